This is an optimization exercise on Yosys and OpenROAD, whose aim is a short achievable clock period and few clock cycles per item, not a production implementation. In this exercise RTL edits were held to simulation tests only and were not proved equivalent to the original. Order is by start time. A run may have started before the one above it ended, and the first run may already hold edits. The series may have gaps, and a smaller design here may also do less where the tests do not look. Power and IR drop assume default switching activity.

$ cat design/flow/run.sh
#!/bin/bash
# synth_recipe.tcl (not shown) runs the flow's synth.tcl, then flattens the netlist and writes it again
# the make line also repeats each setting of config.mk as NAME=value (left out here)
make -C /OpenROAD-flow-scripts/flow DESIGN_CONFIG=/design/flow/config.mk WORK_HOME=/design/flow/orfs CLKGATE_MAP_FILE= SYNTH_SCRIPT=/design/flow/synth_recipe.tcl finish
$ cat design/flow/config.mk
export PLATFORM = sky130hd
export DESIGN_NAME = cvu
export DESIGN_NICKNAME = cvu
export VERILOG_FILES = /design/flow/design.v
export SDC_FILE = /design/flow/constraint.sdc
export NUM_CORES = 4
export LEC_CHECK = 0
export CAP_MARGIN = 20
export CORE_MARGIN = 2
export CORE_UTILIZATION = 40
export SLEW_MARGIN = 20
$ cat design/flow/constraint.sdc
create_clock -name core_clock -period 10.0 [get_ports {clk}]
set_input_delay 2.0000 -clock core_clock [delete_from_list [all_inputs] [get_ports {clk}]]
set_output_delay 2.0000 -clock core_clock [all_outputs]
set_load 0.01 [all_outputs]
$ cat design/flow/design.v
module cvu (
    input  wire        clk,
    input  wire        rst,
    input  wire        go,
    input  wire        abort,
    input  wire [3:0]  cfg_preset,
    input  wire        cfg_custom,
    input  wire [6:0]  cfg_width,
    input  wire        cfg_refin,
    input  wire        cfg_refout,
    input  wire [63:0] cfg_poly,
    input  wire [63:0] cfg_init,
    input  wire [63:0] cfg_xorout,
    input  wire [35:0] cfg_len,
    input  wire        range_ok,
    input  wire        held,
    input  wire        mp_on,
    input  wire        in_valid,
    input  wire [63:0] in_data,
    input  wire        in_ecc_err,
    input  wire        in_closed,
    output wire        in_ready,
    output wire        busy,
    output wire        done,
    output wire        aborted,
    output wire [7:0]  status,
    output wire [31:0] scans,
    output wire [63:0] result
);
    localparam [7:0] ST_OK       = 8'h00;
    localparam [7:0] ST_MISMATCH = 8'h01;
    localparam [7:0] ST_UNCORR   = 8'h62;
    localparam [7:0] ST_CLOSED   = 8'h67;
    localparam [6:0]  P0_WIDTH  = 7'd32;
    localparam [63:0] P0_POLY   = 64'h0000_0000_1EDC_6F41;
    localparam [63:0] P0_INIT   = 64'h0000_0000_FFFF_FFFF;
    localparam [63:0] P0_XOROUT = 64'h0000_0000_FFFF_FFFF;
    reg        busy_q, done_q, aborted_q;
    reg [7:0]  status_q;
    reg [31:0] scans_q;
    reg [63:0] result_q;
    reg [63:0] crc_q;        
    reg [63:0] poly_q;       
    reg [63:0] xorout_q;
    reg [5:0]  shift_q;      
    reg        refin_q, refout_q;
    reg [35:0] left_q;       
    reg [63:0] buf_q;        
    reg [3:0]  cnt_q;        
    wire [6:0]  sel_width  = cfg_custom ? cfg_width  : P0_WIDTH;
    wire        sel_refin  = cfg_custom ? cfg_refin  : 1'b1;
    wire        sel_refout = cfg_custom ? cfg_refout : 1'b1;
    wire [63:0] sel_poly   = cfg_custom ? cfg_poly   : P0_POLY;
    wire [63:0] sel_init   = cfg_custom ? cfg_init   : P0_INIT;
    wire [63:0] sel_xorout = cfg_custom ? cfg_xorout : P0_XOROUT;
    wire [5:0]  sel_shift  = 7'd64 - sel_width;
    wire width_ok  = (cfg_width >= 7'd1) && (cfg_width <= 7'd64);
    wire fields_ok = ((cfg_poly   >> cfg_width) == 64'd0) &&
                     ((cfg_init   >> cfg_width) == 64'd0) &&
                     ((cfg_xorout >> cfg_width) == 64'd0);
    wire cfg_ok    = cfg_custom ? (width_ok && fields_ok) : (cfg_preset == 4'd0);
    wire go_ok     = !busy_q && !held && range_ok && cfg_ok && mp_on;
    function [63:0] crc_byte;
        input [63:0] r;
        input [63:0] p;
        input [7:0]  b;
        integer i;
        reg fb;
        begin
            crc_byte = r;
            for (i = 7; i >= 0; i = i - 1) begin
                fb = crc_byte[63] ^ b[i];
                crc_byte = crc_byte << 1;
                if (fb)
                    crc_byte = crc_byte ^ p;
            end
        end
    endfunction
    function [7:0] rev8;
        input [7:0] b;
        integer i;
        begin
            for (i = 0; i < 8; i = i + 1)
                rev8[i] = b[7 - i];
        end
    endfunction
    function [63:0] rev64;
        input [63:0] v;
        integer i;
        begin
            for (i = 0; i < 64; i = i + 1)
                rev64[i] = v[63 - i];
        end
    endfunction
    wire [7:0]  cur_byte  = refin_q ? rev8(buf_q[7:0]) : buf_q[7:0];
    wire [63:0] crc_next  = crc_byte(crc_q, poly_q, cur_byte);
    wire [63:0] crc_final = (refout_q ? rev64(crc_q) : (crc_q >> shift_q)) ^ xorout_q;
    assign in_ready = busy_q && (left_q != 36'd0) && (cnt_q <= 4'd1);
    wire   take     = in_valid && in_ready;
    wire   word_err = in_ecc_err || in_closed;
    wire [3:0] take_cnt = (left_q >= 36'd8) ? 4'd8 : left_q[3:0];
    wire   finish   = busy_q && (left_q == 36'd0) && (cnt_q == 4'd0);
    always @(posedge clk) begin
        if (rst) begin
            busy_q    <= 1'b0;
            done_q    <= 1'b0;
            aborted_q <= 1'b0;
            status_q  <= ST_OK;
            scans_q   <= 32'd0;
            result_q  <= 64'd0;
        end else if (!busy_q) begin
            if (go) begin
                if (go_ok) begin
                    busy_q    <= 1'b1;
                    done_q    <= 1'b0;
                    aborted_q <= 1'b0;
                    status_q  <= ST_OK;
                    result_q  <= 64'd0;
                    crc_q     <= sel_init << sel_shift;
                    poly_q    <= sel_poly << sel_shift;
                    xorout_q  <= sel_xorout;
                    shift_q   <= sel_shift;
                    refin_q   <= sel_refin;
                    refout_q  <= sel_refout;
                    left_q    <= cfg_len;
                    cnt_q     <= 4'd0;
                end else begin
                    status_q  <= ST_MISMATCH;
                end
            end
        end else begin
            if (go)
                status_q <= ST_MISMATCH;
            if (abort || !mp_on) begin
                busy_q    <= 1'b0;
                aborted_q <= 1'b1;
                status_q  <= ST_OK;
                scans_q   <= scans_q + 32'd1;
            end else if (take && word_err) begin
                busy_q    <= 1'b0;
                status_q  <= in_closed ? ST_CLOSED : ST_UNCORR;
                scans_q   <= scans_q + 32'd1;
            end else if (finish) begin
                busy_q    <= 1'b0;
                done_q    <= 1'b1;
                status_q  <= ST_OK;
                result_q  <= crc_final;
                scans_q   <= scans_q + 32'd1;
            end else begin
                if (cnt_q != 4'd0) begin
                    crc_q <= crc_next;
                    buf_q <= buf_q >> 8;
                    cnt_q <= cnt_q - 4'd1;
                end
                if (take) begin
                    buf_q  <= in_data;
                    cnt_q  <= take_cnt;
                    left_q <= left_q - {32'd0, take_cnt};
                end
            end
        end
    end
    assign busy    = busy_q;
    assign done    = done_q;
    assign aborted = aborted_q;
    assign status  = status_q;
    assign scans   = scans_q;
    assign result  = result_q;
endmodule
==> summary.txt, run 1 <==
Timing
  – Final Skew: 0.08022 ns
  – Final Cycle Share: between 80% and 90%
  – Final hold viol count: 0
  – Slew Viols, Final: 0
  – Final min period: 8.439 ns
  – Final setup vio count: 0
  – RSZ-0062 raised after global routing: false
  – Fmax achieved: 118.5 MHz
  – Tightest Pin Transition: 1.036 ns
  – Final WS setup: 1.561 ns
  – Fin Setup TNS: 0 ns
  – Rel. slew slack: a little under a third

Clock tree
  – Clk Latency, worst-skew pair: 0.65 ns
  – Post-CTS Resized: 0
  – CTS Sinks: between 400 and 500
  – Hold_buf cts: 0
  – CTS tree: done
  – CTS max path bufs: 3
  – Clk slew on worst S/H paths: 0.06 ns
  – Num CTS Buffers: 47
  – Root buf cell: clkbuf_16
  – CTS HTree Levels: 2
  – Post-CTS Setup Repair Bufs: 0

Floorplan
  – Die area: 106500 sq um
  – Initial core utilization: around two fifths
  – Die X-Extent: 326.3 microns
  – Core area: 103200 sq um
  – # IOs: 424
  – Vert. Die Dim: approximately 330 microns
  – FP Rows: approximately 120

GRT
  – Gr usage total: 31.75%
  – First-pass GRT wire length: 254.3 mm
  – GRT overflow: 0
  – Initial antenna violation count: 14
  – Vias in the first global route: 36610
  – Pin count of the biggest net entering global routing: 133

Critical path
  – Worst EP required: 10.19 ns
  – Crit path kind: in -> reg
  – Crit start category: input port
  – Critical Path AT: 8.63 ns
  – Maximum net fanout on the critical path: 114
  – Largest stage delay on the critical path: 0.78 ns
  – CP endpoint kind: register
  – Buf/Inv on CP: 2
  – CP max-delay cell: a2111oi_0
  – Cell chain of the critical path: buf_8, mux2_2, or2_1, mux4_2, a2111oi_0, o221ai_1, or3_1, a222oi_1, a32oi_1, a211oi_1, o21ai_1, nor3b_2, o21ai_0, nor2_4, buf_4
  – Crit-path leading delay family: compound AO/OA/AOI/OAI gates

Synthesis
  – Simple-Gate Fraction of Synth Area: 19.66%
  – Synthesized area: 41550 sq um
  – EDFF count, synth: ~300
  – XOR/XNOR Fraction of Synth Area: 14.20%
  – Complex-gate fraction of the synthesized area: around 17%
  – Mapped Cells: 4971
  – Post-synthesis mux area share: 17.18%
  – Synthesis Warnings: 1
  – Yosys reg bits: 406
  – Sequential cell area fraction in the yosys report: 26.89%
  – Yosys cell types: 94
  – Fraction of registers with async set/reset: 0%
  – Adder-cell share of the synthesized area: 0.1807%
  – Largest family of logic cells by synthesized area: simple AND/OR/NAND/NOR gates
  – Most common flop cell mapped by yosys: edfxtp_1
  – Avg Cell Area, Syn: 8.358 sq um

Drt
  – Via total after detailed routing: roughly 40000
  – WL/cell: 26.90 microns
  – Top sig layer: met5
  – Post-DRT Antenna Nets: 0
  – WL final: 175.9 mm
  – M1 wire length: 73.59 mm
  – Vias/cell: 6.080
  – First-pass iteration count of the detailed router: 6
  – Met3 WL: 14.98 mm
  – Number of DRC markers in iteration 0: around 5300
  – Number of remaining DRC errors: 0
  – DR WL met2: 79.62 mm

Pwr
  – PwrDens: 113.8 nW/um^2
  – Lkg Pwr: 17.66 nW
  – Worst vdd ir: between 0.0001 and 0.00015 V

Placed design
  – Pre-CTS setup slack: 1.244 ns
  – PortBufs: 420
  – DPL Wire Length: 134.0 mm
  – Gpl congestion: 0.9896

Cells and area
  – Share of cells above drive strength 1: 9.538%
  – Final net count: 5431
  – Synth-to-Final Area Change: 16.15%
  – Register area: roughly 11000 sq um
  – Multi-input gate area: 28700 sq um
  – Fillers: 10110

Flow run
  – Max Cap Violations: 0

Worst hold path
  – Worst hold path class: reg -> reg

Outcome
  – Status: finished clean
-- metal layers --
metal	up-vias	GRT usage [%]
li1	18190	-
met1	19340	43.94
met2	1895	49.52
met3	333	4.991
met4	2	12.87
met5	-	0
-- path summary, 6_finish.rpt --
check | startpoint | slack [ns] | cells past startpoint | end
setup / recovery | cfg_width[0] | 1.56 | 15 | crc_q[22]
hold / removal | done_q | 0.47 | 1 | done_q
setup reg to reg | refin_q | 2.95 | 16 | crc_q[39]
hold reg to reg | done_q | 0.47 | 1 | done_q
-- metrics by stage --
stage / instance area [sq um] / total power [mW] / hold WS, ns / std cells / utilization, %
finish: 48260 / 5.490 / 0.4650 / 6539 / 46.76
global route: 48250 / 5.689 / 0.4896 / 6537 / 46.76
CTS: 48230 / 5.478 / 0.4629 / 6528 / 46.73
detailed placement: 46560 / 3.639 / 0.4510 / 6440 / 45.12
global placement: 46560 / 3.635 / 0.4362 / 6440 / 45.12
floorplan: 41560 / 3.047 / 0.4898 / 4973 / -
-- layout by cell type (no fill, tap or decap), drive strengths merged, types with 32 or more instances in the layout --
| cell | netlist | layout |
|---|---|---|
| a211oi | 74 | 74 |
| a21oi | 281 | 281 |
| a22o | 80 | 80 |
| a31oi | 38 | 38 |
| and2 | 62 | 62 |
| buf | 137 | 74 |
| clkbuf | 265 | 56 |
| clkdlybuf4s50 | 0 | 415 |
| dfxtp | 102 | 102 |
| edfxtp | 304 | 304 |
| inv | 47 | 52 |
| mux2 | 122 | 122 |
| mux2i | 237 | 237 |
| mux4 | 150 | 150 |
| nand2 | 946 | 946 |
| nand2b | 60 | 60 |
| nand3 | 77 | 77 |
| nor2 | 452 | 452 |
| nor2b | 56 | 56 |
| nor3 | 94 | 94 |
| o211ai | 51 | 51 |
| o21ai | 346 | 346 |
| o22ai | 44 | 44 |
| or3 | 32 | 32 |
| xnor2 | 408 | 408 |
| xnor3 | 64 | 64 |
| xor2 | 98 | 98 |
-- sequential cells by signal (all words and copies together), names as in the netlist, 3 cells and up --
register,cells
shift_q,6
crc_q,64
result_q,64
poly_q,64
xorout_q,64
buf_q,64
scans_q,32
cnt_q,4
status_q,3
left_q,36
-- cells by family after synthesis --
logic type      after synthesis
buf+inv                     453
flops                       406
mux                         509
xor+xnor                    570
fa+ha+maj                     6
simple gates               1885
compound gates             1140
other cells                   2
-- cells in the mapped netlist, types with 12 or more instances --
cell,number,area (sq um)
buf_1,81,304.0
a22o_1,80,700.7
o211ai_1,51,382.9
nor4_1,30,187.7
inv_1,43,161.4
o2bb2ai_1,14,122.6
nand2b_1,60,375.4
and3_1,22,137.6
edfxtp_1,304,9129
nand3_1,77,385.4
nand2_1,946,3551
dfxtp_1,102,2042
nor2b_1,56,350.3
a211oi_1,74,555.5
o22ai_1,44,275.3
xor2_1,98,858.3
xnor3_1,64,1441
mux2i_1,236,2362
a2111oi_0,19,166.4
o32ai_1,15,131.4
xnor2_1,406,3556
o21a_1,13,97.59
nor2_1,452,1697
o21ai_0,291,1456
mux4_2,150,3378
mux2_2,122,1374
and2_1,61,381.6
buf_2,43,215.2
a31oi_1,37,231.5
clkbuf_1,261,979.7
a21oi_1,281,1406
a22oi_1,30,225.2
or3_1,31,193.9
a21o_1,15,112.6
o21ai_1,46,230.2
a211o_1,12,105.1
nand4_1,13,81.33
nor3_1,94,470.5
-- where the power goes --
part	switching [mW]	internal (mW)
logic	1.04	0.768
registers	0.0165	1.82
clock network	0.772	1.07
total	1.83	3.66
-- cell type report --
class,instances,share of cell area [%]
Timing Repair Buffer,489,9.881
Multi-Input combinational cell,4114,59.48
Tap cell,1380,3.578
Clock buffer,56,2.590
Antenna cell,11,0.05704
Sequential cell,406,23.16
Clock inverter,32,0.8660
Inverter,51,0.3967
Testbench counts, summed over its fixed seeds: cycles 189,336, bytes 188,376.
==> inputs of run 2 (changes only) <==
==> design/flow/design.v (replaced) <==
module cvu (
    input  wire        clk,
    input  wire        rst,
    input  wire        go,
    input  wire        abort,
    input  wire [3:0]  cfg_preset,
    input  wire        cfg_custom,
    input  wire [6:0]  cfg_width,
    input  wire        cfg_refin,
    input  wire        cfg_refout,
    input  wire [63:0] cfg_poly,
    input  wire [63:0] cfg_init,
    input  wire [63:0] cfg_xorout,
    input  wire [35:0] cfg_len,
    input  wire        range_ok,
    input  wire        held,
    input  wire        mp_on,
    input  wire        in_valid,
    input  wire [63:0] in_data,
    input  wire        in_ecc_err,
    input  wire        in_closed,
    output wire        in_ready,
    output wire        busy,
    output wire        done,
    output wire        aborted,
    output wire [7:0]  status,
    output wire [31:0] scans,
    output wire [63:0] result
);
    localparam [7:0] ST_OK       = 8'h00;
    localparam [7:0] ST_MISMATCH = 8'h01;
    localparam [7:0] ST_UNCORR   = 8'h62;
    localparam [7:0] ST_CLOSED   = 8'h67;
    localparam [63:0] P0_POLY_AL = 64'h1EDC_6F41_0000_0000;
    localparam [63:0] P0_INIT_AL = 64'hFFFF_FFFF_0000_0000;
    localparam [63:0] P0_XOROUT  = 64'h0000_0000_FFFF_FFFF;
    function [63:0] rev64;
        input [63:0] v;
        integer i;
        begin
            for (i = 0; i < 64; i = i + 1)
                rev64[i] = v[63 - i];
        end
    endfunction
    function [63:0] bswap;
        input [63:0] v;
        integer i;
        begin
            for (i = 0; i < 8; i = i + 1)
                bswap[8*i +: 8] = v[8*(7-i) +: 8];
        end
    endfunction
    localparam [4095:0] M_P0 = 4096'he4be3c9200000000725f1e4900000000b641b884000000005b20dc42000000002d906e210000000099a600b0000000004cd30058000000002669802c000000001334c01600000000099a600b000000008ba307a500000000cabfb47200000000655fda3900000000bdc1dabc000000005ee0ed5e000000002f7076af0000000098d60cf700000000c30531db00000000eeecaf4d00000000f8186006000000007c0c300300000000b1682fa100000000d7da2070000000006bed10380000000035f6881c000000001afb440e000000000d7da2070000000089d0e6a300000000cb8644f100000000eaad15d80000000075568aec000000003aab4576000000001d55a2bb0000000081c4e6fd00000000cf8c44de0000000067c6226f00000000bc8d269700000000d128a4eb00000000e7fa65d500000000fc93054a000000007e4982a500000000b04af6f20000000058257b7900000000a37c8a1c0000000051be450e0000000028df2287000000009b01a6e300000000c2eee4d100000000ee1945c800000000770ca2e4000000003b865172000000001dc328b900000000818fa3fc0000000040c7d1fe000000002063e8ff000000009f5fc3df00000000c0c1d64f00000000ef0edc8700000000f8e959e300000000f31a9b5100000000f6e37a08000000007b71bd04000000003db8de82000000001edc6f4100000000;
    reg        busy_q, done_q, aborted_q;
    reg [7:0]  status_q;
    reg [31:0] scans_q;
    reg [63:0] result_q;
    reg        rdy_q;
    reg        c_custom, c_refin, c_refout;
    reg [6:0]  c_width;
    reg [63:0] c_poly, c_init, c_xorout;
    reg [35:0] left_q;           
    reg [3:0]  ph_q;             
    reg [3:0]  k_q;              
    reg [63:0] kmask_q;          
    reg [63:0] xp_q;             
    reg [5:0]  sh_q;             
    reg        len0_q, fixmode_q, aok_q, fix_q;
    reg [4095:0] m_q;            
    reg [4095:0] a_q;            
    reg [63:0] s_q;              
    reg [63:0] r_q;              
    reg        rv_q, rlast_q, rerr_q, rclosed_q;
    wire width_ok  = (cfg_width >= 7'd1) && (cfg_width <= 7'd64);
    wire fields_ok = (((cfg_poly | cfg_init | cfg_xorout) >> cfg_width) == 64'd0);
    wire cfg_ok    = cfg_custom ? (width_ok && fields_ok) : (cfg_preset == 4'd0);
    wire go_ok     = !held && range_ok && cfg_ok && mp_on;
    wire [63:0] t_loop = s_q ^ r_q;
    wire [63:0] t_fin  = s_q ^ (r_q & kmask_q);
    wire [63:0] loop_nx, fin_nx;
    genvar gb, gi;
    generate
        for (gb = 0; gb < 64; gb = gb + 1) begin : g_row
            wire [63:0] mrow, arow;
            for (gi = 0; gi < 64; gi = gi + 1) begin : g_col
                assign mrow[gi] = m_q[64*gi + gb];
                assign arow[gi] = a_q[64*gi + gb];
            end
            assign loop_nx[gb] = ^(mrow & t_loop);
            assign fin_nx[gb]  = (^(arow & t_fin)) ^ xp_q[gb];
        end
    endgenerate
    wire [63:0] p_al = ({c_poly, 64'd0} >> c_width);
    wire [63:0] i_al = ({c_init, 64'd0} >> c_width);
    wire [63:0] c0 = m_q[63:0];
    wire [63:0] c1, c2, c3;
    wire [255:0] c4_7;
    wire [511:0] c8_15;
    wire [1023:0] j16_out;
    wire [1023:0] j16_src = (ph_q == 4'd4) ? m_q[1023:0] :
                            (ph_q == 4'd5) ? m_q[2047:1024] : m_q[3071:2048];
    cvu_jmp #(.K(1)) u_c1 (.v(c0), .base(c0), .o(c1));
    cvu_jmp #(.K(2)) u_c2 (.v(c0), .base({c1, c0}), .o(c2));
    cvu_jmp #(.K(2)) u_c3 (.v(c1), .base({c1, c0}), .o(c3));
    generate
        for (gi = 0; gi < 4; gi = gi + 1) begin : g_j4
            cvu_jmp #(.K(4)) u (.v(gi == 0 ? c0 : gi == 1 ? c1 : gi == 2 ? c2 : c3),
                                .base({c3, c2, c1, c0}), .o(c4_7[64*gi +: 64]));
        end
        for (gi = 0; gi < 8; gi = gi + 1) begin : g_j8
            cvu_jmp #(.K(8)) u (.v(m_q[64*gi +: 64]), .base(m_q[511:0]), .o(c8_15[64*gi +: 64]));
        end
        for (gi = 0; gi < 16; gi = gi + 1) begin : g_j16
            cvu_jmp #(.K(16)) u (.v(j16_src[64*gi +: 64]), .base(m_q[1023:0]), .o(j16_out[64*gi +: 64]));
        end
    endgenerate
    wire [8:0] k_hot;
    wire [4095:0] a_src;
    generate
        for (gi = 0; gi < 9; gi = gi + 1) begin : g_khot
            assign k_hot[gi] = (k_q == gi);
        end
        for (gi = 0; gi < 64; gi = gi + 1) begin : g_acol
            wire [63:0] cand [0:8];
            wire [63:0] col;
            genvar kk;
            for (kk = 0; kk <= 8; kk = kk + 1) begin : g_k
                if (gi >= 64 - 8*kk) begin : g_c
                    assign cand[kk] = m_q[64*(gi - 64 + 8*kk) +: 64] & {64{k_hot[kk]}};
                end else begin : g_e
                    assign cand[kk] = (64'd1 << (gi + 8*kk)) & {64{k_hot[kk]}};
                end
            end
            assign col = cand[0] | cand[1] | cand[2] | cand[3] | cand[4] |
                         cand[5] | cand[6] | cand[7] | cand[8];
            assign a_src[64*gi +: 64] = c_refout ? rev64(col) : col;
        end
    endgenerate
    wire [3:0] k_now = (left_q == 36'd0) ? 4'd0 :
                       (left_q[2:0] == 3'd0) ? 4'd8 : {1'b0, left_q[2:0]};
    wire take     = in_valid && rdy_q;
    wire is_last  = (left_q <= 36'd8);
    wire word_err = in_ecc_err || in_closed;
    wire fin      = (rv_q && rlast_q && !rerr_q) || (len0_q && aok_q);
    wire err_end  = rv_q && rerr_q;
    wire done_end = (fin && !fixmode_q) || fix_q;
    wire own_end  = err_end || done_end;
    always @(posedge clk) begin
        r_q       <= c_refin ? rev64(in_data) : bswap(in_data);
        rerr_q    <= word_err;
        rclosed_q <= in_closed;
        if (rst) begin
            busy_q    <= 1'b0;
            done_q    <= 1'b0;
            aborted_q <= 1'b0;
            status_q  <= ST_OK;
            scans_q   <= 32'd0;
            rdy_q     <= 1'b0;
            rv_q      <= 1'b0;
            fix_q     <= 1'b0;
            len0_q    <= 1'b0;
            aok_q     <= 1'b0;
        end else if (!busy_q) begin
            c_custom <= cfg_custom;
            c_refin  <= cfg_custom ? cfg_refin  : 1'b1;
            c_refout <= cfg_custom ? cfg_refout : 1'b1;
            c_width  <= cfg_width;
            c_poly   <= cfg_poly;
            c_init   <= cfg_init;
            c_xorout <= cfg_xorout;
            left_q   <= cfg_len;
            ph_q     <= 4'd1;
            rdy_q    <= go && !cfg_custom && (cfg_len > 36'd8);
            rv_q     <= 1'b0;
            fix_q    <= 1'b0;
            len0_q   <= 1'b0;
            aok_q    <= 1'b0;
            if (go) begin
                if (go_ok) begin
                    busy_q    <= 1'b1;
                    done_q    <= 1'b0;
                    aborted_q <= 1'b0;
                    status_q  <= ST_OK;
                end else begin
                    status_q  <= ST_MISMATCH;
                end
            end
        end else begin
            if (ph_q != 4'd15)
                ph_q <= ph_q + 4'd1;
            if (ph_q == 4'd1) begin
                k_q       <= k_now;
                kmask_q   <= ~(64'hFFFF_FFFF_FFFF_FFFF >> (8 * k_now));
                len0_q    <= (left_q == 36'd0);
                fixmode_q <= c_custom && !c_refout;
                sh_q      <= c_custom ? (7'd64 - c_width) : 6'd32;
                xp_q      <= !c_custom ? P0_XOROUT : (c_refout ? c_xorout : 64'd0);
                if (c_custom) begin
                    m_q[63:0] <= p_al;
                    s_q       <= i_al;
                end else begin
                    m_q       <= M_P0;
                    s_q       <= P0_INIT_AL;
                end
            end
            if (c_custom) begin
                case (ph_q)
                    4'd2: m_q[511:64]    <= {c4_7, c3, c2, c1};
                    4'd3: m_q[1023:512]  <= c8_15;
                    4'd4: m_q[2047:1024] <= j16_out;
                    4'd5: m_q[3071:2048] <= j16_out;
                    4'd6: m_q[4095:3072] <= j16_out;
                    default: ;
                endcase
            end
            if (ph_q <= 4'd7)
                a_q <= a_src;
            if (ph_q == (c_custom ? 4'd7 : 4'd2))
                aok_q <= 1'b1;
            rv_q    <= take;
            rlast_q <= is_last;
            if (take)
                left_q <= left_q - 36'd8;
            if (rv_q && !rlast_q)
                s_q <= loop_nx;
            if ((c_custom && !len0_q && ((ph_q == 4'd5 && !is_last) || ph_q == 4'd6)) ||
                (!c_custom && ph_q == 4'd1 && left_q != 36'd0))
                rdy_q <= 1'b1;
            if (take && (is_last || word_err))
                rdy_q <= 1'b0;
            if (fin) begin
                result_q <= fin_nx;
                len0_q   <= 1'b0;
            end
            else if (fix_q)
                result_q <= (result_q >> sh_q) ^ c_xorout;
            fix_q <= fin && fixmode_q && !err_end;
            if (err_end) begin
                busy_q    <= 1'b0;
                status_q  <= rclosed_q ? ST_CLOSED : ST_UNCORR;
                scans_q   <= scans_q + 32'd1;
            end else if (done_end) begin
                busy_q    <= 1'b0;
                done_q    <= 1'b1;
                status_q  <= ST_OK;
                scans_q   <= scans_q + 32'd1;
            end else if (abort || !mp_on) begin
                busy_q    <= 1'b0;
                aborted_q <= 1'b1;
                status_q  <= ST_OK;
                scans_q   <= scans_q + 32'd1;
            end else if (go) begin
                status_q  <= ST_MISMATCH;
            end
            if (own_end || abort || !mp_on)
                rdy_q <= 1'b0;
        end
    end
    assign in_ready = rdy_q;
    assign busy     = busy_q;
    assign done     = done_q;
    assign aborted  = aborted_q;
    assign status   = status_q;
    assign scans    = scans_q;
    assign result   = result_q;
endmodule
module cvu_jmp #(parameter K = 1) (
    input  wire [63:0]     v,
    input  wire [64*K-1:0] base,
    output wire [63:0]     o
);
    genvar b, q;
    generate
        for (b = 0; b < 64; b = b + 1) begin : g_b
            wire [K-1:0] pv;
            for (q = 0; q < K; q = q + 1) begin : g_q
                assign pv[q] = v[64 - K + q] & base[64*q + b];
            end
            if (b >= K) begin : g_s
                assign o[b] = v[b - K] ^ (^pv);
            end else begin : g_n
                assign o[b] = ^pv;
            end
        end
    endgenerate
endmodule
--- a/design/flow/config.mk
+++ b/design/flow/config.mk
@@ -9,3 +9,4 @@
 export CORE_MARGIN = 2
-export CORE_UTILIZATION = 40
+export CORE_UTILIZATION = 50
+export SETUP_SLACK_MARGIN = 5
 export SLEW_MARGIN = 20
==> summary.txt, run 2 <==
Outcome
  – Error: [ERROR GRT-0116] Global routing finished with congestion. Check the congestion regions in the DRC Viewer.
  – Status: did not finish
  – Exit stage: global routing

Synthesis
  – Sequential cell area fraction in the yosys report: 29.28% (+2.4 points)
  – Most frequent cell after synthesis: nand2_1
  – Yosys reg bits: 8754 (+2100%)
  – Most area-consuming cells after synthesis: edfxtp_1 29%, xnor2_1 21%, nand2_1 14%
  – Synthesis Warnings: 1 (unchanged)
  – Most common flop cell mapped by yosys: edfxtp_1
  – Mapped Cells: 114200 (+2200%)
  – Fraction of registers with async set/reset: 0% (unchanged)
  – Yosys cell types: 85 (-9.6%)
  – Synthesized area: 893900 sq um (+2100%)
  – Avg Cell Area, Syn: 7.828 sq um (-6.3%)
  – Area leader, netlist: edfxtp_1
  – Top cells by count, synth: 32350 x nand2_1, 21130 x xnor2_1, 8789 x clkbuf_1
  – Top-area cell type share of the netlist area: 29.04% (+7.1 points)
  – EDFF count, synth: 8645 (+2700%)

Clock tree
  – Root buf cell: clkbuf_16
  – Num CTS Buffers: 1193 (+2400%)
  – CTS Sinks: 8754 (+2100%)
  – CTS max path bufs: 6 (+3)
  – Hold_buf cts: 0 (unchanged)
  – CTS HTree Levels: 7 (+5)

Placed design
  – PortBufs: 420 (unchanged)
  – Pre-CTS setup slack: 2.920 ns (+1.676 ns)
  – Area after DPL: 940400 sq um (+1900%)
  – DPL Wire Length: 5608 mm (+4100%)
  – Dpl cells: 131700 (+1900%)
  – Gpl congestion: 1.252 (+26%)

Floorplan
  – Vert. Die Dim: 1.341 mm (+310%)
  – Die X-Extent: 1.341 mm (+310%)
  – # IOs: 424 (unchanged)
  – Initial core utilization: 50.07% (+9.8 points)
  – FP Rows: 491 (+320%)

GRT
  – Pin count of the biggest net entering global routing: 196
  – GRT overflow: 14640
  – Vias in the first global route: 1068000
  – Gr usage total: 93.93%
  – First-pass GRT wire length: about 12000 mm
run 2: worst min path at each step:
stage	from	to	cells after the start
4_1_cts	status_q[2]	status_q[2]	2
3_5_place_dp	status_q[2]	status_q[2]	2
3_3_place_gp	status_q[2]	status_q[2]	2
2_1_floorplan	aok_q	aok_q	2
run 2: layer usage:
| metal | GRT usage, % | overflow |
|---|---|---|
| met5 | 82.18 | 262 |
| met4 | 91.76 | 4143 |
| met1 | 94.56 | 1947 |
| met2 | 97.89 | 6060 |
| met3 | 90.65 | 2230 |
run 2: power groups by stage:
stage               sequential, mW  clock (mW)  combinational, mW
floorplan                     41.1           0               13.9
detailed placement            41.1           0               38.9
CTS                           40.4        43.5               40.6
global placement              41.1           0               38.7
run 2: cells by family after synthesis:
logic type               Yosys count  synth area share [%]
other                              1             0.0004195
XOR/XNOR                       28730                 29.76
adder cells (fa/ha/maj)           13               0.01820
flip-flops                      8754                 29.28
buffers and inverters          12660                 5.669
AND/OR/NAND/NOR                44520                 19.57
multiplexers                    1522                 1.989
AO/OA/AOI/OAI                  18010                 13.71
run 2: repair_timing:
action,4_1_cts
gates resized for setup,2268
setup buffers,868
pin swaps,258
gates cloned,107
setup endpoints to repair,3420
Testbench counts for the RTL of run 2, summed over its fixed seeds: cycles 25,127, bytes 188,376.
==> inputs of run 3 (changes only) <==
==> design/flow/design.v (replaced) <==
module cvu (
    input  wire        clk,
    input  wire        rst,
    input  wire        go,
    input  wire        abort,
    input  wire [3:0]  cfg_preset,
    input  wire        cfg_custom,
    input  wire [6:0]  cfg_width,
    input  wire        cfg_refin,
    input  wire        cfg_refout,
    input  wire [63:0] cfg_poly,
    input  wire [63:0] cfg_init,
    input  wire [63:0] cfg_xorout,
    input  wire [35:0] cfg_len,
    input  wire        range_ok,
    input  wire        held,
    input  wire        mp_on,
    input  wire        in_valid,
    input  wire [63:0] in_data,
    input  wire        in_ecc_err,
    input  wire        in_closed,
    output wire        in_ready,
    output wire        busy,
    output wire        done,
    output wire        aborted,
    output wire [7:0]  status,
    output wire [31:0] scans,
    output wire [63:0] result
);
    localparam [7:0] ST_OK       = 8'h00;
    localparam [7:0] ST_MISMATCH = 8'h01;
    localparam [7:0] ST_UNCORR   = 8'h62;
    localparam [7:0] ST_CLOSED   = 8'h67;
    localparam [63:0] P0_INIT_AL = 64'hFFFF_FFFF_0000_0000;
    localparam [63:0] P0_XOROUT  = 64'h0000_0000_FFFF_FFFF;
    localparam [4095:0] M_P0 = 4096'he4be3c9200000000725f1e4900000000b641b884000000005b20dc42000000002d906e210000000099a600b0000000004cd30058000000002669802c000000001334c01600000000099a600b000000008ba307a500000000cabfb47200000000655fda3900000000bdc1dabc000000005ee0ed5e000000002f7076af0000000098d60cf700000000c30531db00000000eeecaf4d00000000f8186006000000007c0c300300000000b1682fa100000000d7da2070000000006bed10380000000035f6881c000000001afb440e000000000d7da2070000000089d0e6a300000000cb8644f100000000eaad15d80000000075568aec000000003aab4576000000001d55a2bb0000000081c4e6fd00000000cf8c44de0000000067c6226f00000000bc8d269700000000d128a4eb00000000e7fa65d500000000fc93054a000000007e4982a500000000b04af6f20000000058257b7900000000a37c8a1c0000000051be450e0000000028df2287000000009b01a6e300000000c2eee4d100000000ee1945c800000000770ca2e4000000003b865172000000001dc328b900000000818fa3fc0000000040c7d1fe000000002063e8ff000000009f5fc3df00000000c0c1d64f00000000ef0edc8700000000f8e959e300000000f31a9b5100000000f6e37a08000000007b71bd04000000003db8de82000000001edc6f4100000000;
    function [63:0] rev64;
        input [63:0] v;
        integer i;
        begin
            for (i = 0; i < 64; i = i + 1)
                rev64[i] = v[63 - i];
        end
    endfunction
    function [63:0] bswap;
        input [63:0] v;
        integer i;
        begin
            for (i = 0; i < 8; i = i + 1)
                bswap[8*i +: 8] = v[8*(7-i) +: 8];
        end
    endfunction
    reg        busy_q, done_q, aborted_q;
    reg [31:0] scans_inc_q;      
    reg [7:0]  status_q;
    reg [31:0] scans_q;
    reg [63:0] result_q;
    reg        rdy_q;
    reg        c_custom, c_refin, c_refout;
    reg [6:0]  c_width;
    reg [63:0] c_poly, c_init, c_xorout;
    reg [35:0] left_q;           
    reg [7:0]  ph_q;             
    reg [8:0]  khot_q;           
    reg [7:0]  rmask_q;          
    reg [63:0] xp_q;             
    reg [5:0]  sh_q;             
    reg        len0_q, fixmode_q, aok_q, fix_q;
    reg [4095:0] m_q;            
    reg [4095:0] a_q;            
    reg [63:0] s_q, sn_q;        
    reg [63:0] r_q, rn_q;        
    reg        rv_q, rlast_q, rerr_q, rclosed_q;
    wire [63:0] cfg_x = cfg_poly | cfg_init | cfg_xorout;
    wire [3:0]  wa = cfg_width[6:3];
    wire [2:0]  wb = cfg_width[2:0];
    wire [7:0]  bad_grp;
    genvar gb, gi;
    generate
        for (gi = 0; gi < 8; gi = gi + 1) begin : g_grp
            wire [7:0] xg = cfg_x[8*gi +: 8];
            wire [7:0] ge_b;         
            genvar gd;
            for (gd = 0; gd < 8; gd = gd + 1) begin : g_d
                assign ge_b[gd] = (wb <= gd);
            end
            assign bad_grp[gi] = ((wa < gi) && (|xg)) || ((wa == gi) && (|(xg & ge_b)));
        end
    endgenerate
    wire width_ok  = (cfg_width != 7'd0) && (!cfg_width[6] || (cfg_width[5:0] == 6'd0));
    wire cfg_ok    = cfg_custom ? (width_ok && !(|bad_grp)) : (cfg_preset == 4'd0);
    wire go_ok     = !held && range_ok && cfg_ok && mp_on;
    wire [63:0] t1 = s_q ^ r_q;          
    wire [63:0] t2 = sn_q ^ rn_q;        
    wire [63:0] u3 = s_q ^ rn_q;         
    wire [63:0] u4 = sn_q ^ r_q;         
    wire [63:0] loop_nx, fin_nx;
    generate
        for (gb = 0; gb < 64; gb = gb + 1) begin : g_row
            wire [63:0] mrow, arow;
            for (gi = 0; gi < 64; gi = gi + 1) begin : g_col
                assign mrow[gi] = m_q[64*gi + gb];
                assign arow[gi] = a_q[64*gi + gb];
            end
            if (gb < 32) begin : g_lo
                assign loop_nx[gb] = ^(mrow & t1);
                assign fin_nx[gb]  = (^(arow & ~u3)) ^ xp_q[gb];
            end else begin : g_hi
                assign loop_nx[gb] = ^(mrow & t2);
                assign fin_nx[gb]  = (^(arow & ~u4)) ^ xp_q[gb];
            end
        end
    endgenerate
    wire [63:0] p_al = c_width[6] ? c_poly : ({c_poly, 64'd0} >> c_width[5:0]);
    wire [63:0] i_al = c_width[6] ? c_init : ({c_init, 64'd0} >> c_width[5:0]);
    wire [63:0] c0 = m_q[63:0];
    wire [63:0] c1, c2, c3;
    wire [255:0] c4_7;
    wire [511:0] c8_15;
    wire [1023:0] j16_out;
    cvu_jmp #(.K(1)) u_c1 (.v(c0), .base(c0), .o(c1));
    cvu_jmp #(.K(2)) u_c2 (.v(c0), .base({c1, c0}), .o(c2));
    cvu_jmp #(.K(2)) u_c3 (.v(c1), .base({c1, c0}), .o(c3));
    generate
        for (gi = 0; gi < 4; gi = gi + 1) begin : g_j4
            cvu_jmp #(.K(4)) u (.v(gi == 0 ? c0 : gi == 1 ? c1 : gi == 2 ? c2 : c3),
                                .base({c3, c2, c1, c0}), .o(c4_7[64*gi +: 64]));
        end
        for (gi = 0; gi < 8; gi = gi + 1) begin : g_j8
            cvu_jmp #(.K(8)) u (.v(m_q[64*gi +: 64]), .base(m_q[511:0]), .o(c8_15[64*gi +: 64]));
        end
        for (gi = 0; gi < 16; gi = gi + 1) begin : g_j16
            cvu_jmp #(.K(16)) u (.v(m_q[3072 + 64*gi +: 64]), .base(m_q[1023:0]),
                                 .o(j16_out[64*gi +: 64]));
        end
    endgenerate
    wire [4095:0] a_src;
    wire [4095:0] msrc = m_q;
    generate
        for (gi = 0; gi < 64; gi = gi + 1) begin : g_acol
            wire [63:0] cand [0:8];
            wire [63:0] col;
            genvar kk;
            for (kk = 0; kk <= 8; kk = kk + 1) begin : g_k
                if (gi >= 64 - 8*kk) begin : g_c
                    assign cand[kk] = msrc[64*(gi - 64 + 8*kk) +: 64] & {64{khot_q[kk]}};
                end else begin : g_e
                    assign cand[kk] = (64'd1 << (gi + 8*kk)) & {64{khot_q[kk]}};
                end
            end
            assign col = cand[0] | cand[1] | cand[2] | cand[3] | cand[4] |
                         cand[5] | cand[6] | cand[7] | cand[8];
            assign a_src[64*gi +: 64] = c_refout ? rev64(col) : col;
        end
    endgenerate
    wire take     = in_valid && rdy_q;
    wire le8      = (left_q[35:4] == 32'd0) && (!left_q[3] || (left_q[2:0] == 3'd0));
    wire le16     = (left_q[35:5] == 31'd0) && (!left_q[4] || (left_q[3:0] == 4'd0));
    wire word_err = in_ecc_err || in_closed;
    wire [7:0] kbytes = (left_q[2:0] == 3'd0) ? 8'hFF : ~(8'hFF << left_q[2:0]);
    wire [63:0] rmask64;
    generate
        for (gi = 0; gi < 8; gi = gi + 1) begin : g_rm
            assign rmask64[63 - 8*gi -: 8] = {8{rmask_q[gi]}};
        end
    endgenerate
    wire fin      = (rv_q && rlast_q && !rerr_q) || (len0_q && aok_q);
    wire err_end  = rv_q && rerr_q;
    wire done_end = (fin && !fixmode_q) || fix_q;
    wire own_end  = err_end || done_end;
    wire stop     = abort || !mp_on;
    wire m_pre = ph_q[0] && !c_custom;       
    wire m_c0  = ph_q[0] && c_custom;
    wire m_c1  = ph_q[1] && c_custom;
    wire m_c2  = ph_q[2] && c_custom;
    wire m_j   = (ph_q[3] || ph_q[4] || ph_q[5]) && c_custom;
    wire [63:0] perm_in = (c_refin ? rev64(in_data) : bswap(in_data)) & rmask64;
    always @(posedge clk) begin
        r_q  <= perm_in;
        rn_q <= ~perm_in;
        a_q  <= a_src;
        if (m_pre)
            m_q <= M_P0;
        if (m_c0) begin
            m_q[63:0]      <= p_al;
            m_q[3135:3072] <= p_al;
        end
        if (m_c1) begin
            m_q[511:64]    <= {c4_7, c3, c2, c1};
            m_q[3583:3136] <= {c4_7, c3, c2, c1};
        end
        if (m_c2) begin
            m_q[1023:512]  <= c8_15;
            m_q[4095:3584] <= c8_15;
        end
        if (m_j)
            m_q[4095:1024] <= {j16_out, m_q[4095:2048]};
        if (ph_q[0]) begin
            s_q  <= c_custom ? i_al : P0_INIT_AL;
            sn_q <= ~(c_custom ? i_al : P0_INIT_AL);
        end else if (rv_q && !rlast_q) begin
            s_q  <= loop_nx;
            sn_q <= ~loop_nx;
        end
        if (busy_q && fin)
            result_q <= fin_nx;
        else if (busy_q && fix_q)
            result_q <= (result_q >> sh_q) ^ c_xorout;
    end
    always @(posedge clk) begin
        rerr_q    <= word_err;
        rclosed_q <= in_closed;
        if (rst) begin
            busy_q      <= 1'b0;
            done_q      <= 1'b0;
            aborted_q   <= 1'b0;
            status_q    <= ST_OK;
            scans_q     <= 32'd0;
            scans_inc_q <= 32'd1;
            rdy_q       <= 1'b0;
            rv_q        <= 1'b0;
            fix_q       <= 1'b0;
            len0_q      <= 1'b0;
            aok_q       <= 1'b0;
            ph_q        <= 8'd0;
        end else begin
            scans_inc_q <= scans_q + 32'd1;
            if (!busy_q) begin
                c_custom <= cfg_custom;
                c_refin  <= cfg_custom ? cfg_refin  : 1'b1;
                c_refout <= cfg_custom ? cfg_refout : 1'b1;
                c_width  <= cfg_width;
                c_poly   <= cfg_poly;
                c_init   <= cfg_init;
                c_xorout <= cfg_xorout;
                left_q   <= cfg_len;
                ph_q     <= 8'd1;
                rmask_q  <= 8'hFF;
                rdy_q    <= go && !cfg_custom && (cfg_len[35:4] != 32'd0 || (cfg_len[3] && cfg_len[2:0] != 3'd0));
                rv_q     <= 1'b0;
                fix_q    <= 1'b0;
                len0_q   <= 1'b0;
                aok_q    <= 1'b0;
                if (go) begin
                    if (go_ok) begin
                        busy_q    <= 1'b1;
                        done_q    <= 1'b0;
                        aborted_q <= 1'b0;
                        status_q  <= ST_OK;
                    end else begin
                        status_q  <= ST_MISMATCH;
                    end
                end
            end else begin
                ph_q <= {ph_q[6:0], 1'b0};
                if (ph_q[0]) begin
                    khot_q    <= (left_q == 36'd0) ? 9'd1 :
                                 (left_q[2:0] == 3'd0) ? 9'h100 : (9'd1 << left_q[2:0]);
                    len0_q    <= (left_q == 36'd0);
                    fixmode_q <= c_custom && !c_refout;
                    sh_q      <= c_custom ? (7'd64 - c_width) : 6'd32;
                    xp_q      <= !c_custom ? P0_XOROUT : (c_refout ? c_xorout : 64'd0);
                end
                if (c_custom ? ph_q[6] : ph_q[1])
                    aok_q <= 1'b1;
                rv_q    <= take;
                rlast_q <= le8;
                if (take)
                    left_q <= left_q - 36'd8;
                if (ph_q[0] && left_q == 36'd0)
                    rmask_q <= 8'h00;
                else if (take ? le16 : le8)
                    rmask_q <= kbytes;
                else
                    rmask_q <= 8'hFF;
                if ((c_custom && !len0_q && ((ph_q[4] && !le8) || ph_q[5])) ||
                    (!c_custom && ph_q[0] && left_q != 36'd0))
                    rdy_q <= 1'b1;
                if (take && (le8 || word_err))
                    rdy_q <= 1'b0;
                if (fin)
                    len0_q <= 1'b0;
                fix_q <= fin && fixmode_q && !err_end;
                if (err_end) begin
                    busy_q    <= 1'b0;
                    status_q  <= rclosed_q ? ST_CLOSED : ST_UNCORR;
                    scans_q   <= scans_inc_q;
                end else if (done_end) begin
                    busy_q    <= 1'b0;
                    done_q    <= 1'b1;
                    status_q  <= ST_OK;
                    scans_q   <= scans_inc_q;
                end else if (stop) begin
                    busy_q    <= 1'b0;
                    aborted_q <= 1'b1;
                    status_q  <= ST_OK;
                    scans_q   <= scans_inc_q;
                end else if (go) begin
                    status_q  <= ST_MISMATCH;
                end
                if (own_end || stop)
                    rdy_q <= 1'b0;
            end
        end
    end
    assign in_ready = rdy_q;
    assign busy     = busy_q;
    assign done     = done_q;
    assign aborted  = aborted_q;
    assign status   = status_q;
    assign scans    = scans_q;
    assign result   = result_q;
endmodule
module cvu_jmp #(parameter K = 1) (
    input  wire [63:0]     v,
    input  wire [64*K-1:0] base,
    output wire [63:0]     o
);
    genvar b, q;
    generate
        for (b = 0; b < 64; b = b + 1) begin : g_b
            wire [K-1:0] pv;
            for (q = 0; q < K; q = q + 1) begin : g_q
                assign pv[q] = v[64 - K + q] & base[64*q + b];
            end
            if (b >= K) begin : g_s
                assign o[b] = v[b - K] ^ (^pv);
            end else begin : g_n
                assign o[b] = ^pv;
            end
        end
    endgenerate
endmodule
--- a/design/flow/config.mk
+++ b/design/flow/config.mk
@@ -7,6 +7,7 @@
 export LEC_CHECK = 0
-export CAP_MARGIN = 20
+export CAP_MARGIN = 30
 export CORE_MARGIN = 2
-export CORE_UTILIZATION = 50
+export CORE_UTILIZATION = 35
+export PLACE_DENSITY = 0.45
 export SETUP_SLACK_MARGIN = 5
-export SLEW_MARGIN = 20
+export SLEW_MARGIN = 40
==> summary.txt, run 3 <==
Synthesis
  – Sequential cell area fraction in the yosys report: 27.81% (-1.5 points)
  – Top-area cell type share of the netlist area: 24.86% (-4.2 points)
  – Mapped Cells: 105700 (-7.4%)
  – EDFF count, synth: 4615 (-47%)
  – Most area-consuming cells after synthesis: xnor2_1 25%, edfxtp_1 17%, nand2_1 14%
  – Synthesis Warnings: 1 (unchanged)
  – Fraction of registers with async set/reset: 0% (unchanged)
  – Synthesized area: 808400 sq um (-9.6%)
  – Yosys cell types: 84 (-1.2%)
  – Yosys reg bits: 8923 (+1.9%)
  – Area leader, netlist: xnor2_1
  – Avg Cell Area, Syn: 7.645 sq um (-2.3%)
  – Most frequent cell after synthesis: nand2_1
  – Most common flop cell mapped by yosys: edfxtp_1
  – Top cells by count, synth: 31140 x nand2_1, 22950 x xnor2_1, 8061 x clkbuf_1

Clock tree
  – CTS HTree Levels: 7 (unchanged)
  – CTS Sinks: 8923 (+1.9%)
  – Num CTS Buffers: 1239 (+3.9%)
  – CTS max path bufs: 6 (unchanged)
  – Hold_buf cts: 0 (unchanged)
  – Root buf cell: clkbuf_16

GRT
  – Pin count of the biggest net entering global routing: 181
  – First-pass GRT wire length: 13260 mm
  – Gr usage total: 87.25%
  – Vias in the first global route: 974700
  – GRT overflow: 16600

Outcome
  – Status: did not finish
  – Exit stage: global routing
  – Error: [ERROR GRT-0116] Global routing finished with congestion. Check the congestion regions in the DRC Viewer.

Floorplan
  – # IOs: 424 (unchanged)
  – FP Rows: 558 (+14%)
  – Die X-Extent: 1.524 mm (+14%)
  – Vert. Die Dim: 1.524 mm (+14%)
  – Initial core utilization: 35.05% (-15 points)

Placed design
  – Gpl congestion: 1.245 (-0.54%)
  – PortBufs: 420 (unchanged)
  – Pre-CTS setup slack: 3.854 ns (+0.9339 ns)
  – DPL Wire Length: 7091 mm (+26%)
  – Area after DPL: 888400 sq um (-5.5%)
## run 3: cell types whose count changed after synthesis, sizes merged, moves of 272 or more
cell | before | now
clkbuf | 8913 | 8061
nand3 | 4118 | 1325
a31oi | 1185 | 913
o21ai | 5249 | 998
dfxtp | 109 | 4308
a21oi | 2413 | 1550
and2 | 32 | 1599
xnor3 | 1017 | 79
nand2b | 93 | 610
edfxtp | 8645 | 4615
xnor2 | 21187 | 23179
nand2 | 32345 | 31143
nor2 | 6966 | 6627
buf | 3681 | 2360
## run 3: per-stage QoR
stage	std cells	hold WS (ns)	utilization [%]
3_3_place_gp	133300	0.4351	37.95
3_5_place_dp	133800	0.4302	38.52
2_1_floorplan	105700	0.4174	-
4_1_cts	136100	0.4386	40.44
## run 3: kinds of logic after synthesis
| kind of cell | synth area share, % |
|---|---|
| xor gates and xnor gates | 32.66 |
| muxes | 2.130 |
| AOI/OAI and AO/OA | 11.51 |
| buffers and inverters | 5.061 |
| adders and majority gates | 0.01857 |
| DFF | 27.81 |
| and+or+nand+nor | 20.81 |
| other | 0.0004639 |
## run 3: worst max-delay path by stage
stage	end	cells after the start
4_1_cts	result_q[34]	12
3_5_place_dp	result_q[34]	12
3_3_place_gp	result_q[34]	11
2_1_floorplan	m_q[1024]	6
## run 3: power by group through the flow
stage / combinational, mW / clock [mW] / sequential [mW]
CTS: 286 / 48.3 / 43.6
detailed placement: 282 / 0 / 44.4
global placement: 271 / 0 / 44.3
floorplan: 107 / 0 / 43.2
## run 3: timing repair
| action | 4_1_cts |
|---|---|
| resized for setup | 351 |
| gates cloned | 2 |
| pin swaps | 46 |
| setup endpoints to repair | 300 |
| setup buffers | 63 |
## run 3: routing by layer
layer	GRT overflow	track usage, %
met1	1588	88.64
met2	9379	93.38
met3	1564	82.24
met4	3841	82.96
met5	232	67.43
Testbench counts for the RTL of run 3, summed over its fixed seeds: cycles 25,127, bytes 188,376.
==> inputs of run 4 (changes only) <==
--- a/design/flow/design.v
+++ b/design/flow/design.v
@@ -65,7 +65,8 @@
     reg [7:0]  rmask_q;          
-    reg [63:0] xp_q;             
+    reg [63:0] xpr_q;            
     reg [5:0]  sh_q;             
-    reg        len0_q, fixmode_q, aok_q, fix_q;
+    reg        len0_q, fixmode_q, f2_q, fix_q;
     reg [4095:0] m_q;            
-    reg [4095:0] a_q;            
+    reg [63:0] yl_q, yln_q;      
+    reg [63:0] yh_q;             
     reg [63:0] s_q, sn_q;        
@@ -94,3 +95,2 @@
     wire [63:0] t2 = sn_q ^ rn_q;        
-    wire [63:0] u3 = s_q ^ rn_q;         
     wire [63:0] u4 = sn_q ^ r_q;         
@@ -99,6 +99,5 @@
         for (gb = 0; gb < 64; gb = gb + 1) begin : g_row
-            wire [63:0] mrow, arow;
+            wire [63:0] mrow;
             for (gi = 0; gi < 64; gi = gi + 1) begin : g_col
                 assign mrow[gi] = m_q[64*gi + gb];
-                assign arow[gi] = a_q[64*gi + gb];
             end
@@ -106,6 +105,6 @@
                 assign loop_nx[gb] = ^(mrow & t1);
-                assign fin_nx[gb]  = (^(arow & ~u3)) ^ xp_q[gb];
+                assign fin_nx[gb]  = (^(mrow & yl_q)) ^ yh_q[gb] ^ xpr_q[gb];
             end else begin : g_hi
                 assign loop_nx[gb] = ^(mrow & t2);
-                assign fin_nx[gb]  = (^(arow & ~u4)) ^ xp_q[gb];
+                assign fin_nx[gb]  = (^(mrow & ~yln_q)) ^ yh_q[gb] ^ xpr_q[gb];
             end
@@ -136,19 +135,19 @@
     endgenerate
-    wire [4095:0] a_src;
-    wire [4095:0] msrc = m_q;
+    wire [63:0] t_last = ~u4;
+    wire [63:0] yl_nx, yh_nx;
     generate
-        for (gi = 0; gi < 64; gi = gi + 1) begin : g_acol
-            wire [63:0] cand [0:8];
-            wire [63:0] col;
+        for (gi = 0; gi < 64; gi = gi + 1) begin : g_rot
+            wire [8:0] cl, ch;
             genvar kk;
             for (kk = 0; kk <= 8; kk = kk + 1) begin : g_k
-                if (gi >= 64 - 8*kk) begin : g_c
-                    assign cand[kk] = msrc[64*(gi - 64 + 8*kk) +: 64] & {64{khot_q[kk]}};
-                end else begin : g_e
-                    assign cand[kk] = (64'd1 << (gi + 8*kk)) & {64{khot_q[kk]}};
+                if (gi < 8*kk) begin : g_l
+                    assign cl[kk] = khot_q[kk] & t_last[(gi - 8*kk + 64) % 64];
+                    assign ch[kk] = 1'b0;
+                end else begin : g_h
+                    assign cl[kk] = 1'b0;
+                    assign ch[kk] = khot_q[kk] & t_last[(gi - 8*kk + 64) % 64];
                 end
             end
-            assign col = cand[0] | cand[1] | cand[2] | cand[3] | cand[4] |
-                         cand[5] | cand[6] | cand[7] | cand[8];
-            assign a_src[64*gi +: 64] = c_refout ? rev64(col) : col;
+            assign yl_nx[gi] = |cl;
+            assign yh_nx[gi] = |ch;
         end
@@ -166,5 +165,5 @@
     endgenerate
-    wire fin      = (rv_q && rlast_q && !rerr_q) || (len0_q && aok_q);
+    wire fin      = (rv_q && rlast_q && !rerr_q) || (len0_q && ph_q[2]);
     wire err_end  = rv_q && rerr_q;
-    wire done_end = (fin && !fixmode_q) || fix_q;
+    wire done_end = (f2_q && !fixmode_q) || fix_q;
     wire own_end  = err_end || done_end;
@@ -180,3 +179,5 @@
         rn_q <= ~perm_in;
-        a_q  <= a_src;
+        yl_q  <= yl_nx;
+        yln_q <= ~yl_nx;
+        yh_q  <= yh_nx;
         if (m_pre)
@@ -204,4 +205,4 @@
         end
-        if (busy_q && fin)
-            result_q <= fin_nx;
+        if (busy_q && f2_q)
+            result_q <= c_refout ? rev64(fin_nx) : fin_nx;
         else if (busy_q && fix_q)
@@ -223,3 +224,3 @@
             len0_q      <= 1'b0;
-            aok_q       <= 1'b0;
+            f2_q        <= 1'b0;
             ph_q        <= 8'd0;
@@ -242,3 +243,3 @@
                 len0_q   <= 1'b0;
-                aok_q    <= 1'b0;
+                f2_q     <= 1'b0;
                 if (go) begin
@@ -261,6 +262,4 @@
                     sh_q      <= c_custom ? (7'd64 - c_width) : 6'd32;
-                    xp_q      <= !c_custom ? P0_XOROUT : (c_refout ? c_xorout : 64'd0);
+                    xpr_q     <= rev64(!c_custom ? P0_XOROUT : (c_refout ? c_xorout : 64'd0));
                 end
-                if (c_custom ? ph_q[6] : ph_q[1])
-                    aok_q <= 1'b1;
                 rv_q    <= take;
@@ -275,3 +274,3 @@
                     rmask_q <= 8'hFF;
-                if ((c_custom && !len0_q && ((ph_q[4] && !le8) || ph_q[5])) ||
+                if ((c_custom && !len0_q && ph_q[4]) ||
                     (!c_custom && ph_q[0] && left_q != 36'd0))
@@ -282,3 +281,4 @@
                     len0_q <= 1'b0;
-                fix_q <= fin && fixmode_q && !err_end;
+                f2_q  <= fin && !err_end;
+                fix_q <= f2_q && fixmode_q;
                 if (err_end) begin
--- a/design/flow/config.mk
+++ b/design/flow/config.mk
@@ -9,4 +9,4 @@
 export CORE_MARGIN = 2
-export CORE_UTILIZATION = 35
-export PLACE_DENSITY = 0.45
+export CORE_UTILIZATION = 40
+export PLACE_DENSITY = 0.5
 export SETUP_SLACK_MARGIN = 5
==> summary.txt, run 4 <==
Synthesis
  – Avg Cell Area, Syn: 7.542 sq um (-1.3%)
  – Fraction of registers with async set/reset: 0% (unchanged)
  – Synthesized area: 601700 sq um (-26%)
  – Post-synthesis mux area share: 1.238% (-0.89 points)
  – Most area-consuming cells after synthesis: xnor2_1 34%, edfxtp_1 23%, nand2_1 18%
  – Top cells by count, synth: 28670 x nand2_1, 23560 x xnor2_1, 6134 x xor2_1
  – Most frequent cell after synthesis: nand2_1
  – Simple-Gate Fraction of Synth Area: 23.87% (+3.1 points)
  – Sequential cell area fraction in the yosys report: 24.37% (-3.4 points)
  – Yosys cell types: 95 (+13%)
  – Most common flop cell mapped by yosys: edfxtp_1
  – Complex-gate fraction of the synthesized area: 2.350% (-9.2 points)
  – EDFF count, synth: 4615 (unchanged)
  – Adder-cell share of the synthesized area: 0.02495% (+0.0064 points)
  – Area leader, netlist: xnor2_1
  – Top-area cell type share of the netlist area: 34.30% (+9.4 points)
  – XOR/XNOR Fraction of Synth Area: 43.66% (+11 points)
  – Yosys reg bits: 5018 (-44%)
  – Synthesis Warnings: 1 (unchanged)
  – Largest family of logic cells by synthesized area: XOR/XNOR gates
  – Mapped Cells: 79780 (-25%)

Floorplan
  – # IOs: 424 (unchanged)
  – Vert. Die Dim: 1.230 mm (-19%)
  – FP Rows: 450 (-19%)
  – Die X-Extent: 1.230 mm (-19%)
  – Initial core utilization: 40.10% (+5.0 points)

Placed design
  – PortBufs: 420 (unchanged)
  – Gpl congestion: 1.217 (-2.3%)
  – DPL Wire Length: 4603 mm (-35%)
  – Area after DPL: 657600 sq um (-26%)
  – Dpl cells: 98310 (-27%)

Clock tree
  – Num CTS Buffers: 732 (-41%)
  – Root buf cell: clkbuf_16
  – CTS Sinks: 5018 (-44%)
  – CTS HTree Levels: 6 (-1)
  – CTS max path bufs: 5 (-1)

Outcome
  – Status: did not finish
  – Error: [ERROR GRT-0116] Global routing finished with congestion. Check the congestion regions in the DRC Viewer.
  – Exit stage: global routing

GRT
  – Vias in the first global route: 640000
  – Pin count of the biggest net entering global routing: 195
  – GRT overflow: 957
  – Gr usage total: 85.33%
  – First-pass GRT wire length: 8305 mm
run 4: power by group through the flow:
stage               clock (mW)  combinational, mW  sequential, mW
detailed placement           0                212            30.6
CTS                       28.8                213            30.2
floorplan                    0               79.8            26.8
global placement             0                201            31.3
run 4: logic make-up after synthesis:
| family | Yosys count |
|---|---|
| XOR/XNOR | 29820 |
| other | 1 |
| adder cells (fa/ha/maj) | 12 |
| multiplexers | 525 |
| flip-flops | 5018 |
| AND/OR/NAND/NOR | 35170 |
| AO/OA/AOI/OAI | 2277 |
| buffers and inverters | 6962 |
run 4: worst max path at each step:
stage                  from   endpoint  slack [ns]  depth (start not counted)
detailed placement  m_q[62]  m_q[3573]        4.26                         12
global placement    m_q[62]  m_q[3390]        3.94                         14
CTS                 m_q[62]  m_q[3559]        5.00                         13
floorplan           ph_q[5]  m_q[1024]        0.27                          6
run 4: routing by layer:
| metal | GRT overflow | GRT usage [%] |
|---|---|---|
| met1 | 30 | 87.79 |
| met2 | 593 | 91.78 |
| met3 | 24 | 78.52 |
| met4 | 306 | 80.40 |
| met5 | 4 | 66.22 |
run 4: through the flow:
stage | power, mW | worst slack (ns)
floorplan | 106.6 | 0.2669
global placement | 232.6 | 3.941
detailed placement | 243.0 | 4.259
CTS | 272.0 | 5.000
run 4: repair_timing:
action	in CTS
gates cloned	0
gates resized for setup	23
setup buffers	2
hold endpoints to repair	0
setup endpoints to repair	187
hold buffers	0
pin swaps	1
Testbench counts for the RTL of run 4, summed over its fixed seeds: cycles 25,443, bytes 188,376.
==> inputs of run 5 (changes only) <==
==> design/flow/design.v: back to that of run 1 <==
--- a/design/flow/config.mk
+++ b/design/flow/config.mk
@@ -7,7 +7,6 @@
 export LEC_CHECK = 0
-export CAP_MARGIN = 30
+export CAP_MARGIN = 20
 export CORE_MARGIN = 2
 export CORE_UTILIZATION = 40
-export PLACE_DENSITY = 0.5
 export SETUP_SLACK_MARGIN = 5
-export SLEW_MARGIN = 40
+export SLEW_MARGIN = 20
==> summary.txt, run 5 <==
Synthesis
  – Most common flop cell mapped by yosys: edfxtp_1
  – Synthesized area: 41550 sq um (-93%)
  – Yosys cell types: 94 (-1.1%)
  – Area leader, netlist: edfxtp_1
  – Yosys reg bits: 406 (-92%)
  – Fraction of registers with async set/reset: 0% (unchanged)
  – Mapped Cells: 4971 (-94%)
  – Top-area cell type share of the netlist area: 21.97% (-12 points)
  – Top cells by count, synth: 946 x nand2_1, 452 x nor2_1, 406 x xnor2_1
  – Synthesis Warnings: 1 (unchanged)
  – Most area-consuming cells after synthesis: edfxtp_1 22%, xnor2_1 8.6%, nand2_1 8.5%
  – Sequential cell area fraction in the yosys report: 26.89% (+2.5 points)
  – EDFF count, synth: 304 (-93%)
  – Most frequent cell after synthesis: nand2_1
  – Avg Cell Area, Syn: 8.358 sq um (+11%)

Worst hold path
  – Hold_sp: done_q
  – Worst hold path class: reg -> reg

GRT
  – GRT overflow: 0
  – Initial antenna violation count: 17
  – Gr usage total: between 30% and 40%
  – Pin count of the biggest net entering global routing: 89
  – First-pass GRT wire length: 268.3 mm
  – Vias in the first global route: ~39000

Timing
  – Tightest Pin Transition: around 1.0 ns
  – Final setup vio count: 0
  – Rel. slew slack: 29.84%
  – Hold slack: 0.4596 ns
  – Final min period: roughly 6.1 ns
  – Final WS setup: between 3 and 4 ns
  – Slew Viols, Final: 0
  – Final hold viol count: 0
  – Final Skew: just over 0.05 ns
  – Fin Setup TNS: 0 ns
  – Final Cycle Share: 61.09%
  – RSZ-0062 raised after global routing: true
  – Fmax achieved: roughly 160 MHz

Drt
  – Post-DRT Antenna Nets: 0
  – First-pass iteration count of the detailed router: 6
  – Via total after detailed routing: 42430
  – Number of DRC markers in iteration 0: between 5000 and 6000
  – WL final: 189.7 mm
  – Number of remaining DRC errors: 0
  – WL/cell: 28.03 microns
  – Vias/cell: 6.269

Pwr
  – PwrDens: 107.3 nW/um^2
  – Worst vdd ir: 0.0001282 V
  – Overall power: 5.733 mW
  – Lkg Pwr: 20.12 nW

Clock tree
  – Hold_buf cts: 0 (unchanged)
  – CTS HTree Levels: 2 (-4)
  – Clk Latency, worst-skew pair: roughly 0.64 ns
  – CTS tree: done
  – Root buf cell: clkbuf_16
  – CTS max path bufs: 3 (-2)
  – CTS Sinks: 406 (-92%)
  – Clk slew on worst S/H paths: 0.06 ns
  – Num CTS Buffers: 47 (-94%)

Placed design
  – DPL Wire Length: 126.9 mm (-97%)
  – Gpl congestion: 1.034 (-15%)
  – PortBufs: 420 (unchanged)
  – Pre-CTS setup slack: 1.276 ns (-2.983 ns)
  – Area after DPL: 46580 sq um (-93%)
  – Dpl cells: 6434 (-93%)

Cells and area
  – Most common cell after layout, fill and taps aside: nand2_1
  – Synth-to-Final Area Change: 28.63%
  – Finished Cell Area: 53440 sq um
  – Commonest non-fill, non-tap cells in the layout: 942 x nand2_1, 440 x nor2_1, 392 x xnor2_1
  – Final core occ: ~52%
  – Final net count: ~5700
  – Share of cells above drive strength 1: 16.94%
  – Final cell count without fillers: ~6800

Critical path
  – CP max-delay cell: clkdlybuf4s50_1
  – CP endpoint kind: register
  – Maximum net fanout on the critical path: 6
  – Cell chain of the critical path: clkdlybuf4s50_1, nor2_2, o211ai_1, a2111oi_4, o221ai_2, or3_1, a222oi_1, a32oi_2, a211oi_4, o21ai_4, nor3b_4, buf_4, nor2b_4, buf_12, buf_12, buf_8, buf_12, buf_16
  – Worst r2r src: refin_q
  – Buf/Inv on CP: 7
  – Top cell by count, worst path: buf_12
  – Critical Path AT: 6.46 ns
  – Largest stage delay on the critical path: 0.62 ns
  – Worst EP required: 10.35 ns
  – Crit start category: input port
  – Crit path kind: in -> reg
  – Crit-path leading delay family: compound AO/OA/AOI/OAI gates
  – Crit. Startpoint: cfg_init[27]

Floorplan
  – Initial core utilization: 40.26% (+0.16 points)
  – Die X-Extent: 326.3 microns (-73%)
  – FP Rows: 118 (-74%)
  – Vert. Die Dim: 326.3 microns (-73%)
  – Core area: 103200 sq um
  – # IOs: 424 (unchanged)
  – Die area: 106500 sq um

Flow run
  – Max Cap Violations: 0

Outcome
  – Status: finished clean
-- run 5: changes by cell type after synthesis, moves of 301 or more --
cell,before,now
xnor2_1,23560,406
nand2_1,28673,946
dfxtp_1,403,102
clkbuf_1,4487,261
buf_2,529,43
nand2b_1,1069,60
and2_1,1599,61
xor2_1,6134,98
a22oi_1,343,30
buf_1,1681,81
o21ai_0,848,291
nor2b_1,1473,56
nor2_1,1820,452
edfxtp_1,4615,304
-- run 5: worst paths after layout --
check / to / slack, ns / cells past startpoint
max: poly_q[48] / 3.89 / 18
min: done_q / 0.46 / 1
max reg2reg: crc_q[39] / 4.89 / 19
min reg2reg: done_q / 0.46 / 1
-- run 5: layer usage --
metal,routed length (microns),part of all wire (%),track usage (%),vias up
met3,21980,12,7.669,600
li1,-,-,-,18720
met1,72260,38,44.16,20360
met5,65,0.034,0,-
met4,12260,6.5,18.39,10
met2,83160,44,50.90,2746
-- run 5: worst reg2reg max path: stages (launching register included) --
cell and delay [ns]:
edfxtp_1 0.48, buf_6 0.17, mux2i_2 0.20, xor2_2 0.13
buf_4 0.18, or3_4 0.36, and3_4 0.22, xnor2_4 0.15
nor4b_4 0.14, a311o_1 0.37, o311a_1 0.41, or4_4 0.59
a31oi_4 0.22, buf_6 0.15, buf_12 0.14, buf_12 0.17
buf_4 0.14, o21ai_2 0.06, xnor3_1 0.24, a221o_1 0.33
-- run 5: timing repair --
item                                    CTS  global route
endpoints found under the setup margin  433           393
gates cloned                             62            16
pin swaps                                82           105
resized for setup                       435           185
setup buffers                           103            57
-- run 5: cell families after synthesis --
kind of cell	share of synthesized area, %
flops	26.89
other cells	0.01808
mux	17.18
compound gates	17.47
xor+xnor	14.20
simple gates	19.66
buf+inv	4.406
fa+ha+maj	0.1807
-- run 5: final cells by class --
| type | instances | area [sq um] |
|---|---|---|
| diodes | 10 | 25.02 |
| clock inverters | 26 | 345.3 |
| flip-flops and latches | 406 | 11170 |
| clock buffers | 60 | 1296 |
| multi-input cells | 4121 | 29980 |
| fillers | 9543 | 49760 |
| inverters | 51 | 211.5 |
| well taps | 1380 | 1727 |
| repair buffers | 714 | 8678 |
-- run 5: report_power, final --
group          leakage [nW]  internal, mW  switching [mW]
combinational          15.8         0.892            1.15
sequential             3.49          1.82          0.0164
clock                 0.798          1.06           0.790
Testbench counts for the RTL of run 5, summed over its fixed seeds: cycles 189,336, bytes 188,376.
==> inputs of run 6 (changes only) <==
--- a/design/flow/design.v
+++ b/design/flow/design.v
@@ -95,5 +95,7 @@
     wire [7:0]  cur_byte  = refin_q ? rev8(buf_q[7:0]) : buf_q[7:0];
+    wire [7:0]  nxt_byte  = refin_q ? rev8(buf_q[15:8]) : buf_q[15:8];
     wire [63:0] crc_next  = crc_byte(crc_q, poly_q, cur_byte);
+    wire [63:0] crc_next2 = crc_byte(crc_next, poly_q, nxt_byte);
     wire [63:0] crc_final = (refout_q ? rev64(crc_q) : (crc_q >> shift_q)) ^ xorout_q;
-    assign in_ready = busy_q && (left_q != 36'd0) && (cnt_q <= 4'd1);
+    assign in_ready = busy_q && (left_q != 36'd0) && (cnt_q <= 4'd2);
     wire   take     = in_valid && in_ready;
@@ -149,3 +151,7 @@
             end else begin
-                if (cnt_q != 4'd0) begin
+                if (cnt_q >= 4'd2) begin
+                    crc_q <= crc_next2;
+                    buf_q <= buf_q >> 16;
+                    cnt_q <= cnt_q - 4'd2;
+                end else if (cnt_q != 4'd0) begin
                     crc_q <= crc_next;
==> summary.txt, run 6 <==
Outcome
  – Status: finished clean

Clock tree
  – Clk Latency, worst-skew pair: 0.68 ns (+0.04 ns)
  – Root buf cell: clkbuf_16
  – Num CTS Buffers: 50 (+6.4%)
  – CTS tree: done
  – CTS Sinks: 406 (unchanged)
  – Clk slew on worst S/H paths: 0.06 ns (about the same)
  – CTS HTree Levels: 2 (unchanged)
  – CTS max path bufs: 3 (unchanged)

Placed design
  – PortBufs: 420 (unchanged)
  – Pre-CTS setup slack: 0.4589 ns (-0.8172 ns)
  – Gpl congestion: 1.003 (-3.0%)
  – Area after DPL: 56470 sq um (+21%)
  – DPL Wire Length: 158.9 mm (+25%)
  – Dpl cells: 8641 (+34%)

Critical path
  – Critical Path AT: 8.06 ns (+1.60 ns)
  – CP max-delay cell: xnor3_2
  – Worst r2r src: refin_q
  – Maximum net fanout on the critical path: 16 (+10)
  – Crit path kind: reg -> reg
  – CP endpoint kind: register
  – Buf/Inv on CP: 9 (+2)
  – Top cell by count, worst path: buf_6
  – Crit start category: register
  – Largest stage delay on the critical path: 0.53 ns (-0.09 ns)
  – Worst EP required: 10.27 ns (-0.08 ns)
  – Crit-path leading delay family: XOR/XNOR gates
  – Crit. Startpoint: refin_q

Timing
  – RSZ-0062 raised after global routing: true
  – Tightest Pin Transition: 1.354 ns (+0.3123 ns)
  – Final min period: 7.790 ns (+1.681 ns)
  – Final hold viol count: 0 (unchanged)
  – Final WS setup: 2.210 ns (-1.681 ns)
  – Slew Viols, Final: 0 (unchanged)
  – Hold slack: 0.4846 ns (+0.02505 ns)
  – Final setup vio count: 0 (unchanged)
  – Fin Setup TNS: 0 ns (unchanged)
  – Fmax achieved: 128.4 MHz (-22%)
  – Final Skew: 0.06312 ns (+0.01274 ns)
  – Rel. slew slack: 9.750% (-20 points)
  – Final Cycle Share: 77.90% (+17 points)

Drt
  – WL final: 245.1 mm (+29%)
  – Number of remaining DRC errors: 0 (unchanged)
  – First-pass iteration count of the detailed router: 9 (+3)
  – DR WL met2: 106.8 mm (+28%)
  – Number of DRC markers in iteration 0: 8267 (+42%)
  – Top sig layer: met5
  – Post-DRT Antenna Nets: 0 (unchanged)
  – M1 wire length: 92.99 mm (+29%)
  – WL/cell: 26.99 microns (-3.7%)
  – Met3 WL: 29.14 mm (+33%)
  – Via total after detailed routing: 56700 (+34%)
  – Vias/cell: 6.244 (-0.39%)

Flow run
  – Max Cap Violations: 0 (unchanged)

Synthesis
  – Yosys cell types: 103 (+9.6%)
  – Top-area cell type share of the netlist area: 17.83% (-4.1 points)
  – Sequential cell area fraction in the yosys report: 21.82% (-5.1 points)
  – Top cells by count, synth: 1547 x nand2_1, 854 x xnor2_1, 776 x nor2_1
  – Avg Cell Area, Syn: 7.220 sq um (-14%)
  – Yosys reg bits: 406 (unchanged)
  – EDFF count, synth: 304 (unchanged)
  – Most area-consuming cells after synthesis: edfxtp_1 18%, xnor2_1 15%, nand2_1 11%
  – Mapped Cells: 7091 (+43%)
  – Fraction of registers with async set/reset: 0% (unchanged)
  – Most common flop cell mapped by yosys: edfxtp_1
  – Synthesized area: 51200 sq um (+23%)
  – Area leader, netlist: edfxtp_1
  – Synthesis Warnings: 1 (unchanged)
  – Most frequent cell after synthesis: nand2_1

Cells and area
  – Finished Cell Area: 66020 sq um (+24%)
  – Synth-to-Final Area Change: 28.94%
  – Register area: 11170 sq um (unchanged)
  – Most common cell after layout, fill and taps aside: nand2_1
  – Final net count: 7689 (+36%)
  – Final cell count without fillers: 9081 (+34%)
  – Fillers: 11940 (+25%)
  – Final core occ: 51.84% (+0.053 points)
  – Commonest non-fill, non-tap cells in the layout: 1529 x nand2_1, 801 x xnor2_1, 761 x nor2_1
  – Share of cells above drive strength 1: 15.12% (-1.8 points)
  – Multi-input gate area: 40300 sq um (+34%)

Pwr
  – Overall power: 5.756 mW (+0.39%)
  – PwrDens: 87.18 nW/um^2 (-19%)
  – Worst vdd ir: 0.0001205 V (-6.0%)
  – Lkg Pwr: 23.74 nW (+18%)

Floorplan
  – Die area: 130900 sq um (+23%)
  – # IOs: 424 (unchanged)
  – Core area: 127400 sq um (+23%)
  – Die X-Extent: 361.8 microns (+11%)
  – FP Rows: 131 (+11%)
  – Vert. Die Dim: 361.8 microns (+11%)
  – Initial core utilization: 40.20% (-0.056 points)

GRT
  – Pin count of the biggest net entering global routing: 108 (+21%)
  – First-pass GRT wire length: 348.9 mm (+30%)
  – GRT overflow: 0 (unchanged)
  – Initial antenna violation count: 13 (-4)
  – Vias in the first global route: 51980 (+33%)
  – Gr usage total: 34.91% (+1.4 points)

Worst hold path
  – Worst hold path class: reg -> reg
  – Hold_sp: aborted_q
run 6: cell families after synthesis:
logic type | Yosys count | share of synthesized area (%)
adders and majority gates | 8 | 0.1955
muxes | 434 | 10.70
other | 2 | 0.01467
and+or+nand+nor | 2976 | 24.63
xor gates and xnor gates | 1058 | 18.58
buffers and inverters | 724 | 5.513
AOI/OAI and AO/OA | 1483 | 18.55
DFF | 406 | 21.82
run 6: repair_timing:
action                                  CTS  global route
pin swaps                               183           153
endpoints found under the setup margin  507           493
endpoints found under the hold margin     0             0
gates resized for setup                 415           328
cloned                                   62            16
setup buffers                           179            77
hold buffers                              0             0
run 6: worst paths after layout:
path / slack (ns) / to / depth (start not counted)
max: 2.21 / crc_q[62] / 33
min: 0.48 / aborted_q / 2
max reg2reg: 2.21 / crc_q[62] / 33
min reg2reg: 0.48 / aborted_q / 2
run 6: where the power goes:
group | total (mW) | switching (mW) | leakage, nW | internal, mW
Clock | 1.96 | 0.861 | 0.814 | 1.09
Combinational | 1.98 | 1.21 | 19.3 | 0.776
Sequential | 1.82 | 0.00247 | 3.63 | 1.82
Total | 5.76 | 2.07 | 23.7 | 3.69
run 6: final cells by class:
| class | count | share of cell area (%) |
|---|---|---|
| multi-input cells | 5965 | 61.05 |
| flip-flops and latches | 406 | 16.93 |
| well taps | 1662 | 3.150 |
| diodes | 12 | 0.04549 |
| repair buffers | 890 | 15.88 |
| inverters | 52 | 0.3525 |
| clock inverters | 33 | 0.5762 |
| clock buffers | 61 | 2.020 |
run 6: routing by layer:
| layer | global-route usage, % | up-vias |
|---|---|---|
| met5 | 0 | - |
| met4 | 18.37 | 6 |
| met1 | 44.57 | 26800 |
| li1 | - | 25250 |
| met3 | 8.795 | 815 |
| met2 | 54.21 | 3836 |
run 6: worst reg2reg max path, delay by kind of cell (launching register included):
family,cells,cell delay [ns]
AO/OA/AOI/OAI,7,1.45
AND/OR/NAND/NOR,6,0.88
flip-flops,1,0.40
buffers and inverters,9,1.37
multiplexers,2,0.51
XOR/XNOR,9,2.84
Testbench counts for the RTL of run 6, summed over its fixed seeds: cycles 95,188, bytes 188,376.

==> port drivers added, routing unchanged <==
In the flow no input, the clock included, has a driving cell. The finished layouts below were timed again as built, in two steps.
Step 1 assumes that a clkbuf_16 drives the clock port and a buf_2 every other input.
Step 2 moves the port delays by t, midway between the first and last clock arrival at a register: inputs arrive t later, outputs are due t later. That takes back most of the time a late clock gives input paths.
Three values: ideal, step 1, step 2; two values: the first two.
run | shift t [ns] | setup slack, ns | latest minus earliest clock arrival (ns)
run 1 | 0.674 | 1.561 / 1.582 / 0.908 | 0.081 / 0.081
run 5 | 0.678 | 3.891 / 3.481 / 2.803 | 0.052 / 0.052
run 6 | 0.724 | 2.210 / 2.210 / 2.210 | 0.063 / 0.063
After both steps every run listed still meets setup and hold. The setup slack of run 5, which loses most, moves by -0.410 ns with the drivers and by -1.088 ns with both steps.
